From an optimization exercise on the open Yosys and OpenROAD flow, aimed at small area, a short achievable clock period and few clock cycles; shortcuts taken in it are not production practice.
Where RTL was checked, it was by simulation tests only, not by an equivalence proof against the original.
The runs stand in the order in which they began. Some may have run side by side, so a run need not build on the results above it, and the first need not be the original design.
Some runs may be left out. An edit can pass the tests and still lose a function that they never use.
Function not checked in runs 1 and 2: the RTL went through the layout flow alone.

--- flow/design.v ---
module skc_evidence_hash (
    input  wire         clk,
    input  wire         rst,             
    input  wire         gen_valid,
    output wire         gen_ready,
    input  wire [15:0]  gen_stream_id,
    input  wire [63:0]  gen_sequence,
    input  wire         in_valid,
    output wire         in_ready,
    input  wire [63:0]  in_data,
    input  wire         in_last,
    output reg          out_valid,
    output wire [255:0] out_chain
);
    function [31:0] rotr(input [31:0] x, input integer n);
        rotr = (x >> n) | (x << (32 - n));
    endfunction
    function [31:0] bsig0(input [31:0] x);
        bsig0 = rotr(x, 2) ^ rotr(x, 13) ^ rotr(x, 22);
    endfunction
    function [31:0] bsig1(input [31:0] x);
        bsig1 = rotr(x, 6) ^ rotr(x, 11) ^ rotr(x, 25);
    endfunction
    function [31:0] ssig0(input [31:0] x);
        ssig0 = rotr(x, 7) ^ rotr(x, 18) ^ (x >> 3);
    endfunction
    function [31:0] ssig1(input [31:0] x);
        ssig1 = rotr(x, 17) ^ rotr(x, 19) ^ (x >> 10);
    endfunction
    function [31:0] iv(input [2:0] i);
        case (i)
            3'd0: iv = 32'h6a09e667;  3'd1: iv = 32'hbb67ae85;
            3'd2: iv = 32'h3c6ef372;  3'd3: iv = 32'ha54ff53a;
            3'd4: iv = 32'h510e527f;  3'd5: iv = 32'h9b05688c;
            3'd6: iv = 32'h1f83d9ab;  default: iv = 32'h5be0cd19;
        endcase
    endfunction
    function [31:0] bswap(input [31:0] x);
        bswap = {x[7:0], x[15:8], x[23:16], x[31:24]};
    endfunction
    localparam [1:0] S_IDLE  = 2'd0,    
                     S_LOAD  = 2'd1,    
                     S_ROUND = 2'd2,    
                     S_ADD   = 2'd3;    
    localparam [1:0] P_SEG  = 2'd0,     
                     P_CH1  = 2'd1,     
                     P_CH2  = 2'd2,     
                     P_GEN  = 2'd3;     
    reg [1:0]  state;
    reg [1:0]  phase;
    reg [5:0]  round;
    reg [2:0]  unit;          
    reg        data_done;     
    reg        pad_done;      
    reg        final_blk;     
    reg [12:0] nwords;        
    reg [31:0] w [0:15];      
    reg [31:0] hv [0:7];      
    reg [31:0] chain [0:7];   
    reg [31:0] va, vb, vc, vd, ve, vf, vg, vh;
    integer i;
    reg [31:0] k_t;
    always @(*) begin
        case (round)
            6'd0:  k_t = 32'h428a2f98;  6'd1:  k_t = 32'h71374491;
            6'd2:  k_t = 32'hb5c0fbcf;  6'd3:  k_t = 32'he9b5dba5;
            6'd4:  k_t = 32'h3956c25b;  6'd5:  k_t = 32'h59f111f1;
            6'd6:  k_t = 32'h923f82a4;  6'd7:  k_t = 32'hab1c5ed5;
            6'd8:  k_t = 32'hd807aa98;  6'd9:  k_t = 32'h12835b01;
            6'd10: k_t = 32'h243185be;  6'd11: k_t = 32'h550c7dc3;
            6'd12: k_t = 32'h72be5d74;  6'd13: k_t = 32'h80deb1fe;
            6'd14: k_t = 32'h9bdc06a7;  6'd15: k_t = 32'hc19bf174;
            6'd16: k_t = 32'he49b69c1;  6'd17: k_t = 32'hefbe4786;
            6'd18: k_t = 32'h0fc19dc6;  6'd19: k_t = 32'h240ca1cc;
            6'd20: k_t = 32'h2de92c6f;  6'd21: k_t = 32'h4a7484aa;
            6'd22: k_t = 32'h5cb0a9dc;  6'd23: k_t = 32'h76f988da;
            6'd24: k_t = 32'h983e5152;  6'd25: k_t = 32'ha831c66d;
            6'd26: k_t = 32'hb00327c8;  6'd27: k_t = 32'hbf597fc7;
            6'd28: k_t = 32'hc6e00bf3;  6'd29: k_t = 32'hd5a79147;
            6'd30: k_t = 32'h06ca6351;  6'd31: k_t = 32'h14292967;
            6'd32: k_t = 32'h27b70a85;  6'd33: k_t = 32'h2e1b2138;
            6'd34: k_t = 32'h4d2c6dfc;  6'd35: k_t = 32'h53380d13;
            6'd36: k_t = 32'h650a7354;  6'd37: k_t = 32'h766a0abb;
            6'd38: k_t = 32'h81c2c92e;  6'd39: k_t = 32'h92722c85;
            6'd40: k_t = 32'ha2bfe8a1;  6'd41: k_t = 32'ha81a664b;
            6'd42: k_t = 32'hc24b8b70;  6'd43: k_t = 32'hc76c51a3;
            6'd44: k_t = 32'hd192e819;  6'd45: k_t = 32'hd6990624;
            6'd46: k_t = 32'hf40e3585;  6'd47: k_t = 32'h106aa070;
            6'd48: k_t = 32'h19a4c116;  6'd49: k_t = 32'h1e376c08;
            6'd50: k_t = 32'h2748774c;  6'd51: k_t = 32'h34b0bcb5;
            6'd52: k_t = 32'h391c0cb3;  6'd53: k_t = 32'h4ed8aa4a;
            6'd54: k_t = 32'h5b9cca4f;  6'd55: k_t = 32'h682e6ff3;
            6'd56: k_t = 32'h748f82ee;  6'd57: k_t = 32'h78a5636f;
            6'd58: k_t = 32'h84c87814;  6'd59: k_t = 32'h8cc70208;
            6'd60: k_t = 32'h90befffa;  6'd61: k_t = 32'ha4506ceb;
            6'd62: k_t = 32'hbef9a3f7;  default: k_t = 32'hc67178f2;
        endcase
    end
    assign gen_ready = (state == S_IDLE);
    assign in_ready  = (state == S_LOAD) && !data_done;
    reg        unit_go;       
    reg [63:0] unit_val;      
    reg        unit_len;      
    always @(*) begin
        unit_go  = 1'b0;
        unit_val = 64'd0;
        unit_len = 1'b0;
        if (!data_done) begin
            unit_go  = in_valid;
            unit_val = {bswap(in_data[31:0]), bswap(in_data[63:32])};
        end else if (!pad_done) begin
            unit_go  = 1'b1;
            unit_val = {32'h80000000, 32'h00000000};
        end else begin
            unit_go  = 1'b1;
            if (unit == 3'd7) begin
                unit_val = {32'd0, 13'd0, nwords, 6'd0};    
                unit_len = 1'b1;
            end
        end
    end
    wire [31:0] ch    = (ve & vf) ^ (~ve & vg);
    wire [31:0] maj   = (va & vb) ^ (va & vc) ^ (vb & vc);
    wire [31:0] t1    = vh + bsig1(ve) + ch + k_t + w[0];
    wire [31:0] t2    = bsig0(va) + maj;
    wire [31:0] w_new = ssig1(w[14]) + w[9] + ssig0(w[1]) + w[0];
    wire [31:0] hsum0 = hv[0] + va;
    wire [31:0] hsum1 = hv[1] + vb;
    wire [31:0] hsum2 = hv[2] + vc;
    wire [31:0] hsum3 = hv[3] + vd;
    wire [31:0] hsum4 = hv[4] + ve;
    wire [31:0] hsum5 = hv[5] + vf;
    wire [31:0] hsum6 = hv[6] + vg;
    wire [31:0] hsum7 = hv[7] + vh;
    always @(posedge clk) begin
        if (rst) begin
            state     <= S_IDLE;
            phase     <= P_SEG;
            out_valid <= 1'b0;
        end else begin
            out_valid <= 1'b0;
            case (state)
                S_IDLE: begin
                    if (gen_valid) begin
                        w[0]  <= 32'h534b4556;
                        w[1]  <= {gen_stream_id[7:0], gen_stream_id[15:8], 16'h0000};
                        w[2]  <= bswap(gen_sequence[31:0]);
                        w[3]  <= bswap(gen_sequence[63:32]);
                        w[4]  <= 32'd0;
                        w[5]  <= 32'd0;
                        w[6]  <= 32'd0;
                        w[7]  <= 32'd0;
                        w[8]  <= 32'h80000000;
                        for (i = 9; i < 15; i = i + 1)
                            w[i] <= 32'd0;
                        w[15] <= 32'd256;
                        for (i = 0; i < 8; i = i + 1)
                            hv[i] <= iv(i[2:0]);
                        va <= iv(0); vb <= iv(1); vc <= iv(2); vd <= iv(3);
                        ve <= iv(4); vf <= iv(5); vg <= iv(6); vh <= iv(7);
                        round <= 6'd0;
                        phase <= P_GEN;
                        state <= S_ROUND;
                    end else if (in_valid) begin
                        for (i = 0; i < 8; i = i + 1)
                            hv[i] <= iv(i[2:0]);
                        unit      <= 3'd0;
                        nwords    <= 13'd0;
                        data_done <= 1'b0;
                        pad_done  <= 1'b0;
                        final_blk <= 1'b0;
                        phase     <= P_SEG;
                        state     <= S_LOAD;
                    end
                end
                S_LOAD: begin
                    if (unit_go) begin
                        for (i = 0; i < 14; i = i + 1)
                            w[i] <= w[i + 2];
                        w[14] <= unit_val[63:32];
                        w[15] <= unit_val[31:0];
                        if (!data_done) begin
                            nwords <= nwords + 13'd1;
                            if (in_last)
                                data_done <= 1'b1;
                        end else if (!pad_done) begin
                            pad_done <= 1'b1;
                        end
                        if (unit_len)
                            final_blk <= 1'b1;
                        unit <= unit + 3'd1;
                        if (unit == 3'd7) begin
                            va <= hv[0]; vb <= hv[1]; vc <= hv[2]; vd <= hv[3];
                            ve <= hv[4]; vf <= hv[5]; vg <= hv[6]; vh <= hv[7];
                            round <= 6'd0;
                            state <= S_ROUND;
                        end
                    end
                end
                S_ROUND: begin
                    vh <= vg;
                    vg <= vf;
                    vf <= ve;
                    ve <= vd + t1;
                    vd <= vc;
                    vc <= vb;
                    vb <= va;
                    va <= t1 + t2;
                    for (i = 0; i < 15; i = i + 1)
                        w[i] <= w[i + 1];
                    w[15] <= w_new;
                    round <= round + 6'd1;
                    if (round == 6'd63)
                        state <= S_ADD;
                end
                S_ADD: begin
                    hv[0] <= hsum0; hv[1] <= hsum1; hv[2] <= hsum2; hv[3] <= hsum3;
                    hv[4] <= hsum4; hv[5] <= hsum5; hv[6] <= hsum6; hv[7] <= hsum7;
                    round <= 6'd0;
                    case (phase)
                        P_SEG: begin
                            if (final_blk) begin
                                for (i = 0; i < 8; i = i + 1)
                                    w[i] <= chain[i];
                                w[8]  <= hsum0; w[9]  <= hsum1;
                                w[10] <= hsum2; w[11] <= hsum3;
                                w[12] <= hsum4; w[13] <= hsum5;
                                w[14] <= hsum6; w[15] <= hsum7;
                                for (i = 0; i < 8; i = i + 1)
                                    hv[i] <= iv(i[2:0]);
                                va <= iv(0); vb <= iv(1); vc <= iv(2); vd <= iv(3);
                                ve <= iv(4); vf <= iv(5); vg <= iv(6); vh <= iv(7);
                                phase <= P_CH1;
                                state <= S_ROUND;
                            end else begin
                                unit  <= 3'd0;
                                state <= S_LOAD;
                            end
                        end
                        P_CH1: begin
                            w[0] <= 32'h80000000;
                            for (i = 1; i < 15; i = i + 1)
                                w[i] <= 32'd0;
                            w[15] <= 32'd512;
                            va <= hsum0; vb <= hsum1; vc <= hsum2; vd <= hsum3;
                            ve <= hsum4; vf <= hsum5; vg <= hsum6; vh <= hsum7;
                            phase <= P_CH2;
                            state <= S_ROUND;
                        end
                        default: begin
                            chain[0] <= hsum0; chain[1] <= hsum1;
                            chain[2] <= hsum2; chain[3] <= hsum3;
                            chain[4] <= hsum4; chain[5] <= hsum5;
                            chain[6] <= hsum6; chain[7] <= hsum7;
                            out_valid <= 1'b1;
                            state     <= S_IDLE;
                        end
                    endcase
                end
            endcase
        end
    end
    genvar g;
    generate
        for (g = 0; g < 8; g = g + 1) begin : g_out
            assign out_chain[32*g +: 32] = bswap(chain[g]);
        end
    endgenerate
endmodule
--- flow/run.sh ---
#!/bin/bash
# synth_recipe.tcl (not shown) runs the flow's synth.tcl, then flattens the netlist and writes it again
# the make line also repeats each setting of config.mk as NAME=value (left out here)
make -C /OpenROAD-flow-scripts/flow DESIGN_CONFIG=/design/flow/config.mk WORK_HOME=/design/flow/orfs CLKGATE_MAP_FILE= SYNTH_SCRIPT=/design/flow/synth_recipe.tcl finish
--- flow/config.mk ---
export PLATFORM = sky130hd
export DESIGN_NAME = skc_evidence_hash
export DESIGN_NICKNAME = skc_evidence_hash
export VERILOG_FILES = /design/flow/design.v
export SDC_FILE = /design/flow/constraint.sdc
export NUM_CORES = 4
export LEC_CHECK = 0
export CAP_MARGIN = 20
export CELL_PAD_IN_SITES_DETAIL_PLACEMENT = 1
export CELL_PAD_IN_SITES_GLOBAL_PLACEMENT = 2
export CORE_MARGIN = 2
export CORE_UTILIZATION = 30
export GPL_ROUTABILITY_DRIVEN = 1
export PLACE_DENSITY = 0.5
export SLEW_MARGIN = 20
--- flow/constraint.sdc ---
create_clock -name core_clock -period 10.0 [get_ports {clk}]
set_input_delay 2.0000 -clock core_clock [delete_from_list [all_inputs] [get_ports {clk}]]
set_output_delay 2.0000 -clock core_clock [all_outputs]
set_load 0.01 [all_outputs]
==> results of run 1 <==
[worst max-delay path by stage]
stage,depth (start not counted),from,slack [ps],to
after floorplan,2,rst,-3700,chain[0][0]$_DFFE_PP_
after global placement,30,ve[7]$_DFFE_PP_,1390,va[31]$_DFFE_PP_
after detailed placement,29,ve[1]$_DFFE_PP_,1350,va[28]$_DFFE_PP_
after CTS,29,ve[1]$_DFFE_PP_,1310,va[28]$_DFFE_PP_
after global routing,30,ve[7]$_DFFE_PP_,920,va[31]$_DFFE_PP_
final,29,ve[1]$_DFFE_PP_,1280,va[28]$_DFFE_PP_
[flip-flops by register name (all words and copies together) (netlist names), 6 cells and up]
name    count
chain     256
hv        256
k_t        32
nwords     13
round       6
va         32
vb         32
vc         32
vd         32
ve         32
vf         32
vg         32
vh         32
w         512
[placed cells by master, fill, tap and decap left out, types with 79 or more instances in the layout]
cell	n
a222oi_1	470
nand2_1	480
nand2b_1	164
ha_1	392
a21oi_1	565
nand3_1	106
xor2_1	152
edfxtp_1	1305
clkdlybuf4s50_1	407
buf_4	223
xnor2_1	357
nor2_1	754
nor3_1	93
inv_1	549
fa_1	195
a21o_1	187
clkbuf_16	182
a22oi_1	79
o21ai_0	318
a221oi_1	149
a221o_1	91
and2_1	119
[per-stage QoR]
step	hold slack [ps]	std cells	setup slack [ps]
6_report	555	12300	1280
2_1_floorplan	487	8043	-3700
5_1_grt	593	12200	922
3_5_place_dp	550	11900	1350
4_1_cts	557	12200	1310
3_3_place_gp	543	11900	1390
[cell type report]
type                    count  area, um^2  area share, %
repair buffers            652        6130           6.10
clock inverters            85         950          0.944
clock buffers             239        4840           4.81
well taps                3743        4680           4.65
diodes                     43         108          0.107
multi-input cells        5602       41900           41.7
flip-flops and latches   1342       39900           39.7
inverters                 552        2070           2.06
[critical path: cells and delay by family (launching register included)]
family / cells / cell delay, ps
AND/OR/NAND/NOR: 5 / 850
XOR/XNOR: 2 / 890
multiplexers: 1 / 290
buffers and inverters: 5 / 460
flip-flops: 1 / 660
AO/OA/AOI/OAI: 9 / 2430
adder cells (fa/ha/maj): 7 / 2870
[per-layer routing]
| metal | GRT usage [%] | vias to the layer above | share of wire, % |
|---|---|---|---|
| met2 | 51.3 | 3497 | 43 |
| met5 | 0 | - | 0.0079 |
| met4 | 15.3 | 6 | 5.0 |
| met1 | 48.5 | 39400 | 44 |
| met3 | 5.05 | 543 | 7.6 |
| li1 | - | 31100 | - |
[cell families (layout without fill, tap and decap cells)]
family | count (synthesis) | after routing | share of synthesized area, %
AOI/OAI and AO/OA | 2422 | 2422 | 20.8
xor gates and xnor gates | 564 | 564 | 5.79
adders and majority gates | 593 | 593 | 10.4
buffers and inverters | 1099 | 1528 | 4.88
DFF | 1342 | 1342 | 46.8
muxes | 56 | 56 | 0.694
other | 0 | 43 | 0
and+or+nand+nor | 1967 | 1967 | 10.6
[cells in the mapped netlist (all sizes together) (13+ instances only)]
library cell / n / area share (%)
nor3b: 13 / 0.12
a21boi: 17 / 0.16
buf: 55 / 0.29
a222oi: 470 / 5.5
a31oi: 48 / 0.36
fa: 195 / 4.6
and2: 119 / 0.87
or3: 40 / 0.29
o21ai: 329 / 1.9
or2: 15 / 0.11
nand3: 106 / 0.62
nand4: 32 / 0.23
and3: 37 / 0.28
a211oi: 50 / 0.44
nor2: 761 / 3.4
o31ai: 31 / 0.28
o211ai: 50 / 0.45
nor4: 13 / 0.095
a211o: 20 / 0.21
a21oi: 569 / 3.3
a221oi: 150 / 1.5
mux2: 15 / 0.20
clkbuf: 492 / 2.2
nor2b: 37 / 0.27
a22oi: 79 / 0.70
o21bai: 58 / 0.51
xnor2: 396 / 4.1
o22ai: 58 / 0.43
nand2: 484 / 2.1
xor2: 168 / 1.7
a2111oi: 22 / 0.25
edfxtp: 1305 / 46
a21o: 187 / 1.6
o311ai: 14 / 0.14
a311oi: 16 / 0.16
ha: 396 / 5.8
nand2b: 166 / 1.2
mux2i: 41 / 0.50
o21a: 67 / 0.59
dfxtp: 37 / 0.87
a221o: 91 / 1.1
inv: 549 / 2.4
nor3: 98 / 0.58
==> impl_metrics.py, run 1 <==
metrics = {
    "sta": {
        "max_slew_headroom_at_the_worst_pin_pct": 13.5,
        "worst-slew-pin-transition_ps": 1280,
        "fin_tns_setup_ps": 0,
        "skew_ps": 75.9,
        "setup_violations": 0,
        "timing_max_transition_violations_final": 0,
        "max_freq_ghz": 0.115,
        "finalHoldViolations": 0,
        "finalCritPeriodShare_pct": 87.2,
        "unrepaired_setup_endpoints_after_global_routing": "false",
        "post-route-min-period_ps": 8720,
    },
    "critical_path": {
        "timing.critical_path.slowest_stage_cell": "xnor2_1",
        "start_kind": "flip-flop",
        "worst_setup_path_end_kind": "flip-flop",
        "worst_r2r_path_depth": 29,
        "worst-endpoint-required_ps": 10620,
        "worst_path_maximum_fanout": 7,
        "cpPeakStageDelay_ps": 760,
        "r2r-end": "va[28]$_DFFE_PP_",
        "r2r_start": "ve[1]$_DFFE_PP_",
        "critPathArrivalTime_ps": 9340,
        "worst_setup_path_class": "flip-flop to flip-flop",
        "reg2reg_slack_ps": 1280,
    },
    "yosys": {
        "mappedNetlistArea_um2": 85300,
        "synth_cells": 8043,
        "ys_warn_count": 4,
        "synth_nets": 8783,
        "synthDistinctLibCells": 102,
        "synth_flop_cell": "edfxtp_1",
        "ys_seq_elements": 1342,
        "avgSynthCellArea_um2": 10.6,
        "ys_async_sr_fraction_pct": 0,
        "synth_sequential_area_ratio_pct": 46.8,
        "synth-edff-count": 1305,
    },
    "clock_network": {
        "htreeDepth": 4,
        "clock_latency_ps": 920,
        "cts-root-to-sink-buffers": 4,
        "cts-root-buf": "clkbuf_16",
        "cts_hold_repair.buffers": 0,
        "post_cts.resized_instances": 0,
        "number_of_clock_buffers_inserted_by_tritoncts": 179,
        "cts_tree": "done",
        "post_cts_buffers": 0,
        "cts.clk_slew.worst_paths_ps": 60,
        "cts.sinks": 1342,
    },
    "detailed_routing": {
        "final_antenna_net_count": 0,
        "first_pass_iters": 15,
        "drt_iter0_markers": 11000,
        "post_drt_via_cell_ratio": 6.09,
        "detail_route.wirelength_um": 508000,
        "drt_drc_violations_left": 0,
        "detail_route.wl_per_cell_um": 41.4,
        "vias": 74600,
    },
    "global_routing": {
        "grt_pass1_wl_um": 670000,
        "maximum_number_of_pins_on_one_net_before_global_route_repair": 142,
        "globalRoute.totalOverflow": 0,
        "grt_pass1_vias": 72100,
        "antenna_violations_before_repair": 59,
        "global_route.usage.total_pct": 34.1,
    },
    "run_status": {
        "status": "no timing/DRC/antenna violations",
    },
    "floorplan": {
        "die_x_um": 537,
        "initial_util_pct": 30.2,
        "boundaryPins": 408,
        "placement_rows": 195,
        "placeableCoreArea_um2": 283000,
        "die_h_um": 537,
        "floorplan.die_area_um2": 289000,
    },
    "run": {
        "timing.max_cap.violations": 0,
    },
    "final_layout": {
        "postLayoutCellArea_um2": 101000,
        "final_core_utilization_pct": 35.6,
        "final.fill_count": 30900,
        "drive_gt1_share_pct": 7.61,
        "finish.net_count": 9069,
        "area_growth_pct": 18.0,
    },
    "placed_design": {
        "placed_cell_areas_um2": 94700,
        "place.detailed.hpwl_um": 396000,
        "portBuffers": 407,
        "routabilityCongestion": 0.939,
    },
    "min_path": {
        "holdPathEnd": "unit[0]$_SDFFCE_PN0P_",
        "min-delay-path-class": "flip-flop to flip-flop",
        "min-delay-start": "unit[0]$_SDFFCE_PN0P_",
        "min_delay_path_depth": 1,
    },
}
Power of run 1 is left out: the tool's default activity adds up to more than one toggle a clock period on the data nets, which glitch-free logic cannot reach.
==> run 2, diff against run 1 <==
==> flow/design.v (replaced) <==
module skc_evidence_hash (
    input  wire         clk,
    input  wire         rst,             
    input  wire         gen_valid,
    output wire         gen_ready,
    input  wire [15:0]  gen_stream_id,
    input  wire [63:0]  gen_sequence,
    input  wire         in_valid,
    output wire         in_ready,
    input  wire [63:0]  in_data,
    input  wire         in_last,
    output reg          out_valid,
    output wire [255:0] out_chain
);
    function [31:0] rotr(input [31:0] x, input integer n);
        rotr = (x >> n) | (x << (32 - n));
    endfunction
    function [31:0] bsig0(input [31:0] x);
        bsig0 = rotr(x, 2) ^ rotr(x, 13) ^ rotr(x, 22);
    endfunction
    function [31:0] bsig1(input [31:0] x);
        bsig1 = rotr(x, 6) ^ rotr(x, 11) ^ rotr(x, 25);
    endfunction
    function [31:0] ssig0(input [31:0] x);
        ssig0 = rotr(x, 7) ^ rotr(x, 18) ^ (x >> 3);
    endfunction
    function [31:0] ssig1(input [31:0] x);
        ssig1 = rotr(x, 17) ^ rotr(x, 19) ^ (x >> 10);
    endfunction
    function [31:0] iv(input [2:0] i);
        case (i)
            3'd0: iv = 32'h6a09e667;  3'd1: iv = 32'hbb67ae85;
            3'd2: iv = 32'h3c6ef372;  3'd3: iv = 32'ha54ff53a;
            3'd4: iv = 32'h510e527f;  3'd5: iv = 32'h9b05688c;
            3'd6: iv = 32'h1f83d9ab;  default: iv = 32'h5be0cd19;
        endcase
    endfunction
    function [31:0] bswap(input [31:0] x);
        bswap = {x[7:0], x[15:8], x[23:16], x[31:24]};
    endfunction
    localparam [2:0] S_LOAD  = 3'd0,    
                     S_LOADG = 3'd1,    
                     S_LOADD = 3'd2,    
                     S_RUN   = 3'd3,    
                     S_BND   = 3'd4;    
    localparam [2:0] K_SEG  = 3'd0,     
                     K_SEGL = 3'd1,     
                     K_CH1  = 3'd2,     
                     K_CH2  = 3'd3,     
                     K_GEN  = 3'd4;     
    reg [2:0]  st;
    reg [2:0]  kind;          
    reg        fin;           
    reg [5:0]  rnd;           
    reg [3:0]  ins;           
    reg        half;          
    reg        dd;            
    reg        pd;            
    reg        lastblk;       
    reg [12:0] nwords;        
    reg [31:0] w [0:15];      
    reg [31:0] hv [0:7];      
    reg [31:0] chain [0:7];   
    reg [31:0] va, vb, vc, ve, vf, vg;
    reg [31:0] p, q;          
    integer i;
    wire [5:0] kidx = rnd + 6'd1;
    reg [31:0] k_n;
    always @(*) begin
        case (kidx)
            6'd0:  k_n = 32'h428a2f98;  6'd1:  k_n = 32'h71374491;
            6'd2:  k_n = 32'hb5c0fbcf;  6'd3:  k_n = 32'he9b5dba5;
            6'd4:  k_n = 32'h3956c25b;  6'd5:  k_n = 32'h59f111f1;
            6'd6:  k_n = 32'h923f82a4;  6'd7:  k_n = 32'hab1c5ed5;
            6'd8:  k_n = 32'hd807aa98;  6'd9:  k_n = 32'h12835b01;
            6'd10: k_n = 32'h243185be;  6'd11: k_n = 32'h550c7dc3;
            6'd12: k_n = 32'h72be5d74;  6'd13: k_n = 32'h80deb1fe;
            6'd14: k_n = 32'h9bdc06a7;  6'd15: k_n = 32'hc19bf174;
            6'd16: k_n = 32'he49b69c1;  6'd17: k_n = 32'hefbe4786;
            6'd18: k_n = 32'h0fc19dc6;  6'd19: k_n = 32'h240ca1cc;
            6'd20: k_n = 32'h2de92c6f;  6'd21: k_n = 32'h4a7484aa;
            6'd22: k_n = 32'h5cb0a9dc;  6'd23: k_n = 32'h76f988da;
            6'd24: k_n = 32'h983e5152;  6'd25: k_n = 32'ha831c66d;
            6'd26: k_n = 32'hb00327c8;  6'd27: k_n = 32'hbf597fc7;
            6'd28: k_n = 32'hc6e00bf3;  6'd29: k_n = 32'hd5a79147;
            6'd30: k_n = 32'h06ca6351;  6'd31: k_n = 32'h14292967;
            6'd32: k_n = 32'h27b70a85;  6'd33: k_n = 32'h2e1b2138;
            6'd34: k_n = 32'h4d2c6dfc;  6'd35: k_n = 32'h53380d13;
            6'd36: k_n = 32'h650a7354;  6'd37: k_n = 32'h766a0abb;
            6'd38: k_n = 32'h81c2c92e;  6'd39: k_n = 32'h92722c85;
            6'd40: k_n = 32'ha2bfe8a1;  6'd41: k_n = 32'ha81a664b;
            6'd42: k_n = 32'hc24b8b70;  6'd43: k_n = 32'hc76c51a3;
            6'd44: k_n = 32'hd192e819;  6'd45: k_n = 32'hd6990624;
            6'd46: k_n = 32'hf40e3585;  6'd47: k_n = 32'h106aa070;
            6'd48: k_n = 32'h19a4c116;  6'd49: k_n = 32'h1e376c08;
            6'd50: k_n = 32'h2748774c;  6'd51: k_n = 32'h34b0bcb5;
            6'd52: k_n = 32'h391c0cb3;  6'd53: k_n = 32'h4ed8aa4a;
            6'd54: k_n = 32'h5b9cca4f;  6'd55: k_n = 32'h682e6ff3;
            6'd56: k_n = 32'h748f82ee;  6'd57: k_n = 32'h78a5636f;
            6'd58: k_n = 32'h84c87814;  6'd59: k_n = 32'h8cc70208;
            6'd60: k_n = 32'h90befffa;  6'd61: k_n = 32'ha4506ceb;
            6'd62: k_n = 32'hbef9a3f7;  default: k_n = 32'hc67178f2;
        endcase
    end
    wire run  = (st == S_RUN);
    wire bnd  = (st == S_BND);
    wire slot = run && rnd[5:4] == 2'b11;              
    wire start = bnd && (!fin || kind == K_SEG || kind == K_CH1);
    wire prod_on = (st == S_LOAD) || (slot && kind == K_SEG);
    wire prod_ok = dd || in_valid;
    wire stall   = slot && kind == K_SEG && !prod_ok;
    wire adv     = !stall;
    reg [31:0] prod_w;
    always @(*) begin
        if (!dd)
            prod_w = half ? bswap(in_data[63:32]) : bswap(in_data[31:0]);
        else if (!pd)
            prod_w = 32'h80000000;
        else if (ins == 4'd15 && lastblk)
            prod_w = {13'd0, nwords, 6'd0};              
        else
            prod_w = 32'd0;
    end
    wire prod_go = prod_on && prod_ok;
    assign in_ready  = prod_on && !dd && half;
    assign gen_ready = (st == S_LOADG) && (ins == 4'd15);
    reg [31:0] gen_w;
    always @(*) begin
        case (ins)
            4'd0:  gen_w = 32'h534b4556;
            4'd1:  gen_w = {gen_stream_id[7:0], gen_stream_id[15:8], 16'h0000};
            4'd2:  gen_w = bswap(gen_sequence[31:0]);
            4'd3:  gen_w = bswap(gen_sequence[63:32]);
            4'd8:  gen_w = 32'h80000000;
            4'd15: gen_w = 32'd256;
            default: gen_w = 32'd0;
        endcase
    end
    wire [31:0] s1 = bsig1(ve);
    wire [31:0] chf = (ve & vf) ^ (~ve & vg);
    wire [31:0] s0 = bsig0(va);
    wire [31:0] mj = (va & vb) ^ (va & vc) ^ (vb & vc);
    wire [31:0] a_rnd = s1 + chf + p + s0 + mj;
    wire [31:0] e_rnd = s1 + chf + q;
    wire [31:0] w_new = ssig1(w[14]) + w[9] + ssig0(w[1]) + w[0];
    wire [31:0] px = bnd ? hv[7] : vg;
    wire [31:0] qx = bnd ? hv[3] : vc;
    wire [31:0] p_nx = px + k_n + w[0];
    wire [31:0] q_nx = qx + px + k_n + w[0];
    wire [31:0] ha_sel = bnd ? hv[0] : (rnd[1:0] == 2'b01) ? hv[3] :
                         (rnd[1:0] == 2'b10) ? hv[2] : hv[1];
    wire [31:0] he_sel = bnd ? hv[4] : (rnd[1:0] == 2'b01) ? hv[7] :
                         (rnd[1:0] == 2'b10) ? hv[6] : hv[5];
    wire        ff_on  = !(bnd && !fin);
    wire [31:0] ff_a   = ha_sel + (ff_on ? va : 32'd0);
    wire [31:0] ff_e   = he_sel + (ff_on ? ve : 32'd0);
    wire        ff_run = run && adv && (rnd == 6'd61 || rnd == 6'd62 || rnd == 6'd63);
    reg [31:0] w_in;
    always @(*) begin
        w_in = w_new;
        case (st)
            S_LOAD:  w_in = prod_w;
            S_LOADG: w_in = gen_w;
            S_LOADD: w_in = hv[ins[2:0]];
            S_RUN: begin
                if (slot && kind == K_SEG)
                    w_in = prod_w;
                else if (slot && kind == K_SEGL && rnd[3])
                    w_in = chain[rnd[2:0]];
                else if (slot && kind == K_CH1)
                    w_in = (rnd[3:0] == 4'd0)  ? 32'h80000000 :
                           (rnd[3:0] == 4'd15) ? 32'd512 : 32'd0;
            end
            default: w_in = w_new;
        endcase
    end
    wire w_sh = (run && adv) || start || (st == S_LOAD && prod_go) ||
                (st == S_LOADG) || (st == S_LOADD);
    always @(posedge clk) begin
        if (adv) begin
            p  <= p_nx;
            q  <= q_nx;
            va <= bnd ? ff_a  : a_rnd;
            vb <= bnd ? hv[1] : va;
            vc <= bnd ? hv[2] : vb;
            ve <= bnd ? ff_e  : e_rnd;
            vf <= bnd ? hv[5] : ve;
            vg <= bnd ? hv[6] : vf;
        end
        if (w_sh) begin
            for (i = 0; i < 15; i = i + 1)
                w[i] <= w[i + 1];
            w[15] <= w_in;
        end
        if (st == S_LOAD || st == S_LOADG) begin
            for (i = 0; i < 8; i = i + 1)
                hv[i] <= iv(i[2:0]);
        end else if (st == S_LOADD) begin
            hv[ins[2:0]] <= iv(ins[2:0]);
        end else if (ff_run) begin
            case (rnd[1:0])
                2'b01:   begin hv[3] <= ff_a; hv[7] <= ff_e; end
                2'b10:   begin hv[2] <= ff_a; hv[6] <= ff_e; end
                default: begin hv[1] <= ff_a; hv[5] <= ff_e; end
            endcase
        end else if (bnd && fin) begin
            hv[0] <= ff_a;
            hv[4] <= ff_e;
        end
        if (bnd && fin && (kind == K_CH2 || kind == K_GEN)) begin
            chain[0] <= ff_a;  chain[1] <= hv[1];
            chain[2] <= hv[2]; chain[3] <= hv[3];
            chain[4] <= ff_e;  chain[5] <= hv[5];
            chain[6] <= hv[6]; chain[7] <= hv[7];
        end
    end
    always @(posedge clk) begin
        if (rst) begin
            st        <= S_LOAD;
            rnd       <= 6'd63;
            ins       <= 4'd0;
            half      <= 1'b0;
            dd        <= 1'b0;
            pd        <= 1'b0;
            nwords    <= 13'd0;
            out_valid <= 1'b0;
        end else begin
            out_valid <= 1'b0;
            if (prod_go) begin
                ins <= ins + 4'd1;
                if (!dd) begin
                    half <= !half;
                    if (half) begin
                        nwords <= nwords + 13'd1;
                        if (in_last)
                            dd <= 1'b1;
                    end
                end else if (!pd) begin
                    pd <= 1'b1;
                end
                if (ins == 4'd14)
                    lastblk <= dd && pd;
                if (ins == 4'd15 && lastblk) begin
                    dd     <= 1'b0;
                    pd     <= 1'b0;
                    nwords <= 13'd0;
                end
            end
            case (st)
                S_LOAD: begin
                    if (gen_valid) begin
                        st <= S_LOADG;
                    end else if (prod_go && ins == 4'd15) begin
                        kind <= lastblk ? K_SEGL : K_SEG;
                        fin  <= 1'b0;
                        st   <= S_BND;
                    end
                end
                S_LOADG: begin
                    ins <= ins + 4'd1;
                    if (ins == 4'd15) begin
                        kind <= K_GEN;
                        fin  <= 1'b0;
                        st   <= S_BND;
                    end
                end
                S_LOADD: begin
                    ins <= ins + 4'd1;
                    if (ins == 4'd15) begin
                        kind <= K_CH1;
                        fin  <= 1'b0;
                        st   <= S_BND;
                    end
                end
                S_RUN: begin
                    if (adv && rnd == 6'd63) begin
                        fin <= 1'b1;
                        st  <= S_BND;
                    end else if (adv) begin
                        rnd <= rnd + 6'd1;
                    end
                end
                default: begin    
                    if (start) begin
                        rnd <= 6'd0;
                        st  <= S_RUN;
                        if (fin)
                            kind <= (kind == K_CH1) ? K_CH2 :
                                    lastblk ? K_SEGL : K_SEG;
                    end else if (kind == K_SEGL) begin
                        ins <= 4'd8;
                        st  <= S_LOADD;
                    end else begin
                        out_valid <= 1'b1;
                        st        <= S_LOAD;
                    end
                end
            endcase
        end
    end
    genvar g;
    generate
        for (g = 0; g < 8; g = g + 1) begin : g_out
            assign out_chain[32*g +: 32] = bswap(chain[g]);
        end
    endgenerate
endmodule
==> run 2 against run 1 <==
Net effect: global-route usage decreased by 0.35 points; die area decreased by 9.2%; largest cell class is now sequential cells; register-to-register slack improved by 60 ps; design area decreased by 8.5%; utilization increased by 0.24 points; sequential cell count decreased by 27; synthesized cell count decreased by 13%; highest routed layer unchanged; setup slack improved by 58 ps.
==> impl_metrics.py, run 2 <==
metrics = {
    "final_layout": {
        "layout.cells.most_common": "edfxtp_1",
        "area_growth_pct": 18.9,
        "largest_register_ff_count": 512,
        "largest_register_by_flop_count": "w",
        "drive_gt1_share_pct": 9.45,
        "most-common-layout-cells": "edfxtp_1, nand2_1, a21oi_1",
        "largest_registers": "w: 512 flops, chain: 256 flops, hv: 256 flops",
        "finish.net_count": 8028,
    },
    "detailed_routing": {
        "vias": 63000,
        "first_pass_iters": 9,
        "final_antenna_net_count": 0,
        "detail_route.wl_per_cell_um": 41.4,
        "drt_drc_violations_left": 0,
        "post_drt_via_cell_ratio": 5.75,
        "detail_route.wirelength_um": 453000,
        "drt_iter0_markers": 8272,
    },
    "sta": {
        "fin_tns_setup_ps": 0,
        "finalCritPeriodShare_pct": 86.7,
        "timing_max_transition_violations_final": 0,
        "unrepaired_setup_endpoints_after_global_routing": "false",
        "max_slew_headroom_at_the_worst_pin_pct": 16.1,
        "finalHoldViolations": 0,
        "skew_ps": 77.9,
        "worst-slew-pin-transition_ps": 1220,
        "post-route-min-period_ps": 8670,
        "setup_violations": 0,
        "max_freq_ghz": 0.115,
    },
    "placed_design": {
        "routabilityCongestion": 0.970,
        "place.detailed.hpwl_um": 355000,
        "portBuffers": 407,
    },
    "global_routing": {
        "global_route.usage.total_pct": 33.8,
        "antenna_violations_before_repair": 56,
        "globalRoute.totalOverflow": 0,
        "grt_pass1_vias": 61700,
        "grt_pass1_wl_um": 594000,
        "maximum_number_of_pins_on_one_net_before_global_route_repair": 194,
    },
    "yosys": {
        "synthDistinctLibCells": 99,
        "synth_top_area_share_pct": 49.5,
        "ys_warn_count": 3,
        "post-synth-top-area-cell": "edfxtp_1",
        "synth_comb_area_leader": "compound AO/OA/AOI/OAI gates",
        "synth.area.mux_share_pct": 4.46,
        "synth-edff-count": 1277,
        "synth_compound_area_share_pct": 14.5,
        "synth_simple_gate_area_share_pct": 10.2,
        "synth-adder-area-share_pct": 10.6,
        "ys_top_cells_by_count": "edfxtp_1, nand2_1, a21oi_1, inv_1, nor2_1",
        "ys_async_sr_fraction_pct": 0,
        "yosys.cell_count.top_type": "edfxtp_1",
        "synth_cells": 7000,
        "synth_flop_cell": "edfxtp_1",
        "synth_area_leaders": "edfxtp_1, fa_1, nand2_1, xnor2_1, ha_1",
        "synth_sequential_area_ratio_pct": 50.5,
        "ys_seq_elements": 1315,
        "synth_nets": 7648,
        "avgSynthCellArea_um2": 11.1,
        "synth_xor_area_share_pct": 5.62,
        "mappedNetlistArea_um2": 77400,
    },
    "clock_network": {
        "clock_latency_ps": 860,
        "cts.sinks": 1315,
        "cts-root-buf": "clkbuf_16",
        "number_of_clock_buffers_inserted_by_tritoncts": 163,
        "htreeDepth": 4,
        "cts_hold_repair.buffers": 0,
        "post_cts.resized_instances": 0,
        "cts-root-to-sink-buffers": 3,
        "post_cts_buffers": 0,
        "cts_tree": "done",
        "cts.clk_slew.worst_paths_ps": 60,
    },
    "critical_path": {
        "start_kind": "flip-flop",
        "worst_setup_path_end_kind": "flip-flop",
        "worst-endpoint-required_ps": 10600,
        "critPathArrivalTime_ps": 9260,
        "worst_path_maximum_fanout": 45,
        "worst_setup_path_class": "flip-flop to flip-flop",
    },
    "floorplan": {
        "floorplan.die_area_um2": 262000,
        "die_h_um": 512,
        "placeableCoreArea_um2": 257000,
        "boundaryPins": 408,
        "placement_rows": 186,
        "die_x_um": 512,
        "initial_util_pct": 30.2,
    },
    "run": {
        "timing.max_cap.violations": 0,
    },
    "run_status": {
        "status": "no timing/DRC/antenna violations",
    },
    "min_path": {
        "min-delay-path-class": "flip-flop to flip-flop",
    },
}
[run 2: changes by cell type in the layout (fill, tap and decap cells not counted), sizes merged, moves of 72 or more]
cell,delta
a221o,-75
xor2,-72
inv,-110
nand2b,-113
a222oi,-430
and2,-90
ha,-120
a221oi,-126
nor2,-355
mux2i,+88
nand2,+447
[run 2: path summary, 6_finish.rpt]
kind | startpoint | slack [ps] | to | cells past startpoint
worst max-delay path | rnd[1]$_SDFFE_PP1P_ | 1330 | q[31]$_DFFE_PN_ | 25
worst min-delay path | w[15][0]$_DFFE_PP_ | 390 | w[14][0]$_DFFE_PP_ | 0
worst max register to register | rnd[1]$_SDFFE_PP1P_ | 1330 | q[31]$_DFFE_PN_ | 25
worst min register to register | w[15][0]$_DFFE_PP_ | 390 | w[14][0]$_DFFE_PP_ | 0
[run 2: cell type report]
class,count,area [um^2]
Multi-Input combinational cell,4837,35500
Clock buffer,192,4200
Tap cell,3384,4230
Inverter,439,1650
Timing Repair Buffer,624,5900
Sequential cell,1315,39100
Clock inverter,108,1360
Fill cell,27700,165000
Antenna cell,42,105
[run 2: layer usage]
| layer | track usage, % | vias to the layer above | share of wire (%) |
|---|---|---|---|
| met2 | 51.5 | 3012 | 44 |
| met1 | 46.7 | 33200 | 43 |
| met3 | 4.94 | 559 | 7.1 |
| met4 | 17.0 | 14 | 5.8 |
| met5 | 0 | - | 0.030 |
| li1 | - | 26200 | - |
[run 2: logic make-up (layout without fill, tap and decap cells)]
kind of cell,after synthesis,count (layout)
and+or+nand+nor,1810,1810
AOI/OAI and AO/OA,1746,1746
DFF,1315,1315
buffers and inverters,848,1363
adders and majority gates,530,530
xor gates and xnor gates,494,494
muxes,257,257
other,0,42
[run 2: per-stage QoR]
step                      util (%)  cell area (um^2)  std cells  hold WS (ps)  worst slack, ps
after floorplan                  -             77500       7000           400             -772
after global placement        33.6             86300      10600           400             1400
after detailed placement      33.6             86400      10600           405             1430
after CTS                     35.8             91900      10900           378             1430
after global routing          35.8             92000      10900           382             1060
final                         35.9             92000      10900           385             1330
[run 2: worst max-delay path, stage by stage, from the launching register on]
cell	delay [ps]
dfxtp_1	690
buf_4	380
and2_1	280
nand2_1	100
buf_4	260
nor3_1	610
xnor2_2	220
buf_4	520
a31oi_1	440
fa_1	610
inv_1	50
fa_1	470
inv_1	40
ha_1	200
fa_1	470
a21o_1	170
a21oi_1	260
nor2_1	90
nor2_1	220
nor3_1	110
o31ai_1	970
o211ai_1	310
a41oi_1	450
o21ai_0	140
a21oi_1	190
xnor2_1	80
Power of run 2 is left out for the same reason.
==> run 3, diff against run 2 <==
--- a/flow/design.v
+++ b/flow/design.v
@@ -35,6 +35,9 @@
             3'd6: iv = 32'h1f83d9ab;  default: iv = 32'h5be0cd19;
         endcase
     endfunction
+    function [63:0] csa(input [31:0] x, input [31:0] y, input [31:0] z);
+        csa = {((x & y) | (x & z) | (y & z)) << 1, x ^ y ^ z};
+    endfunction
     function [31:0] bswap(input [31:0] x);
         bswap = {x[7:0], x[15:8], x[23:16], x[31:24]};
     endfunction
@@ -61,10 +64,12 @@
     reg [31:0] w [0:15];      
     reg [31:0] hv [0:7];      
     reg [31:0] chain [0:7];   
-    reg [31:0] va, vb, vc, ve, vf, vg;
-    reg [31:0] p, q;          
+    reg [31:0] va, vb, vc, vd, ve, vf, vg;
+    reg [31:0] p;             
+    reg [31:0] kr;            
     integer i;
-    wire [5:0] kidx = rnd + 6'd1;
+    wire [5:0] kidx = (st == S_BND) ? 6'd1 :
+                      (st == S_RUN && rnd != 6'd63) ? rnd + 6'd2 : 6'd0;
     reg [31:0] k_n;
     always @(*) begin
         case (kidx)
@@ -140,13 +145,18 @@
     wire [31:0] chf = (ve & vf) ^ (~ve & vg);
     wire [31:0] s0 = bsig0(va);
     wire [31:0] mj = (va & vb) ^ (va & vc) ^ (vb & vc);
-    wire [31:0] a_rnd = s1 + chf + p + s0 + mj;
-    wire [31:0] e_rnd = s1 + chf + q;
-    wire [31:0] w_new = ssig1(w[14]) + w[9] + ssig0(w[1]) + w[0];
+    wire [63:0] t1  = csa(s1, chf, p);
+    wire [63:0] te  = csa(t1[31:0], t1[63:32], vd);
+    wire [63:0] ta1 = csa(t1[31:0], t1[63:32], s0);
+    wire [63:0] ta  = csa(ta1[31:0], ta1[63:32], mj);
+    wire [31:0] a_rnd = ta[31:0] + ta[63:32];
+    wire [31:0] e_rnd = te[31:0] + te[63:32];
+    wire [63:0] tw1 = csa(ssig1(w[14]), w[9], ssig0(w[1]));
+    wire [63:0] tw  = csa(tw1[31:0], tw1[63:32], w[0]);
+    wire [31:0] w_new = tw[31:0] + tw[63:32];
     wire [31:0] px = bnd ? hv[7] : vg;
-    wire [31:0] qx = bnd ? hv[3] : vc;
-    wire [31:0] p_nx = px + k_n + w[0];
-    wire [31:0] q_nx = qx + px + k_n + w[0];
+    wire [63:0] tp   = csa(px, kr, w[0]);
+    wire [31:0] p_nx = tp[31:0] + tp[63:32];
     wire [31:0] ha_sel = bnd ? hv[0] : (rnd[1:0] == 2'b01) ? hv[3] :
                          (rnd[1:0] == 2'b10) ? hv[2] : hv[1];
     wire [31:0] he_sel = bnd ? hv[4] : (rnd[1:0] == 2'b01) ? hv[7] :
@@ -179,7 +189,8 @@
     always @(posedge clk) begin
         if (adv) begin
             p  <= p_nx;
-            q  <= q_nx;
+            kr <= k_n;
+            vd <= bnd ? hv[3] : vc;
             va <= bnd ? ff_a  : a_rnd;
             vb <= bnd ? hv[1] : va;
             vc <= bnd ? hv[2] : vb;
@@ -248,7 +259,7 @@
             end
             case (st)
                 S_LOAD: begin
-                    if (gen_valid) begin
+                    if (gen_valid && !dd && ins == 4'd0) begin
                         st <= S_LOADG;
                     end else if (prod_go && ins == 4'd15) begin
                         kind <= lastblk ? K_SEGL : K_SEG;
--- a/flow/config.mk
+++ b/flow/config.mk
@@ -9,7 +9,8 @@
 export CELL_PAD_IN_SITES_DETAIL_PLACEMENT = 1
 export CELL_PAD_IN_SITES_GLOBAL_PLACEMENT = 2
 export CORE_MARGIN = 2
-export CORE_UTILIZATION = 30
+export CORE_UTILIZATION = 55
 export GPL_ROUTABILITY_DRIVEN = 1
-export PLACE_DENSITY = 0.5
+export PLACE_DENSITY = 0.65
+export SETUP_SLACK_MARGIN = 5
 export SLEW_MARGIN = 20
==> run 3 against run 2 <==
Net effect: the flow now stops in global routing (5_1_grt); area after synthesis shrank 2.5%; synthesized cell count decreased by 5.3%.
==> impl_metrics.py, run 3 <==
metrics = {
    "run_status": {
        "status": "stopped before the end",
        "last-stage-reached": "global routing (5_1_grt)",
        "run.stop_error": "[ERROR GRT-0232] Routing congestion too high. Check the congestion heatmap in the GUI.",
    },
    "yosys": {
        "ys_top_cells_by_count": "edfxtp_1, nand2_1, a21oi_1, nor2_1, inv_1",
        "synth_sequential_area_ratio_pct": 53.1,
        "synth_area_leaders": "edfxtp_1, fa_1, nand2_1, ha_1, xnor2_1",
        "ys_async_sr_fraction_pct": 0,
        "yosys.cell_count.top_type": "edfxtp_1",
        "mappedNetlistArea_um2": 75500,
        "ys_warn_count": 3,
        "synth-edff-count": 1309,
        "avgSynthCellArea_um2": 11.4,
        "synth_nets": 7214,
        "synth_top_area_share_pct": 52.1,
        "synth_cells": 6628,
        "post-synth-top-area-cell": "edfxtp_1",
        "synth_flop_cell": "edfxtp_1",
        "ys_seq_elements": 1347,
        "synthDistinctLibCells": 86,
    },
    "clock_network": {
        "number_of_clock_buffers_inserted_by_tritoncts": 147,
        "cts-root-buf": "clkbuf_16",
        "htreeDepth": 4,
        "cts-root-to-sink-buffers": 3,
        "cts.sinks": 1347,
        "cts_hold_repair.buffers": 0,
    },
    "global_routing": {
        "globalRoute.totalOverflow": 283,
        "global_route.usage.total_pct": 75.6,
        "maximum_number_of_pins_on_one_net_before_global_route_repair": 215,
    },
    "floorplan": {
        "die_x_um": 374,
        "initial_util_pct": 55.6,
        "die_h_um": 374,
        "placement_rows": 135,
        "boundaryPins": 408,
    },
    "placed_design": {
        "portBuffers": 407,
        "routabilityCongestion": 1.08,
        "place.detailed.hpwl_um": 277000,
    },
    "sta": {
        "worst-ep-kind": "register data pin",
        "globalroute.repair_timing.worst_endpoint": "w[15][29]$_DFFE_PP_/D",
    },
}
## run 3: changes by cell type after synthesis, moves of 47 or more
cell / previous run / this run
a21o_1: 138 / 69
a21oi_1: 522 / 455
ha_1: 276 / 218
inv_1: 435 / 370
mux2i_1: 129 / 176
xnor2_1: 398 / 300
## run 3: kinds of logic after synthesis
kind of cell	count (synthesis)	share of synthesized area [%]
simple gates	1728	9.82
fa+ha+maj	470	9.86
buf+inv	794	3.97
xor+xnor	436	5.06
compound gates	1557	13.1
flops	1347	53.1
mux	296	5.08
## run 3: per-layer routing
layer	global-route usage [%]	overflow
met1	79.1	4
met2	88.2	135
met3	63.6	5
met4	67.8	138
met5	38.4	1
## run 3: worst max-delay path by stage
stage,startpoint,to,depth (start not counted)
after detailed placement,st[1]$_SDFFE_PP0P_,hv[7][21]$_DFFE_PP_,19
after CTS,ve[7]$_DFFE_PN_,va[23]$_DFFE_PN_,20
after global placement,rnd[0]$_SDFFE_PP1P_,hv[7][21]$_DFFE_PP_,19
after floorplan,in_valid,rnd[5]$_SDFFE_PP1P_,8
## run 3: repair_timing
item / CTS
pin swaps: 112
endpoints found under the setup margin: 598
resized for setup: 352
cloned: 11
setup buffers: 170
## run 3: per-stage QoR
step           area [um^2]  hold slack (ps)  instances  utilization, %  worst slack [ps]
2_1_floorplan        75600              400       6628               -              2340
3_3_place_gp         81600              400       8542            60.1              3370
3_5_place_dp         81600              405       8544            60.1              3240
4_1_cts              89900              418       8993            66.2              4740
Testbench counts for the RTL of run 3, summed over its fixed seeds: cycles 201,783.
==> run 4, diff against run 3 <==
--- a/flow/design.v
+++ b/flow/design.v
@@ -157,11 +157,11 @@
     wire [31:0] px = bnd ? hv[7] : vg;
     wire [63:0] tp   = csa(px, kr, w[0]);
     wire [31:0] p_nx = tp[31:0] + tp[63:32];
-    wire [31:0] ha_sel = bnd ? hv[0] : (rnd[1:0] == 2'b01) ? hv[3] :
-                         (rnd[1:0] == 2'b10) ? hv[2] : hv[1];
-    wire [31:0] he_sel = bnd ? hv[4] : (rnd[1:0] == 2'b01) ? hv[7] :
-                         (rnd[1:0] == 2'b10) ? hv[6] : hv[5];
-    wire        ff_on  = !(bnd && !fin);
+    wire        ldd    = (st == S_LOADD);
+    wire [1:0]  hsel   = ldd ? ins[1:0] : bnd ? 2'd0 : ~rnd[1:0] + 2'd1;
+    wire [31:0] ha_sel = hv[{1'b0, hsel}];
+    wire [31:0] he_sel = hv[{1'b1, hsel}];
+    wire        ff_on  = !(bnd && !fin) && !ldd;
     wire [31:0] ff_a   = ha_sel + (ff_on ? va : 32'd0);
     wire [31:0] ff_e   = he_sel + (ff_on ? ve : 32'd0);
     wire        ff_run = run && adv && (rnd == 6'd61 || rnd == 6'd62 || rnd == 6'd63);
@@ -171,7 +171,7 @@
         case (st)
             S_LOAD:  w_in = prod_w;
             S_LOADG: w_in = gen_w;
-            S_LOADD: w_in = hv[ins[2:0]];
+            S_LOADD: w_in = ins[2] ? ff_e : ff_a;
             S_RUN: begin
                 if (slot && kind == K_SEG)
                     w_in = prod_w;
==> flow/config.mk (replaced) <==
export PLATFORM = sky130hd
export DESIGN_NAME = skc_evidence_hash
export DESIGN_NICKNAME = skc_evidence_hash
export VERILOG_FILES = /design/flow/design.v
export SDC_FILE = /design/flow/constraint.sdc
export NUM_CORES = 4
export LEC_CHECK = 0
export CAP_MARGIN = 20
export CELL_PAD_IN_SITES_DETAIL_PLACEMENT = 0
export CELL_PAD_IN_SITES_GLOBAL_PLACEMENT = 1
export CORE_MARGIN = 2
export CORE_UTILIZATION = 42
export GPL_ROUTABILITY_DRIVEN = 1
export PLACE_DENSITY = 0.6
export SETUP_SLACK_MARGIN = 5
export SLEW_MARGIN = 20
==> run 4 against run 3 <==
Net effect: now clean on timing, DRC and antenna; area after synthesis down 2.2%; synthesized cell count down 1.6%.
==> impl_metrics.py, run 4 <==
metrics = {
    "global_routing": {
        "global_route.usage.total_pct": 42.0,
        "maximum_number_of_pins_on_one_net_before_global_route_repair": 168,
        "global_routing_met3_resource_utilization_pct": 13.3,
        "grt_pass1_vias": 57000,
        "grt.busiest_layer": "met2",
        "grt_pass1_wl_um": 508000,
        "met2_layer_usage_reported_by_global_route_pct": 59.5,
        "globalRoute.totalOverflow": 0,
        "antenna_violations_before_repair": 41,
        "grt_util_met1_pct": 54.6,
    },
    "final_layout": {
        "most-common-layout-cells": "edfxtp_1, nand2_1, clkdlybuf4s50_1",
        "final.fill_count": 15400,
        "final_core_utilization_pct": 52.4,
        "drive_gt1_share_pct": 16.1,
        "finish.net_count": 7720,
        "layout.cells.most_common": "edfxtp_1",
        "multiInputGateArea_um2": 33400,
        "largest_register_by_flop_count": "w",
        "largest_register_ff_count": 512,
        "layout.area.seq_um2": 40100,
        "postLayoutCellArea_um2": 91300,
        "area_growth_pct": 23.7,
        "largest_registers": "w: 512 flops, chain: 256 flops, hv: 256 flops",
    },
    "placed_design": {
        "placed_cell_areas_um2": 81300,
        "portBuffers": 407,
        "place.detailed.hpwl_um": 284000,
        "placement.setup.worst_slack_ps": 3060,
        "routabilityCongestion": 1.02,
    },
    "sta": {
        "skew_ps": 47.9,
        "unrepaired_setup_endpoints_after_global_routing": "true",
        "setup_violations": 0,
        "layout_setup_ws_ps": 4870,
        "finalCritPeriodShare_pct": 51.3,
        "max_freq_ghz": 0.195,
        "max_slew_headroom_at_the_worst_pin_pct": 12.5,
        "finalHoldViolations": 0,
        "worst-slew-pin-transition_ps": 1300,
        "post-route-min-period_ps": 5130,
        "timing_max_transition_violations_final": 0,
    },
    "floorplan": {
        "floorplan.die_area_um2": 179000,
        "initial_util_pct": 42.4,
        "die_x_um": 423,
        "boundaryPins": 408,
        "die_h_um": 423,
        "placeableCoreArea_um2": 174000,
        "placement_rows": 153,
    },
    "critical_path": {
        "cpPeakStageDelay_ps": 560,
        "worst_path_maximum_fanout": 5,
        "critPathArrivalTime_ps": 5690,
        "cp_cell_sequence": "buf_4, xor2_1, xnor2_1, fa_1, inv_1, fa_1, fa_1, ha_1, a21oi_1, nor2b_1, o21ai_0, a21boi_0, o21ai_0, nand2b_1, a211oi_1, o2bb2ai_2, xnor2_1, mux2i_1",
        "worst-endpoint-required_ps": 10550,
        "worst-path-buf-inv": 2,
        "worst_path_dominant_cell_family": "adder cells",
        "critPathMostFrequentCell": "fa_1",
        "worst_setup_path_class": "flip-flop to flip-flop",
        "timing.critical_path.slowest_stage_cell": "edfxtp_1",
        "worst_setup_path_end_kind": "flip-flop",
        "start_kind": "flip-flop",
        "reg2reg_slack_ps": 4870,
    },
    "yosys": {
        "synth_top_area_share_pct": 53.3,
        "yosys.cell_count.top_type": "edfxtp_1",
        "synth_sequential_area_ratio_pct": 54.3,
        "synth_cells": 6522,
        "avgSynthCellArea_um2": 11.3,
        "post-synth-top-area-cell": "edfxtp_1",
        "synth_area_leaders": "edfxtp_1, fa_1, nand2_1, ha_1, xnor2_1",
        "ys_warn_count": 3,
        "synthDistinctLibCells": 102,
        "synth_flop_cell": "edfxtp_1",
        "synth_nets": 7108,
        "ys_seq_elements": 1347,
        "synth-edff-count": 1309,
        "ys_top_cells_by_count": "edfxtp_1, nand2_1, a21oi_1, inv_1, clkbuf_1",
        "mappedNetlistArea_um2": 73800,
        "ys_async_sr_fraction_pct": 0,
    },
    "clock_network": {
        "cts.sinks": 1347,
        "cts-root-to-sink-buffers": 3,
        "htreeDepth": 4,
        "clock_latency_ps": 850,
        "cts.clk_slew.worst_paths_ps": 70,
        "number_of_clock_buffers_inserted_by_tritoncts": 154,
        "cts-root-buf": "clkbuf_16",
        "cts_tree": "done",
        "cts_hold_repair.buffers": 0,
    },
    "detailed_routing": {
        "final_antenna_net_count": 0,
        "detail_route.wl_per_cell_um": 40.5,
        "post_drt_via_cell_ratio": 6.45,
        "first_pass_iters": 9,
        "drt_iter0_markers": 10500,
        "vias": 61900,
        "detail_route.wirelength_um": 389000,
        "drt_drc_violations_left": 0,
    },
    "run": {
        "timing.max_cap.violations": 0,
    },
    "run_status": {
        "status": "no timing/DRC/antenna violations",
    },
    "min_path": {
        "min-delay-path-class": "flip-flop to flip-flop",
    },
}
## run 4: worst paths after layout
check	endpoint	start	cells past startpoint
max	va[31]$_DFFE_PN_	ve[16]$_DFFE_PN_	18
min	w[6][30]$_DFFE_PP_	w[7][30]$_DFFE_PP_	0
max reg2reg	va[31]$_DFFE_PN_	ve[16]$_DFFE_PN_	18
min reg2reg	w[6][30]$_DFFE_PP_	w[7][30]$_DFFE_PP_	0
## run 4: cells by family (layout without fill, tap and decap cells)
kind of cell               count (synthesis)  count (layout)  share of synthesized area (%)
xor gates and xnor gates                 433             433                           5.15
buffers and inverters                    779            1512                           3.99
adders and majority gates                469             469                           10.1
other                                      0              15                              0
AOI/OAI and AO/OA                       1570            1572                           13.8
DFF                                     1347            1347                           54.3
muxes                                    147             147                           2.10
and+or+nand+nor                         1777            1777                           10.6
## run 4: repair_timing
item | 4_1_cts | 5_1_grt
pin swaps | 99 | 139
setup buffers | 143 | 81
gates resized for setup | 276 | 229
setup endpoints to repair | 427 | 139
gates cloned | 12 | 7
## run 4: final cells by class
type | instances | area share (%)
flip-flops and latches | 1347 | 43.9
multi-input cells | 4398 | 36.6
repair buffers | 851 | 9.00
clock buffers | 181 | 4.41
well taps | 2325 | 3.19
inverters | 382 | 1.60
clock inverters | 98 | 1.25
diodes | 15 | 0.0411
## run 4: per-stage QoR
| step | cells | TNS [ps] | hold WS [ps] |
|---|---|---|---|
| after global placement | 9059 | 0 | 400 |
| after CTS | 9494 | 0 | 389 |
| after floorplan | 6522 | -395860 | 400 |
| after global routing | 9584 | 0 | 394 |
| after detailed placement | 9060 | 0 | 405 |
| final | 9597 | 0 | 396 |
## run 4: metal layers
metal	part of all wire (%)	vias up
li1	-	24900
met1	37	31000
met2	41	4881
met3	13	1088
met4	8.8	24
met5	0.033	-
Testbench counts for the RTL of run 4, summed over its fixed seeds: cycles 201,783.
Power of run 4 is left out for the same reason.
==> run 5, diff against run 4 <==
--- a/flow/design.v
+++ b/flow/design.v
@@ -62,6 +62,7 @@
     reg        lastblk;       
     reg [12:0] nwords;        
     reg [31:0] w [0:15];      
+    reg [31:0] wx;            
     reg [31:0] hv [0:7];      
     reg [31:0] chain [0:7];   
     reg [31:0] va, vb, vc, vd, ve, vf, vg;
@@ -151,9 +152,9 @@
     wire [63:0] ta  = csa(ta1[31:0], ta1[63:32], mj);
     wire [31:0] a_rnd = ta[31:0] + ta[63:32];
     wire [31:0] e_rnd = te[31:0] + te[63:32];
-    wire [63:0] tw1 = csa(ssig1(w[14]), w[9], ssig0(w[1]));
-    wire [63:0] tw  = csa(tw1[31:0], tw1[63:32], w[0]);
-    wire [31:0] w_new = tw[31:0] + tw[63:32];
+    wire [63:0] twx    = csa(w[10], ssig0(w[2]), w[1]);
+    wire [31:0] wx_nx  = twx[31:0] + twx[63:32];
+    wire [31:0] w_new  = ssig1(w[14]) + wx;
     wire [31:0] px = bnd ? hv[7] : vg;
     wire [63:0] tp   = csa(px, kr, w[0]);
     wire [31:0] p_nx = tp[31:0] + tp[63:32];
@@ -199,6 +200,7 @@
             vg <= bnd ? hv[6] : vf;
         end
         if (w_sh) begin
+            wx <= wx_nx;
             for (i = 0; i < 15; i = i + 1)
                 w[i] <= w[i + 1];
             w[15] <= w_in;
==> run 5 against run 4 <==
Net effect: first-iteration DRC count down 2.2%; routed wire length down 1.5%; synthesized cell count up 3.9%; largest cell class unchanged.
==> impl_metrics.py, run 5 <==
metrics = {
    "run_status": {
        "status": "no timing/DRC/antenna violations",
    },
    "yosys": {
        "post-synth-top-area-cell": "edfxtp_1",
        "synth_area_leaders": "edfxtp_1, nand2_1, fa_1, ha_1, xnor2_1",
        "ys_warn_count": 3,
        "yosys.cell_count.top_type": "edfxtp_1",
        "mappedNetlistArea_um2": 75700,
        "ys_async_sr_fraction_pct": 0,
        "synth_top_area_share_pct": 53.2,
        "synth-edff-count": 1341,
        "avgSynthCellArea_um2": 11.2,
        "synth_sequential_area_ratio_pct": 54.2,
        "synth_flop_cell": "edfxtp_1",
        "ys_top_cells_by_count": "edfxtp_1, nand2_1, inv_1, a21oi_1, clkbuf_1",
        "synth_nets": 7335,
        "ys_seq_elements": 1379,
        "synth_cells": 6779,
        "synthDistinctLibCells": 101,
    },
    "sta": {
        "finalHoldViolations": 0,
        "layout_setup_ws_ps": 4820,
        "unrepaired_setup_endpoints_after_global_routing": "true",
        "finalCritPeriodShare_pct": 51.8,
        "fin_tns_setup_ps": 0,
        "post-route-min-period_ps": 5180,
        "setup_violations": 0,
        "timing_max_transition_violations_final": 0,
        "skew_ps": 49.4,
        "max_freq_ghz": 0.193,
        "max_slew_headroom_at_the_worst_pin_pct": 12.5,
        "worst-slew-pin-transition_ps": 1310,
    },
    "placed_design": {
        "place.detailed.hpwl_um": 284000,
        "placement.setup.worst_slack_ps": 3120,
        "placed_cell_areas_um2": 83100,
        "routabilityCongestion": 0.990,
        "portBuffers": 407,
    },
    "global_routing": {
        "grt.busiest_layer": "met2",
        "grt_pass1_vias": 58200,
        "global_routing_met3_resource_utilization_pct": 11.4,
        "globalRoute.totalOverflow": 0,
        "maximum_number_of_pins_on_one_net_before_global_route_repair": 205,
        "grt_util_met1_pct": 54.8,
        "antenna_violations_before_repair": 37,
        "global_route.usage.total_pct": 40.5,
        "grt_pass1_wl_um": 507000,
        "met2_layer_usage_reported_by_global_route_pct": 57.3,
    },
    "detailed_routing": {
        "detail_route.wirelength_um": 383000,
        "post_drt_via_cell_ratio": 6.39,
        "drt_drc_violations_left": 0,
        "first_pass_iters": 8,
        "final_antenna_net_count": 0,
        "vias": 62900,
        "detail_route.wl_per_cell_um": 38.9,
        "drt_iter0_markers": 10300,
    },
    "clock_network": {
        "cts.clk_slew.worst_paths_ps": 60,
        "clock_latency_ps": 860,
        "number_of_clock_buffers_inserted_by_tritoncts": 159,
        "htreeDepth": 4,
        "cts.sinks": 1379,
        "cts_tree": "done",
        "cts-root-buf": "clkbuf_16",
        "cts-root-to-sink-buffers": 3,
    },
    "critical_path": {
        "timing.critical_path.slowest_stage_cell": "fa_2",
        "start_kind": "flip-flop",
        "worst_setup_path_end_kind": "flip-flop",
        "cpPeakStageDelay_ps": 530,
        "reg2reg_slack_ps": 4820,
        "cp-startpoint": "ve[13]$_DFFE_PN_",
        "worst_setup_path_endpoint": "va[20]$_DFFE_PN_",
        "worst-endpoint-required_ps": 10700,
        "worst_path_maximum_fanout": 3,
        "r2r_start": "ve[13]$_DFFE_PN_",
        "r2r-end": "va[20]$_DFFE_PN_",
        "worst_setup_path_class": "flip-flop to flip-flop",
        "worst_r2r_path_depth": 20,
        "critPathArrivalTime_ps": 5870,
        "cp_cell_sequence": "xor2_4, xnor2_4, fa_2, xnor2_2, xor2_1, fa_1, ha_1, a21oi_2, o211a_1, o31ai_4, nor3b_4, a2bb2oi_2, buf_6, buf_4, buf_6, a21o_1, a21oi_2, xnor2_2, nand2_1, o21ai_1",
    },
    "final_layout": {
        "finish.net_count": 7902,
        "largest_registers": "w: 512 flops, chain: 256 flops, hv: 256 flops",
        "most-common-layout-cells": "edfxtp_1, nand2_1, inv_1",
        "area_growth_pct": 22.7,
        "largest_register_by_flop_count": "w",
        "drive_gt1_share_pct": 13.8,
        "layout.cells.most_common": "edfxtp_1",
        "largest_register_ff_count": 512,
        "postLayoutCellArea_um2": 92900,
    },
    "run": {
        "timing.max_cap.violations": 0,
    },
    "floorplan": {
        "placeableCoreArea_um2": 179000,
        "initial_util_pct": 42.4,
        "boundaryPins": 408,
        "floorplan.die_area_um2": 184000,
        "die_h_um": 429,
        "placement_rows": 155,
        "die_x_um": 429,
    },
    "min_path": {
        "min-delay-start": "w[15][3]$_DFFE_PP_",
        "min-delay-path-class": "flip-flop to flip-flop",
    },
}
run 5: cell types whose count changed after synthesis, sizes merged, moves of 29 or more:
cell and delta:
o21ai -52, a21o +54, edfxtp +32, inv +43
clkbuf +29, fa -57, xnor2 +51, nand2 +75
run 5: per-layer routing:
metal  up-vias  wire [um]
met2      4338     158000
met3       862      45000
met5         -         77
li1      25800          -
met4        12      29400
met1     31900     151000
run 5: area by class of cell:
type / count / area, um^2
tap: 2355 / 2950
clock inverter: 96 / 1130
sequential: 1379 / 41100
clock buffer: 197 / 4190
timing repair buffer: 804 / 8080
multi-input combinational: 4576 / 33900
antenna: 9 / 22.5
fill: 15900 / 85900
inverter: 425 / 1610
timing repair inverter: 1 / 5.00
run 5: kinds of logic after synthesis:
| group | after synthesis | synth area share, % |
|---|---|---|
| AND/OR/NAND/NOR | 1847 | 10.8 |
| adder cells (fa/ha/maj) | 463 | 9.07 |
| XOR/XNOR | 488 | 5.67 |
| AO/OA/AOI/OAI | 1640 | 14.3 |
| buffers and inverters | 826 | 4.13 |
| multiplexers | 136 | 1.87 |
| flip-flops | 1379 | 54.2 |
run 5: critical path, delay by kind of cell (launching register included):
family	cells	cell delay, ps
AO/OA/AOI/OAI	7	1130
XOR/XNOR	5	1300
adder cells (fa/ha/maj)	3	1330
buffers and inverters	3	350
flip-flops	1	500
AND/OR/NAND/NOR	2	400
run 5: stage by stage:
stage | util, % | hold slack [ps] | cells
after floorplan | - | 400 | 6779
after global placement | 46.4 | 400 | 9322
after detailed placement | 46.4 | 405 | 9325
after CTS | 51.0 | 378 | 9739
after global routing | 51.9 | 384 | 9833
final | 52.0 | 392 | 9842
run 5: timing repair:
item                                    4_1_cts  5_1_grt
pin swaps                                    80      105
endpoints found under the setup margin      761      225
hold buffers                                  0        0
resized for setup                           281      159
setup buffers                               105       85
gates cloned                                 16        7
run 5: worst min-delay path by stage:
stage / depth (start not counted) / slack, ps / to
after floorplan: 0 / 400 / w[10][0]$_DFFE_PP_
after global placement: 0 / 400 / w[6][21]$_DFFE_PP_
after detailed placement: 0 / 400 / w[11][14]$_DFFE_PP_
after CTS: 0 / 380 / w[14][3]$_DFFE_PP_
after global routing: 0 / 380 / w[14][3]$_DFFE_PP_
final: 0 / 390 / w[14][3]$_DFFE_PP_
Testbench counts for the RTL of run 5, summed over its fixed seeds: cycles 201,783.
Power of run 5 is left out for the same reason.
==> run 6, diff against run 5 <==
--- a/flow/design.v
+++ b/flow/design.v
@@ -62,7 +62,6 @@
     reg        lastblk;       
     reg [12:0] nwords;        
     reg [31:0] w [0:15];      
-    reg [31:0] wx;            
     reg [31:0] hv [0:7];      
     reg [31:0] chain [0:7];   
     reg [31:0] va, vb, vc, vd, ve, vf, vg;
@@ -152,9 +151,9 @@
     wire [63:0] ta  = csa(ta1[31:0], ta1[63:32], mj);
     wire [31:0] a_rnd = ta[31:0] + ta[63:32];
     wire [31:0] e_rnd = te[31:0] + te[63:32];
-    wire [63:0] twx    = csa(w[10], ssig0(w[2]), w[1]);
-    wire [31:0] wx_nx  = twx[31:0] + twx[63:32];
-    wire [31:0] w_new  = ssig1(w[14]) + wx;
+    wire [63:0] tw1 = csa(ssig1(w[14]), w[9], ssig0(w[1]));
+    wire [63:0] tw  = csa(tw1[31:0], tw1[63:32], w[0]);
+    wire [31:0] w_new = tw[31:0] + tw[63:32];
     wire [31:0] px = bnd ? hv[7] : vg;
     wire [63:0] tp   = csa(px, kr, w[0]);
     wire [31:0] p_nx = tp[31:0] + tp[63:32];
@@ -200,7 +199,6 @@
             vg <= bnd ? hv[6] : vf;
         end
         if (w_sh) begin
-            wx <= wx_nx;
             for (i = 0; i < 15; i = i + 1)
                 w[i] <= w[i + 1];
             w[15] <= w_in;
--- a/flow/config.mk
+++ b/flow/config.mk
@@ -9,8 +9,10 @@
 export CELL_PAD_IN_SITES_DETAIL_PLACEMENT = 0
 export CELL_PAD_IN_SITES_GLOBAL_PLACEMENT = 1
 export CORE_MARGIN = 2
-export CORE_UTILIZATION = 42
+export CORE_UTILIZATION = 45
+export CTS_CLUSTER_DIAMETER = 60
+export CTS_CLUSTER_SIZE = 30
 export GPL_ROUTABILITY_DRIVEN = 1
-export PLACE_DENSITY = 0.6
+export PLACE_DENSITY = 0.62
 export SETUP_SLACK_MARGIN = 5
 export SLEW_MARGIN = 20
==> run 6 against run 5 <==
Net effect: sequential cell count is 32 lower; critical endpoint is now va[23]$_DFFE_PN_; setup slack got worse by 29 ps; global-route usage increased by 2.1 points; routed wire length fell by 3.9%; still clean on timing, DRC and antenna; design area shrank 2.2%.
==> impl_metrics.py, run 6 <==
metrics = {
    "clock_network": {
        "number_of_clock_buffers_inserted_by_tritoncts": 132,
        "cts.sinks": 1347,
        "cts-root-to-sink-buffers": 3,
        "cts-root-buf": "clkbuf_16",
        "cts.clk_slew.worst_paths_ps": 80,
        "cts_hold_repair.buffers": 0,
        "clock_latency_ps": 820,
        "htreeDepth": 4,
        "cts_tree": "done",
    },
    "floorplan": {
        "die_h_um": 409,
        "boundaryPins": 408,
        "placeableCoreArea_um2": 163000,
        "initial_util_pct": 45.3,
        "floorplan.die_area_um2": 167000,
        "placement_rows": 148,
        "die_x_um": 409,
    },
    "min_path": {
        "min-delay-path-class": "flip-flop to flip-flop",
    },
    "final_layout": {
        "final.fill_count": 13900,
        "area_growth_pct": 23.1,
        "layout.cells.most_common": "edfxtp_1",
        "largest_register_ff_count": 512,
        "largest_registers": "w: 512 flops, chain: 256 flops, hv: 256 flops",
        "most-common-layout-cells": "edfxtp_1, nand2_1, clkdlybuf4s50_1",
        "layout.area.seq_um2": 40100,
        "drive_gt1_share_pct": 15.9,
        "finish.net_count": 7676,
        "post_layout_nonfiller_instances": 9392,
        "multiInputGateArea_um2": 33600,
        "largest_register_by_flop_count": "w",
    },
    "yosys": {
        "yosys.cell_count.top_type": "edfxtp_1",
        "synth_area_leaders": "edfxtp_1, fa_1, nand2_1, ha_1, xnor2_1",
        "ys_warn_count": 3,
        "post-synth-top-area-cell": "edfxtp_1",
        "ys_seq_elements": 1347,
        "avgSynthCellArea_um2": 11.3,
        "mappedNetlistArea_um2": 73800,
        "ys_top_cells_by_count": "edfxtp_1, nand2_1, a21oi_1, inv_1, clkbuf_1",
        "synth_top_area_share_pct": 53.3,
        "synth-edff-count": 1309,
        "synth_flop_cell": "edfxtp_1",
        "synth_cells": 6522,
        "ys_async_sr_fraction_pct": 0,
        "synthDistinctLibCells": 102,
        "synth_nets": 7108,
        "synth_sequential_area_ratio_pct": 54.3,
    },
    "detailed_routing": {
        "detail_route.wirelength_um": 368000,
        "drt_iter0_markers": 10700,
        "detail_route.wl_per_cell_um": 39.2,
        "drt_drc_violations_left": 0,
        "highest_routed_metal_layer": "met5",
        "post_drt_via_cell_ratio": 6.61,
        "met2_wl_post_dr_um": 143000,
        "drt-met1-wl_um": 143000,
        "final_antenna_net_count": 0,
        "vias": 62000,
        "first_pass_iters": 8,
        "met3_wirelength_um": 56100,
    },
    "placed_design": {
        "portBuffers": 407,
        "routabilityCongestion": 1.01,
        "place.detailed.hpwl_um": 267000,
        "numPlacedInstances": 8886,
        "placement.setup.worst_slack_ps": 3160,
    },
    "critical_path": {
        "worst_setup_path_end_kind": "flip-flop",
        "start_kind": "flip-flop",
        "cp_cell_sequence": "buf_6, xor2_2, xnor2_2, fa_1, inv_2, fa_2, fa_1, ha_4, and2_4, a221o_1, buf_4, a21oi_2, o21ai_4, buf_12, a41oi_4, nor2b_1, o21ai_1, a221o_1, o21ai_1",
        "critPathArrivalTime_ps": 5740,
        "worst_setup_path_class": "flip-flop to flip-flop",
        "cpPeakStageDelay_ps": 620,
        "worst-endpoint-required_ps": 10540,
        "reg2reg_slack_ps": 4800,
        "timing.critical_path.slowest_stage_cell": "fa_2",
        "worst_path_maximum_fanout": 5,
    },
    "global_routing": {
        "maximum_number_of_pins_on_one_net_before_global_route_repair": 166,
        "global_route.usage.total_pct": 42.6,
        "globalRoute.totalOverflow": 0,
        "grt_pass1_vias": 55800,
        "antenna_violations_before_repair": 41,
        "grt_pass1_wl_um": 484000,
    },
    "sta": {
        "timing_max_transition_violations_final": 0,
        "post-route-min-period_ps": 5200,
        "skew_ps": 35.4,
        "setup_violations": 0,
        "unrepaired_setup_endpoints_after_global_routing": "true",
        "finalHoldViolations": 0,
        "max_freq_ghz": 0.192,
        "max_slew_headroom_at_the_worst_pin_pct": 4.98,
        "worst-slew-pin-transition_ps": 1430,
        "layout_setup_ws_ps": 4800,
        "finalCritPeriodShare_pct": 52.0,
    },
    "run_status": {
        "status": "no timing/DRC/antenna violations",
    },
    "run": {
        "timing.max_cap.violations": 0,
    },
}
## run 6: what timing repair did
item,CTS,global route
pin swaps,77,157
cloned,8,5
setup endpoints to repair,370,139
setup buffers,144,86
gates resized for setup,261,263
## run 6: final cells by class
type	instances	area share, %
flip-flops and latches	1347	44.1
diodes	17	0.0468
inverters	382	1.60
clock buffers	141	3.79
multi-input cells	4398	37.0
clock inverters	103	1.48
repair buffers	829	8.94
well taps	2175	3.00
## run 6: critical path, delay by kind of cell, from the launching register on
kind / cells / cell delay [ps]
xor gates and xnor gates: 2 / 360
and+or+nand+nor: 2 / 230
buffers and inverters: 4 / 550
AOI/OAI and AO/OA: 7 / 1450
DFF: 1 / 420
adders and majority gates: 4 / 1920
## run 6: cell families after synthesis
kind of cell / after synthesis / share of synthesized area, %
XOR/XNOR: 433 / 5.15
buffers and inverters: 779 / 3.99
flip-flops: 1347 / 54.3
AO/OA/AOI/OAI: 1570 / 13.8
adder cells (fa/ha/maj): 469 / 10.1
AND/OR/NAND/NOR: 1777 / 10.6
multiplexers: 147 / 2.10
## run 6: worst paths after layout
path | startpoint | endpoint | cells past startpoint
setup reg to reg | ve[8]$_DFFE_PN_ | va[23]$_DFFE_PN_ | 19
setup / recovery | ve[8]$_DFFE_PN_ | va[23]$_DFFE_PN_ | 19
hold / removal | w[15][19]$_DFFE_PP_ | w[14][19]$_DFFE_PP_ | 0
hold reg to reg | w[15][19]$_DFFE_PP_ | w[14][19]$_DFFE_PP_ | 0
## run 6: stage by stage
stage | setup TNS, ps | utilization (%) | instance area (um^2) | hold slack, ps
detailed placement | 0 | 49.7 | 80900 | 405
floorplan | -395860 | - | 73900 | 400
finish | 0 | 55.8 | 90800 | 408
CTS | 0 | 54.4 | 88500 | 393
global route | 0 | 55.8 | 90800 | 406
global placement | 0 | 49.7 | 80800 | 400
## run 6: per-layer routing
layer,global-route usage (%),vias to the layer above
li1,-,24800
met1,59.9,31100
met2,55.9,5162
met3,16.0,908
met4,23.6,22
met5,0.546,-
Testbench counts for the RTL of run 6, summed over its fixed seeds: cycles 201,783.
Power of run 6 is left out for the same reason.

-- static timing again, ports no longer ideal --
How much do the figures lean on ideal ports? The routed layouts below were timed once more, with nothing changed but the port constraints.
Step 1 assumes that a clkbuf_16 drives the clock port and a buf_2 every other input.
Step 2 adds t to the input delays and takes it off the output delays; t is the mean of the earliest and latest rising clock arrival at the registers after step 1. Input paths then give back, and output paths get back, about the clock's delay inside the block.
Three values: ideal ports, drivers, drivers and shift; two values: the first two.
run	shift t [ns]	slack for setup (ns)	clock arrival spread, ns	pins driven straight from the clock port
run 1	0.973	1.277 / 1.277 / 1.277	0.100 / 0.100	1
run 2	0.938	1.335 / 1.335 / 1.335	0.086 / 0.086	1
run 4	0.922	4.866 / 4.866 / 4.086	0.049 / 0.049	1
run 5	0.927	4.824 / 4.824 / 4.453	0.050 / 0.051	1
run 6	0.884	4.795 / 4.795 / 4.229	0.035 / 0.036	1
After both steps every run listed still meets setup and hold. For run 4, which loses most, drivers alone change the setup slack by 0.000 ns; drivers and shift together by -0.780 ns.
